This design comes from an exercise in tuning for small area and a short achievable clock period on the open sky130 flow, not from production work. Only simulation tests tie the RTL to the original design; equivalence was not proved. Runs are listed by start time; runs that overlapped did not see each other's results, and the first one shown may already differ from the original design. Not every run is shown, and edits may drop behaviour that the tests do not exercise. Power and IR drop assume default switching activity.

### flow/constraint.sdc
create_clock -name core_clock -period 27.0 [get_ports {clk}]
set_input_delay 5.4000 -clock core_clock [delete_from_list [all_inputs] [get_ports {clk}]]
set_output_delay 5.4000 -clock core_clock [all_outputs]
set_load 0.01 [all_outputs]
### flow/config.mk
export PLATFORM = sky130hd
export DESIGN_NAME = cv_unit
export DESIGN_NICKNAME = cv_unit
export VERILOG_FILES = /design/flow/design.v
export SDC_FILE = /design/flow/constraint.sdc
export NUM_CORES = 4
export LEC_CHECK = 0
export CAP_MARGIN = 20
export CORE_MARGIN = 2
export CORE_UTILIZATION = 25
export PLACE_DENSITY = 0.35
export SLEW_MARGIN = 20
### flow/run.sh
#!/bin/bash
# synth_recipe.tcl (not shown) runs the flow's synth.tcl, then flattens the netlist and writes it again
# the make line also repeats each setting of config.mk as NAME=value (left out here)
make -C /OpenROAD-flow-scripts/flow DESIGN_CONFIG=/design/flow/config.mk WORK_HOME=/design/flow/orfs CLKGATE_MAP_FILE= SYNTH_SCRIPT=/design/flow/synth_recipe.tcl finish
### flow/design.v
module cv_unit (
    input             clk,
    input             rst,
    input             we,
    input      [3:0]  addr,
    input      [17:0] wdata,
    output reg [17:0] rdata,
    output reg        err,
    input             feed_valid,
    input      [3:0]  feed_n,
    input      [8:0]  feed_data
);
    reg [7:0]  cfg;
    reg [31:0] poly;
    reg [31:0] init;
    reg [31:0] val;
    wire [4:0]  wm1    = cfg[4:0];
    wire        refin  = cfg[5];
    wire        refout = cfg[6];
    wire        finv   = cfg[7];
    wire [31:0] mask     = 32'hFFFF_FFFF >> (5'd31 - wm1);
    wire [31:0] new_mask = 32'hFFFF_FFFF >> (5'd31 - wdata[4:0]);
    wire        feed_ok = (feed_n != 4'd0) && (feed_n <= 4'd9);
    reg  [31:0] fed;
    reg         b, fb;
    reg  [3:0]  idx;
    integer     j;
    always @* begin
        fed = val;
        idx = 4'd0;
        b   = 1'b0;
        fb  = 1'b0;
        for (j = 0; j < 9; j = j + 1) begin
            if (j < feed_n) begin
                idx = refin ? j[3:0] : (feed_n - 4'd1 - j[3:0]);
                b   = feed_data[idx];
                fb  = b ^ fed[wm1];
                fed = (fed << 1) & mask;
                if (fb)
                    fed = fed ^ poly;
            end
        end
    end
    reg  [31:0] rev;
    reg  [31:0] res;
    integer     k;
    always @* begin
        for (k = 0; k < 32; k = k + 1)
            rev[k] = val[31 - k];
        res = refout ? (rev >> (5'd31 - wm1)) : val;
        if (finv)
            res = res ^ mask;
    end
    reg [17:0] rd_word;
    always @* begin
        case (addr)
            4'd0:    rd_word = {10'd0, cfg};
            4'd1:    rd_word = poly[17:0];
            4'd2:    rd_word = {4'd0, poly[31:18]};
            4'd3:    rd_word = init[17:0];
            4'd4:    rd_word = {4'd0, init[31:18]};
            4'd5:    rd_word = val[17:0];
            4'd6:    rd_word = {4'd0, val[31:18]};
            4'd7:    rd_word = res[17:0];
            4'd8:    rd_word = {4'd0, res[31:18]};
            default: rd_word = 18'd0;
        endcase
    end
    always @(posedge clk) begin
        if (rst) begin
            cfg   <= 8'o037;
            poly  <= 32'd0;
            init  <= 32'd0;
            val   <= 32'd0;
            rdata <= 18'd0;
            err   <= 1'b0;
        end else begin
            rdata <= rd_word;
            err   <= 1'b0;
            if (we) begin
                case (addr)
                    4'd0: begin
                        if (wdata[4:0] < 5'd2) begin
                            err <= 1'b1;            
                        end else begin
                            cfg  <= wdata[7:0];
                            poly <= poly & new_mask;
                            init <= init & new_mask;
                            val  <= val  & new_mask;
                        end
                    end
                    4'd1: poly <= {poly[31:18], wdata}         & mask;
                    4'd2: poly <= {wdata[13:0], poly[17:0]}    & mask;
                    4'd3: init <= {init[31:18], wdata}         & mask;
                    4'd4: init <= {wdata[13:0], init[17:0]}    & mask;
                    4'd5: val  <= {val[31:18],  wdata}         & mask;
                    4'd6: val  <= {wdata[13:0], val[17:0]}     & mask;
                    4'd9: val  <= init;
                    default: ;                              
                endcase
            end else if (feed_valid && feed_ok) begin
                val <= fed;
            end
        end
    end
endmodule
==> impl_metrics.env, run 1 <==
export IMPL_wl_per_cell_um=38.82
export IMPL_slew_limit_headroom_pct=18.56
export IMPL_min_path_type="flop to flop"
export IMPL_reg2reg_from="cfg[2]"
export IMPL_syn_inst=4364
export IMPL_finalPower_w=0.001338
export IMPL_vias_per_cell=6.716
export IMPL_timing_fmax_ghz=0.03872
export IMPL_setup_violations=0
export IMPL_cp_depth=64
export IMPL_holdBufCountCts=0
export IMPL_finalWirelength_um=224600
export IMPL_r2r_end="val[31]"
export IMPL_arrival_ns=26.19
export IMPL_cts_setup_buffers=0
export IMPL_fin_cells=5785
export IMPL_synth_area_mm2=0.02767
export IMPL_layout_nets=4316
export IMPL_worstPathRequired_ns=27.36
export IMPL_critPathSlowestCell="nor3_1"
export IMPL_ys_flop_type="dfxtp_1"
export IMPL_power_leakage_nw=10.61
export IMPL_synth_top_area_share_pct=9.657
export IMPL_synth_sequential_area_ratio_pct=8.898
export IMPL_first_global_vias=34310
export IMPL_min_delay_start="poly[26]"
export IMPL_filler_cell_count=12490
export IMPL_grt_pass1_wl_um=301000
export IMPL_route_detailed_drc=0
export IMPL_crit_path_start_kind="input pin"
export IMPL_synth_edf_count=0
export IMPL_final_cell_area_mm2=0.03127
export IMPL_dp_cells=5736
export IMPL_synthArstFlopShare_pct=0
export IMPL_core_area_mm2=0.1102
export IMPL_status="no timing/DRC/antenna violations"
export IMPL_fp_dieW_um=336.7
export IMPL_ys_ff_latch=123
export IMPL_io_buffers=57
export IMPL_maxCapViolCount=0
export IMPL_die_h_um=336.7
export IMPL_grt_max_degree=66
export IMPL_cellPowerDensity_mw_per_mm2=42.80
export IMPL_ys_top_cells_by_count="nand2_1 (712), nor2_1 (617), clkbuf_1 (367)"
export IMPL_worstMarginPinSlew_ns=1.219
export IMPL_skew_ns=0.01108
export IMPL_synth_cell_type_count=110
export IMPL_htreeDepth=4
export IMPL_yosys_area_top_type="nand2_1"
export IMPL_r2r_slack_ns=5.91
export IMPL_cts_resized=0
export IMPL_routed_via_count=38850
export IMPL_period_minus_slack_ns=25.83
export IMPL_cts_buffers=17
export IMPL_fin_hold_ws_ns=0.5061
export IMPL_drv_slew=0
export IMPL_final_antenna_net_count=0
export IMPL_min_to="poly[26]"
export IMPL_fin_tns_setup_ns=0
export IMPL_path_max_fanout=38
export IMPL_path_common_cell="buf_4"
export IMPL_place_area_mm2=0.03066
export IMPL_syn_mean_instance_area_um2=6.341
export IMPL_hold_viol=0
export IMPL_cts_tree="built"
export IMPL_grt_overflow=0
export IMPL_antenna_found_initial=23
export IMPL_firstDrtPassIters=10
export IMPL_drt_iter0_markers=6478
export IMPL_syn_to_final_growth_pct=12.99
export IMPL_clk_latency_ns=0.46
export IMPL_num_rows=122
export IMPL_initial_core_util_pct=25.11
export IMPL_path_buf_inv=10
export IMPL_holdPathStages=2
export IMPL_ys_warnings_count=1
export IMPL_synthTopCellsByArea="nand2_1 (9.7%), dfxtp_1 (8.9%), nor2_1 (8.4%), mux4_2 (7.0%), o21ai_0 (5.1%)"
export IMPL_reg2regPathDepth=62
export IMPL_clk_path_buf_depth=2
export IMPL_drive_gt1_share_pct=12.94
export IMPL_endpoint_kind="flop"
export IMPL_min_period_over_period_pct=95.66
export IMPL_synth_most_common_cell="nand2_1"
export IMPL_dp_hpwl_um=161400
export IMPL_die_area_mm2=0.1134
export IMPL_cts_sinks=123
export IMPL_crit_type="input pin to flop"
export IMPL_grt_usage_pct=38.14
export IMPL_rsz0062_at_grt="no"
export IMPL_synth_nets=4413
export IMPL_cts_root_buffer="clkbuf_16"
export IMPL_critical_path_top_delay_family="compound AO/OA/AOI/OAI gates"
export IMPL_cp_slowest_stage_delay_ns=0.79
export IMPL_num_io_pins=58
export IMPL_clk_pin_slew_worst_paths_ns=0.07
export IMPL_gp_congestion=1.019
export IMPL_max_vdd_ir_drop_mv=0.04271
## worst max-delay path by stage
stage | start | to | slack, ns
5_1_grt | feed_n[0] | val[9] | 0.08
3_3_place_gp | feed_n[0] | val[31] | 1.25
3_5_place_dp | feed_n[0] | val[9] | 1.15
2_1_floorplan | feed_n[1] | val[19] | 6.76
6_report | feed_n[0] | val[31] | 1.17
4_1_cts | feed_n[0] | val[9] | 1.60
## tightest hold or removal path: cells and delay by family (launching register included)
kind	cells	cell delay, ns
AOI/OAI and AO/OA	2	0.15
DFF	1	0.31
## layer usage
layer | vias to the layer above | share of wire (%) | GRT usage [%]
met1 | 18950 | 40 | 50.45
met2 | 3158 | 39 | 51.84
met4 | 22 | 7.9 | 24.62
met3 | 730 | 13 | 13.24
met5 | - | 0.087 | 0.3830
li1 | 16000 | - | -
## kinds of logic (layout without fill, tap and decap cells)
| kind of cell | count (synthesis) | in the layout | synth area share (%) |
|---|---|---|---|
| adder cells (fa/ha/maj) | 10 | 10 | 0.4521 |
| buffers and inverters | 491 | 407 | 7.184 |
| XOR/XNOR | 153 | 153 | 4.964 |
| other | 0 | 17 | 0 |
| multiplexers | 224 | 224 | 12.24 |
| AND/OR/NAND/NOR | 2023 | 2023 | 32.72 |
| AO/OA/AOI/OAI | 1340 | 1340 | 33.54 |
| flip-flops | 123 | 123 | 8.898 |
## power breakdown
group	total [W]	switching [W]	internal, W
sequential	0.000196	0.00000994	0.000186
combinational	0.000906	0.000631	0.000275
clock	0.000237	0.000104	0.000132
total	0.00134	0.000745	0.000593
## flip-flops by register name (all words and copies together) (netlist names)
name / cells
cfg: 8
val: 32
err: 1
poly: 32
init: 32
rdata: 18
## layout make-up
class | count | area (um2) | share of cell area, %
diodes | 17 | 42.54 | 0.1360
clock buffers | 19 | 454.2 | 1.452
clock inverters | 13 | 117.6 | 0.3761
inverters | 41 | 153.9 | 0.4922
multi-input cells | 3750 | 23510 | 75.17
flip-flops and latches | 123 | 2479 | 7.927
well taps | 1488 | 1862 | 5.954
repair buffers | 334 | 2656 | 8.495
## layout by cell type, fill, tap and decap left out, drive strengths merged, types with 17 or more instances in the layout
| cell type | n |
|---|---|
| nand2 | 712 |
| nor2 | 619 |
| o21ai | 301 |
| buf | 279 |
| a21oi | 255 |
| nand3 | 240 |
| dfxtp | 123 |
| nor3 | 121 |
| mux2i | 109 |
| a22oi | 88 |
| mux4 | 88 |
| xnor2 | 84 |
| xor2 | 69 |
| o31ai | 60 |
| a31oi | 59 |
| clkdlybuf4s50 | 55 |
| and3 | 53 |
| o211ai | 53 |
| a211oi | 52 |
| nand4 | 50 |
| a32oi | 43 |
| or3 | 41 |
| and2 | 40 |
| inv | 38 |
| o311ai | 38 |
| nand2b | 36 |
| a21o | 36 |
| a221oi | 32 |
| or2 | 28 |
| mux2 | 27 |
| o22ai | 24 |
| nor4 | 22 |
| o221ai | 21 |
| a2111oi | 21 |
| a211o | 20 |
| clkbuf | 19 |
| diode | 17 |
| a31o | 17 |
## per-stage QoR
stage	util (%)	setup WS [ns]
6_report	28.37	1.172
2_1_floorplan	-	6.760
5_1_grt	28.34	0.07912
3_3_place_gp	27.79	1.249
4_1_cts	28.33	1.595
3_5_place_dp	27.82	1.151
==> run 2: changes to the inputs <==
==> flow/design.v (replaced) <==
module cv_unit (
    input             clk,
    input             rst,
    input             we,
    input      [3:0]  addr,
    input      [17:0] wdata,
    output reg [17:0] rdata,
    output reg        err,
    input             feed_valid,
    input      [3:0]  feed_n,
    input      [8:0]  feed_data
);
    reg [7:0]  cfg;
    reg [31:0] poly;
    reg [31:0] init;
    reg [31:0] val;
    wire [4:0]  wm1    = cfg[4:0];
    wire        refin  = cfg[5];
    wire        refout = cfg[6];
    wire        finv   = cfg[7];
    wire [31:0] mask = 32'hFFFF_FFFF >> (~wm1);
    wire [31:0] vl = val  << (~wm1);
    wire [31:0] pl = poly << (~wm1);
    wire        feed_ok = (feed_n != 4'd0) && (feed_n <= 4'd9);
    wire [3:0]  sh      = 4'd9 - feed_n;           
    reg  [8:0]  frev;
    integer     k;
    always @* begin
        for (k = 0; k < 9; k = k + 1)
            frev[k] = feed_data[8 - k];
    end
    wire [8:0]  vtop = vl[31:23] >> sh;                      
    wire [8:0]  dtop = refin ? (frev >> sh)                  
                             : (feed_data & (9'h1FF >> sh));  
    wire [8:0]  h    = vtop ^ dtop;
    reg  [8:0]  q;
    integer     i, j;
    always @* begin
        for (i = 8; i >= 0; i = i - 1) begin
            q[i] = h[i];
            for (j = i + 1; j < 9; j = j + 1)
                q[i] = q[i] ^ (q[j] & pl[32 - (j - i)]);
        end
    end
    reg  [31:0] fed;
    integer     m;
    always @* begin
        fed = val << feed_n;
        for (m = 0; m < 9; m = m + 1)
            if (q[m])
                fed = fed ^ (poly << m);
    end
    reg  [31:0] rev;
    integer     r;
    always @* begin
        for (r = 0; r < 32; r = r + 1)
            rev[r] = vl[31 - r];
    end
    reg  [31:0] src;
    always @* begin
        case (addr)
            4'd1, 4'd2: src = poly;
            4'd3, 4'd4: src = init;
            4'd5, 4'd6: src = val;
            4'd7, 4'd8: src = (refout ? rev : val) ^ {32{finv}};
            default:    src = 32'd0;
        endcase
        src = src & mask;
    end
    reg [17:0] rd_word;
    always @* begin
        case (addr)
            4'd0:                   rd_word = {10'd0, cfg};
            4'd1, 4'd3, 4'd5, 4'd7: rd_word = src[17:0];
            4'd2, 4'd4, 4'd6, 4'd8: rd_word = {4'd0, src[31:18]};
            default:                rd_word = 18'd0;
        endcase
    end
    always @(posedge clk) begin
        if (rst) begin
            cfg   <= 8'o037;
            poly  <= 32'd0;
            init  <= 32'd0;
            val   <= 32'd0;
            rdata <= 18'd0;
            err   <= 1'b0;
        end else begin
            rdata <= rd_word;
            err   <= 1'b0;
            if (we) begin
                case (addr)
                    4'd0: begin
                        if (wdata[4:0] < 5'd2) begin
                            err <= 1'b1;            
                        end else begin
                            cfg  <= wdata[7:0];
                            poly <= poly & mask;
                            init <= init & mask;
                            val  <= val  & mask;
                        end
                    end
                    4'd1: poly[17:0]  <= wdata;
                    4'd2: poly[31:18] <= wdata[13:0];
                    4'd3: init[17:0]  <= wdata;
                    4'd4: init[31:18] <= wdata[13:0];
                    4'd5: val[17:0]   <= wdata;
                    4'd6: val[31:18]  <= wdata[13:0];
                    4'd9: val         <= init;
                    default: ;                              
                endcase
            end else if (feed_valid && feed_ok) begin
                val <= fed;
            end
        end
    end
endmodule
--- a/flow/config.mk
+++ b/flow/config.mk
@@ -5,6 +5,7 @@
 export SDC_FILE = /design/flow/constraint.sdc
 export NUM_CORES = 4
 export LEC_CHECK = 0
+export ABC_AREA = 1
 export CAP_MARGIN = 20
 export CORE_MARGIN = 2
 export CORE_UTILIZATION = 25
==> run 2 against run 1 <==
Compared with the run above: worst hold slack got worse by 0.019 ns; final cell count decreased by 26%; first-iteration DRC count is 52% lower; clock-buffer cell count shrank 2; via count fell by 38%; sequential share of layout area rose by 4.6 points; cell area is 37% lower; register-to-register slack better by 12 ns; largest cell class unchanged; largest power group unchanged.
==> impl_metrics.env, run 2 <==
export IMPL_status="no timing/DRC/antenna violations"
export IMPL_sw_frac_of_total_pct=46.75
export IMPL_fin_cells=4271
export IMPL_die_area_mm2=0.07281
export IMPL_routed_via_count=24000
export IMPL_grt_max_degree=81
export IMPL_drv_slew=0
export IMPL_crit_path_start_kind="input pin"
export IMPL_period_minus_slack_ns=14.28
export IMPL_worstMarginPinSlew_ns=1.042
export IMPL_cts_sinks=123
export IMPL_min_path_type="flop to flop"
export IMPL_setup_violations=0
export IMPL_holdBufCountCts=0
export IMPL_cts_setup_buffers=0
export IMPL_min_delay_start="init[28]"
export IMPL_synth_edf_count=0
export IMPL_synth_sequential_area_ratio_pct=13.94
export IMPL_firstDrtPassIters=6
export IMPL_grt_usage_pct=31.47
export IMPL_diodes=0
export IMPL_clk_pin_slew_worst_paths_ns=0.07
export IMPL_finalPower_w=0.0007779
export IMPL_path_max_fanout=57
export IMPL_synthTopCellsByArea="nand2_1 (23%), dfxtp_1 (14%), nand3_1 (10%), o21ai_0 (8.3%), nor2_1 (6.8%)"
export IMPL_die_h_um=269.8
export IMPL_path_common_cell="nand2_1"
export IMPL_core_area_mm2=0.07003
export IMPL_pre_cts_ws_ns=11.94
export IMPL_wl_per_cell_um=27.81
export IMPL_p_int_w=0.0004142
export IMPL_power_leakage_nw=8.071
export IMPL_crit_type="input pin to flop"
export IMPL_ys_ff_latch=123
export IMPL_layout_nets=3360
export IMPL_pwr_share_seq_pct=26.0
export IMPL_final_cell_mix="nand2_1 (1,063), nand3_1 (365), nor2_1 (320)"
export IMPL_final_seq_area_mm2=0.002467
export IMPL_r2r_end="val[29]"
export IMPL_num_io_pins=58
export IMPL_io_buffers=57
export IMPL_min_period_over_period_pct=52.90
export IMPL_cts_root_buffer="clkbuf_16"
export IMPL_fin_tns_setup_ns=0
export IMPL_fp_dieW_um=269.8
export IMPL_antenna_found_initial=3
export IMPL_cp_slowest_stage_delay_ns=0.73
export IMPL_initial_core_util_pct=25.23
export IMPL_finalWirelength_um=118800
export IMPL_layout_commonest_cell="nand2_1"
export IMPL_ys_flop_type="dfxtp_1"
export IMPL_clk_path_buf_depth=2
export IMPL_arrival_ns=14.67
export IMPL_combPwrFrac_pct=41.0
export IMPL_top_regs="init x32, poly x32, val x32"
export IMPL_syn_to_final_growth_pct=11.76
export IMPL_cellPowerDensity_mw_per_mm2=39.39
export IMPL_dp_hpwl_um=89830
export IMPL_worstPathRequired_ns=27.38
export IMPL_power_switching_w=0.0003636
export IMPL_multi_input_area_mm2=0.01304
export IMPL_critical_path_top_delay_family="simple AND/OR/NAND/NOR gates"
export IMPL_synth_nets=3397
export IMPL_synthArstFlopShare_pct=0
export IMPL_synth_cell_type_count=55
export IMPL_skew_ns=0.01514
export IMPL_first_global_vias=21660
export IMPL_reg2reg_from="cfg[0]"
export IMPL_yosys_area_top_type="nand2_1"
export IMPL_path_buf_inv=8
export IMPL_route_detailed_drc=0
export IMPL_syn_inst=3355
export IMPL_num_rows=97
export IMPL_gp_congestion=0.9604
export IMPL_vias_per_cell=5.618
export IMPL_cts_resized=0
export IMPL_cts_buffers=17
export IMPL_ys_top_cells_by_count="nand2_1 (1,064), nand3_1 (365), nor2_1 (322)"
export IMPL_hold_viol=0
export IMPL_clk_latency_ns=0.47
export IMPL_min_to="init[28]"
export IMPL_rsz0062_at_grt="no"
export IMPL_final_antenna_net_count=0
export IMPL_drt_iter0_markers=3087
export IMPL_filler_cell_count=8086
export IMPL_holdPathStages=2
export IMPL_setup_ws_ns=12.72
export IMPL_grt_overflow=0
export IMPL_synth_area_mm2=0.01767
export IMPL_drive_gt1_share_pct=5.854
export IMPL_htreeDepth=4
export IMPL_syn_mean_instance_area_um2=5.266
export IMPL_synth_top_area_share_pct=22.61
export IMPL_synth_most_common_cell="nand2_1"
export IMPL_dp_cells=4239
export IMPL_maxCapViolCount=0
export IMPL_p_clk_share_pct=33.0
export IMPL_slew_limit_headroom_pct=30.43
export IMPL_endpoint_kind="flop"
export IMPL_reg2regPathDepth=43
export IMPL_r2r_slack_ns=18.04
export IMPL_critPathSlowestCell="ha_1"
export IMPL_timing_fmax_ghz=0.07001
export IMPL_ys_warnings_count=1
export IMPL_grt_pass1_wl_um=165000
export IMPL_max_vdd_ir_drop_mv=0.03225
export IMPL_cts_tree="built"
[run 2: cell types whose count changed in the layout (fill, tap and decap cells not counted), moves of 53 or more]
cell     previous run  this run
a21oi_1           244       170
mux2i_1           108        22
and3_1             53         0
mux4_2             86         0
nor2_1            602       320
nand2_1           709      1063
a22oi_1            88        11
nand3_1           240       365
o31ai_1            59         4
inv_1              34       294
nor3_1            113        20
buf_4             277        88
[run 2: cells by family (layout without fill, tap and decap cells)]
group           Yosys count  after routing  synth area share [%]
simple gates           1933           1933                 46.64
compound gates          677            677                 21.97
buf+inv                 529            505                 12.39
flops                   123            123                 13.94
xor+xnor                 68             68                 3.605
mux                      22             22                 1.246
fa+ha+maj                 3              3                0.2125
[run 2: metrics by stage]
| stage | hold WS (ns) | cell area [um2] | util, % |
|---|---|---|---|
| after floorplan | 0.4446 | 17670 | - |
| after global placement | 0.4669 | 19130 | 27.32 |
| after detailed placement | 0.4751 | 19130 | 27.32 |
| after CTS | 0.4846 | 19740 | 28.19 |
| after global routing | 0.5061 | 19750 | 28.20 |
| final | 0.4869 | 19750 | 28.20 |
[run 2: worst reg2reg max path, delay by kind of cell, from the launching register on]
family                 cells  cell delay [ns]
and+or+nand+nor           35             5.76
buffers and inverters      6             2.28
DFF                        1             0.51
AOI/OAI and AO/OA          2             0.33
[run 2: worst max path at each step]
| stage | startpoint | endpoint | slack (ns) | cells past startpoint |
|---|---|---|---|---|
| after floorplan | feed_n[1] | val[5] | 16.22 | 43 |
| after global placement | feed_n[2] | val[4] | 12.20 | 39 |
| after detailed placement | feed_n[2] | val[29] | 11.94 | 39 |
| after CTS | feed_n[2] | val[29] | 12.37 | 39 |
| after global routing | feed_n[2] | val[29] | 11.84 | 39 |
| final | feed_n[2] | val[29] | 12.72 | 39 |
[run 2: final cells by class]
class,instances,area share [%]
Clock buffer,17,2.154
Clock inverter,15,0.9442
Inverter,328,6.235
Multi-Input combinational cell,2703,66.03
Sequential cell,123,12.50
Tap cell,940,5.957
Timing Repair Buffer,145,6.185
[run 2: power by group through the flow]
stage,clock network [W],logic [W],registers [W]
floorplan,0,0.000195,0.000196
global placement,0,0.000310,0.000205
detailed placement,0,0.000311,0.000205
CTS,0.000258,0.000312,0.000201
global route,0.000265,0.000342,0.000201
finish,0.000257,0.000319,0.000202
[run 2: routing by layer]
layer / up-vias / GRT usage, % / wire length, um
met5: - / 0 / 10
met3: 208 / 4.285 / 8983
met2: 1239 / 47.48 / 50050
li1: 11070 / - / -
met1: 11480 / 43.45 / 52750
met4: 2 / 16.26 / 6970
==> run 3: changes to the inputs <==
--- a/flow/design.v
+++ b/flow/design.v
@@ -22,33 +22,71 @@
     wire [31:0] vl = val  << (~wm1);
     wire [31:0] pl = poly << (~wm1);
     wire        feed_ok = (feed_n != 4'd0) && (feed_n <= 4'd9);
-    wire [3:0]  sh      = 4'd9 - feed_n;           
-    reg  [8:0]  frev;
-    integer     k;
+    reg  [9:1]  hot;
+    integer     c;
     always @* begin
-        for (k = 0; k < 9; k = k + 1)
-            frev[k] = feed_data[8 - k];
+        for (c = 1; c < 10; c = c + 1)
+            hot[c] = (feed_n == c);
     end
-    wire [8:0]  vtop = vl[31:23] >> sh;                      
-    wire [8:0]  dtop = refin ? (frev >> sh)                  
-                             : (feed_data & (9'h1FF >> sh));  
-    wire [8:0]  h    = vtop ^ dtop;
-    reg  [8:0]  q;
-    integer     i, j;
+    reg  [8:0]  vtop, dtop;
+    integer     i2, c2;
     always @* begin
-        for (i = 8; i >= 0; i = i - 1) begin
-            q[i] = h[i];
-            for (j = i + 1; j < 9; j = j + 1)
-                q[i] = q[i] ^ (q[j] & pl[32 - (j - i)]);
+        for (i2 = 0; i2 < 9; i2 = i2 + 1) begin
+            vtop[i2] = 1'b0;
+            dtop[i2] = 1'b0;
+            for (c2 = i2 + 1; c2 < 10; c2 = c2 + 1) begin
+                vtop[i2] = vtop[i2] | (hot[c2] & vl[32 - c2 + i2]);
+                dtop[i2] = dtop[i2] | (hot[c2] & (refin ? feed_data[c2 - 1 - i2]
+                                                        : feed_data[i2]));
+            end
         end
     end
+    wire [8:0]  h    = vtop ^ dtop;
+    reg  [8:0]  mi;
+    integer     a, d;
+    always @* begin
+        mi[0] = 1'b1;
+        for (a = 1; a < 9; a = a + 1) begin
+            mi[a] = 1'b0;
+            for (d = 1; d <= a; d = d + 1)
+                mi[a] = mi[a] ^ (pl[32 - d] & mi[a - d]);
+        end
+    end
+    reg  [8:0]  q;
+    reg  [15:0] qt;
+    integer     i, j, t;
+    always @* begin
+        for (i = 0; i < 9; i = i + 1) begin
+            qt = 16'd0;
+            qt[0] = h[i];
+            for (j = i + 1; j < 9; j = j + 1)
+                qt[j - i] = mi[j - i] & h[j];
+            for (t = 0; t < 8; t = t + 1) qt[t] = qt[t] ^ qt[t + 8];
+            for (t = 0; t < 4; t = t + 1) qt[t] = qt[t] ^ qt[t + 4];
+            for (t = 0; t < 2; t = t + 1) qt[t] = qt[t] ^ qt[t + 2];
+            q[i] = qt[0] ^ qt[1];
+        end
+    end
+    reg  [31:0] vsh;
     reg  [31:0] fed;
-    integer     m;
+    reg  [15:0] ft;
+    integer     m, b2;
     always @* begin
-        fed = val << feed_n;
-        for (m = 0; m < 9; m = m + 1)
-            if (q[m])
-                fed = fed ^ (poly << m);
+        vsh = 32'd0;
+        for (m = 1; m < 10; m = m + 1)
+            if (hot[m])
+                vsh = val << m;
+        for (b2 = 0; b2 < 32; b2 = b2 + 1) begin
+            ft = 16'd0;
+            for (m = 0; m < 9; m = m + 1)
+                if (b2 >= m)
+                    ft[m] = q[m] & poly[b2 - m];
+            ft[9] = vsh[b2];
+            for (t = 0; t < 8; t = t + 1) ft[t] = ft[t] ^ ft[t + 8];
+            for (t = 0; t < 4; t = t + 1) ft[t] = ft[t] ^ ft[t + 4];
+            for (t = 0; t < 2; t = t + 1) ft[t] = ft[t] ^ ft[t + 2];
+            fed[b2] = ft[0] ^ ft[1];
+        end
     end
     reg  [31:0] rev;
     integer     r;
==> flow/flow/run.sh (new file) <==
#!/bin/bash
# Own layout flow: the standard ORFS flow (standard.sh) with
#  - synthesis mapped for area by ABC (flow/synth.tcl, flow/abc_area.script);
#  - plain buffers (buf_2) on the ports instead of delay buffers;
#  - ORFS's repair_timing aiming for extra setup slack (SETUP_SLACK_MARGIN),
#    so it sizes up the drivers on the long paths.
# The SDC, clock period, floorplan, power grid, CTS and routing are the standard ones.
set -euo pipefail
W=$(pwd)
export MY_ABC_SCRIPT=$W/flow/abc_area.script
make -C "$FLOW_HOME" DESIGN_CONFIG="$W/config.mk" WORK_HOME="$W/orfs" CLKGATE_MAP_FILE= \
  SYNTH_SCRIPT="$W/flow/synth.tcl" synth > "$W/synth.log" 2>&1
bash "$W/standard.sh" SETUP_SLACK_MARGIN=18 \
  "BUFFER_PORTS_ARGS=-buffer_cell sky130_fd_sc_hd__buf_2" finish > "$W/layout.log" 2>&1
==> flow/flow/abc_area.script (new file) <==
strash
dch
map -a
topo
stime -c
==> flow/flow/synth.tcl (new file) <==
# synth_recipe.tcl (the standard synthesis), with one change: ABC maps the logic
# with flow/abc_area.script (area-oriented mapping) instead of ORFS's script.
# Registers are mapped before ABC runs, so they are the standard synthesis's.
proc synth {args} { yosys synth -nofsm -noshare {*}$args }
proc abc {args} {
  set i [lsearch -exact $args -script]
  if { $i >= 0 } {
    set args [lreplace $args $i [expr {$i + 1}] -script $::env(MY_ABC_SCRIPT)]
  }
  yosys abc {*}$args
}
source $::env(SCRIPTS_DIR)/synth.tcl
# left out here: clear keep_hierarchy, flatten, clean up, hide names made inside functions, write 1_2_yosys.v
==> flow/standard.sh (new file) <==
#!/bin/bash
# synth_recipe.tcl (not shown) runs the flow's synth.tcl, then flattens the netlist and writes it again
# the make line also repeats each setting of config.mk as NAME=value (left out here)
make -C /OpenROAD-flow-scripts/flow DESIGN_CONFIG=/design/flow/config.mk WORK_HOME=/design/flow/orfs CLKGATE_MAP_FILE= SYNTH_SCRIPT=/design/flow/synth_recipe.tcl "${@:-finish}"
==> flow/config.mk (replaced) <==
export PLATFORM = sky130hd
export DESIGN_NAME = cv_unit
export DESIGN_NICKNAME = cv_unit
export VERILOG_FILES = /design/flow/design.v
export SDC_FILE = /design/flow/constraint.sdc
export NUM_CORES = 4
export LEC_CHECK = 0
export CAP_MARGIN = 20
export CORE_MARGIN = 2
export CORE_UTILIZATION = 40
export PLACE_DENSITY = 0.5
export SLEW_MARGIN = 20
removed: flow/run.sh
==> run 3 against run 2 <==
Compared with the run above: still clean; via count fell by 11%; register-to-register slack improved by 0.67 ns; area after synthesis fell by 16%; worst hold slack got worse by 0.0031 ns.
==> impl_metrics.env, run 3 <==
export IMPL_status="no timing/DRC/antenna violations"
export IMPL_drt_iter0_markers=3674
export IMPL_ys_ff_latch=123
export IMPL_power_leakage_nw=6.533
export IMPL_die_h_um=197.1
export IMPL_filler_cell_count=3863
export IMPL_min_period_over_period_pct=32.83
export IMPL_worstPathRequired_ns=27.36
export IMPL_synth_top_area_share_pct=16.51
export IMPL_fin_hold_ws_ns=0.4838
export IMPL_path_buf_inv=6
export IMPL_arrival_ns=9.22
export IMPL_synth_nets=2475
export IMPL_io_buffers=57
export IMPL_num_io_pins=58
export IMPL_synth_cell_type_count=35
export IMPL_reg2regPathDepth=32
export IMPL_reg2reg_from="cfg[3]"
export IMPL_clk_path_buf_depth=2
export IMPL_wl_per_cell_um=30.88
export IMPL_min_path_type="flop to flop"
export IMPL_min_delay_start="poly[28]"
export IMPL_critical_path_top_delay_family="simple AND/OR/NAND/NOR gates"
export IMPL_core_area_mm2=0.03670
export IMPL_synth_compound_area_share_pct=38.71
export IMPL_die_area_mm2=0.03885
export IMPL_grt_max_degree=62
export IMPL_syn_inst=2433
export IMPL_top_regs="init x32, poly x32, val x32"
export IMPL_cts_buffers=17
export IMPL_endpoint_kind="flop"
export IMPL_worstMarginPinSlew_ns=1.240
export IMPL_routed_via_count=21290
export IMPL_drive_gt1_share_pct=12.73
export IMPL_cellPowerDensity_mw_per_mm2=41.39
export IMPL_syn_mean_instance_area_um2=6.131
export IMPL_antenna_found_initial=3
export IMPL_slew_limit_headroom_pct=16.45
export IMPL_crit_type="input pin to flop"
export IMPL_timing_fmax_ghz=0.1128
export IMPL_route_detailed_drc=0
export IMPL_grt_usage_pct=48.29
export IMPL_final_seq_area_mm2=0.002466
export IMPL_max_vdd_ir_drop_mv=0.04185
export IMPL_path_common_cell="xor2_1"
export IMPL_clk_latency_ns=0.44
export IMPL_synth_mux_area_fraction_pct=0.2684
export IMPL_num_rows=70
export IMPL_setup_ws_ns=18.14
export IMPL_pre_cts_ws_ns=16.56
export IMPL_synth_most_common_cell="nand2_1"
export IMPL_final_cell_area_mm2=0.01829
export IMPL_layout_commonest_cell="nand2_1"
export IMPL_cp_slowest_stage_delay_ns=0.32
export IMPL_r2r_slack_ns=18.71
export IMPL_path_max_fanout=6
export IMPL_fp_dieW_um=197.1
export IMPL_skew_ns=0.01185
export IMPL_final_antenna_net_count=0
export IMPL_min_to="poly[28]"
export IMPL_hold_viol=0
export IMPL_rsz0062_at_grt="no"
export IMPL_synthTopCellsByArea="dfxtp_1 (17%), xor2_1 (14%), nand2_1 (12%), o21ai_0 (11%), nor2_1 (8.0%)"
export IMPL_critPathSlowestCell="or2_4"
export IMPL_ys_warnings_count=1
export IMPL_finalWirelength_um=96250
export IMPL_fin_tns_setup_ns=0
export IMPL_cts_sinks=123
export IMPL_crit_path_start_kind="input pin"
export IMPL_finalPower_w=0.0007571
export IMPL_dp_hpwl_um=67630
export IMPL_gp_congestion=1.084
export IMPL_synth_xor_area_share_pct=16.62
export IMPL_period_minus_slack_ns=8.865
export IMPL_yosys_area_top_type="dfxtp_1"
export IMPL_drv_slew=0
export IMPL_cts_tree="built"
export IMPL_firstDrtPassIters=8
export IMPL_layout_nets=2676
export IMPL_maxCapViolCount=0
export IMPL_ys_flop_type="dfxtp_1"
export IMPL_synthAdderAreaFrac_pct=0.2516
export IMPL_synth_simple_area_share_pct=22.11
export IMPL_first_global_vias=19260
export IMPL_synthArstFlopShare_pct=0
export IMPL_htreeDepth=4
export IMPL_multi_input_area_mm2=0.01237
export IMPL_grt_overflow=0
export IMPL_synth_sequential_area_ratio_pct=16.51
export IMPL_r2r_end="val[29]"
export IMPL_final_cell_mix="nand2_1 (443), o21ai_0 (319), nor2_1 (295)"
export IMPL_setup_violations=0
export IMPL_synth_comb_area_leader="compound AO/OA/AOI/OAI gates"
export IMPL_place_area_mm2=0.01644
export IMPL_vias_per_cell=6.831
export IMPL_ys_top_cells_by_count="nand2_1 (463), o21ai_0 (333), nor2_1 (318)"
export IMPL_synth_edf_count=0
export IMPL_synth_area_mm2=0.01492
export IMPL_clk_pin_slew_worst_paths_ns=0.06
export IMPL_cts_root_buffer="clkbuf_16"
export IMPL_initial_core_util_pct=40.65
export IMPL_syn_to_final_growth_pct=22.61
export IMPL_holdPathStages=2
export IMPL_grt_pass1_wl_um=136400
==> run 3: through the flow <==
| step | std cells | util [%] |
|---|---|---|
| after floorplan | 2433 | - |
| after detailed placement | 3013 | 44.79 |
| after global placement | 3013 | 44.79 |
| final | 3117 | 49.84 |
| after CTS | 3072 | 47.78 |
| after global routing | 3115 | 49.83 |
==> run 3: timing repair <==
action,4_1_cts,5_1_grt
setup endpoints to repair,32,32
gates cloned,12,4
pin swaps,18,78
hold buffers,0,0
gates resized for setup,50,87
setup buffers,15,39
==> run 3: area by class of cell <==
cell class / instances / share of cell area (%)
Tap cell: 468 / 3.202
Sequential cell: 123 / 13.48
Multi-Input combinational cell: 2100 / 67.66
Timing Repair Buffer: 169 / 7.217
Timing Repair inverter: 3 / 0.1231
Inverter: 220 / 5.165
Clock inverter: 13 / 0.6499
Antenna cell: 2 / 0.02736
Clock buffer: 19 / 2.476
==> run 3: per-layer routing <==
| metal | wire length (um) | up-vias | global-route usage [%] | part of all wire, % |
|---|---|---|---|---|
| met1 | 36250 | 9862 | 61.69 | 38 |
| met4 | 7543 | 4 | 30.74 | 7.8 |
| met5 | 72 | - | 0.8940 | 0.075 |
| met3 | 14530 | 448 | 17.74 | 15 |
| met2 | 37850 | 1820 | 68.07 | 39 |
| li1 | - | 9159 | - | - |
==> run 3: where the power goes <==
| part | internal [W] | total [W] | switching, W |
|---|---|---|---|
| combinational | 0.0000940 | 0.000323 | 0.000229 |
| sequential | 0.000188 | 0.000205 | 0.0000173 |
| clock | 0.000132 | 0.000229 | 0.0000968 |
| total | 0.000414 | 0.000757 | 0.000343 |
==> run 3: cells by family after synthesis <==
| kind of cell | count (synthesis) |
|---|---|
| simple gates | 850 |
| flops | 123 |
| buf+inv | 220 |
| compound gates | 950 |
| xor+xnor | 283 |
| mux | 4 |
| fa+ha+maj | 3 |
==> run 3: worst max path at each step <==
stage	start	end	slack, ns	depth (start not counted)
after floorplan	feed_n[2]	val[20]	17.96	22
after global placement	feed_n[2]	val[28]	16.64	22
after detailed placement	feed_n[2]	val[28]	16.56	22
after CTS	feed_n[0]	val[28]	17.93	18
after global routing	feed_n[1]	val[11]	17.95	22
final	feed_n[1]	val[18]	18.14	26
==> run 3: worst register-to-register path, delay by kind of cell (launching register included) <==
kind | cells | cell delay, ns
AND/OR/NAND/NOR | 7 | 1.90
flip-flops | 1 | 0.31
XOR/XNOR | 4 | 1.13
buffers and inverters | 6 | 2.09
adder cells (fa/ha/maj) | 2 | 0.81
AO/OA/AOI/OAI | 13 | 1.98
==> run 4: changes to the inputs <==
==> flow/design.v (replaced) <==
module cv_unit (
    input             clk,
    input             rst,
    input             we,
    input      [3:0]  addr,
    input      [17:0] wdata,
    output reg [17:0] rdata,
    output reg        err,
    input             feed_valid,
    input      [3:0]  feed_n,
    input      [8:0]  feed_data
);
    reg [7:0]  cfg_r;
    reg [31:0] poly_r;
    reg [31:0] init_r;
    reg [31:0] val_r;
    reg [8:0]  vt_r;
    reg [8:1]  mi_r;
    reg        p_we;
    reg        p_feed;
    reg [3:0]  p_sel;
    reg [17:0] p_data;
    wire [4:0]  wm1_r   = cfg_r[4:0];
    wire        refin_r = cfg_r[5];
    wire [31:0] mask_r  = 32'hFFFF_FFFF >> (~wm1_r);
    reg  [9:1]  hot;
    integer     c;
    always @* begin
        for (c = 1; c < 10; c = c + 1)
            hot[c] = (p_sel == c);
    end
    reg  [8:0]  vtop, dtop;
    integer     i2, c2;
    always @* begin
        for (i2 = 0; i2 < 9; i2 = i2 + 1) begin
            vtop[i2] = 1'b0;
            dtop[i2] = 1'b0;
            for (c2 = i2 + 1; c2 < 10; c2 = c2 + 1) begin
                vtop[i2] = vtop[i2] | (hot[c2] & vt_r[9 - c2 + i2]);
                dtop[i2] = dtop[i2] | (hot[c2] & (refin_r ? p_data[c2 - 1 - i2]
                                                          : p_data[i2]));
            end
        end
    end
    wire [8:0]  h = vtop ^ dtop;
    wire [8:0]  mi = {mi_r, 1'b1};
    reg  [8:0]  q;
    reg  [15:0] qt;
    integer     i, j, t;
    always @* begin
        for (i = 0; i < 9; i = i + 1) begin
            qt = 16'd0;
            qt[0] = h[i];
            for (j = i + 1; j < 9; j = j + 1)
                qt[j - i] = mi[j - i] & h[j];
            for (t = 0; t < 8; t = t + 1) qt[t] = qt[t] ^ qt[t + 8];
            for (t = 0; t < 4; t = t + 1) qt[t] = qt[t] ^ qt[t + 4];
            for (t = 0; t < 2; t = t + 1) qt[t] = qt[t] ^ qt[t + 2];
            q[i] = qt[0] ^ qt[1];
        end
    end
    reg  [31:0] vsh;
    reg  [31:0] fed;
    reg  [15:0] ft;
    integer     m, b2;
    always @* begin
        vsh = 32'd0;
        for (m = 1; m < 10; m = m + 1)
            if (hot[m])
                vsh = val_r << m;
        for (b2 = 0; b2 < 32; b2 = b2 + 1) begin
            ft = 16'd0;
            for (m = 0; m < 9; m = m + 1)
                if (b2 >= m)
                    ft[m] = q[m] & poly_r[b2 - m];
            ft[9] = vsh[b2];
            for (t = 0; t < 8; t = t + 1) ft[t] = ft[t] ^ ft[t + 8];
            for (t = 0; t < 4; t = t + 1) ft[t] = ft[t] ^ ft[t + 4];
            for (t = 0; t < 2; t = t + 1) ft[t] = ft[t] ^ ft[t + 2];
            fed[b2] = ft[0] ^ ft[1];
        end
    end
    reg [7:0]  cfg_t;
    reg [31:0] poly_t;
    reg [31:0] init_t;
    reg [31:0] val_t;
    always @* begin
        cfg_t  = cfg_r;
        poly_t = poly_r;
        init_t = init_r;
        val_t  = val_r;
        if (p_we) begin
            case (p_sel)
                4'd0: begin                      
                    cfg_t  = p_data[7:0];
                    poly_t = poly_r & mask_r;
                    init_t = init_r & mask_r;
                    val_t  = val_r  & mask_r;
                end
                4'd1: poly_t[17:0]  = p_data;
                4'd2: poly_t[31:18] = p_data[13:0];
                4'd3: init_t[17:0]  = p_data;
                4'd4: init_t[31:18] = p_data[13:0];
                4'd5: val_t[17:0]   = p_data;
                4'd6: val_t[31:18]  = p_data[13:0];
                4'd9: val_t         = init_r;
                default: ;
            endcase
        end
        if (p_feed)
            val_t = fed;
    end
    wire [4:0]  wm1_t  = cfg_t[4:0];
    wire        refout = cfg_t[6];
    wire        finv   = cfg_t[7];
    wire [31:0] mask_t = 32'hFFFF_FFFF >> (~wm1_t);
    wire [31:0] vl = val_t << (~wm1_t);
    wire [31:0] pl = poly_t << (~wm1_t);
    reg  [8:0]  mi_t;
    integer     a, d;
    always @* begin
        mi_t[0] = 1'b1;
        for (a = 1; a < 9; a = a + 1) begin
            mi_t[a] = 1'b0;
            for (d = 1; d <= a; d = d + 1)
                mi_t[a] = mi_t[a] ^ (pl[32 - d] & mi_t[a - d]);
        end
    end
    reg  [31:0] rev;
    integer     r;
    always @* begin
        for (r = 0; r < 32; r = r + 1)
            rev[r] = vl[31 - r];
    end
    reg  [31:0] src;
    always @* begin
        case (addr)
            4'd1, 4'd2: src = poly_t;
            4'd3, 4'd4: src = init_t;
            4'd5, 4'd6: src = val_t;
            4'd7, 4'd8: src = (refout ? rev : val_t) ^ {32{finv}};
            default:    src = 32'd0;
        endcase
        src = src & mask_t;
    end
    reg [17:0] rd_word;
    always @* begin
        case (addr)
            4'd0:                   rd_word = {10'd0, cfg_t};
            4'd1, 4'd3, 4'd5, 4'd7: rd_word = src[17:0];
            4'd2, 4'd4, 4'd6, 4'd8: rd_word = {4'd0, src[31:18]};
            default:                rd_word = 18'd0;
        endcase
    end
    wire refused = (addr == 4'd0) && (wdata[4:0] < 5'd2);    
    wire feed_ok = (feed_n != 4'd0) && (feed_n <= 4'd9);
    always @(posedge clk) begin
        if (rst) begin
            cfg_r  <= 8'o037;
            poly_r <= 32'd0;
            init_r <= 32'd0;
            val_r  <= 32'd0;
            vt_r   <= 9'd0;
            mi_r   <= 8'd0;
            p_we   <= 1'b0;
            p_feed <= 1'b0;
            p_sel  <= 4'd0;
            p_data <= 18'd0;
            rdata  <= 18'd0;
            err    <= 1'b0;
        end else begin
            cfg_r  <= cfg_t;
            poly_r <= poly_t;
            init_r <= init_t;
            val_r  <= val_t;
            vt_r   <= vl[31:23];
            mi_r   <= mi_t[8:1];
            rdata  <= rd_word;
            err    <= we && refused;
            p_we   <= we && !refused;
            p_feed <= !we && feed_valid && feed_ok;
            p_sel  <= we ? addr : feed_n;
            p_data <= we ? wdata : {9'd0, feed_data};
        end
    end
endmodule
--- a/flow/flow/run.sh
+++ b/flow/flow/run.sh
@@ -10,5 +10,5 @@
 export MY_ABC_SCRIPT=$W/flow/abc_area.script
 make -C "$FLOW_HOME" DESIGN_CONFIG="$W/config.mk" WORK_HOME="$W/orfs" CLKGATE_MAP_FILE= \
   SYNTH_SCRIPT="$W/flow/synth.tcl" synth > "$W/synth.log" 2>&1
-bash "$W/standard.sh" SETUP_SLACK_MARGIN=18 \
+bash "$W/standard.sh" SETUP_SLACK_MARGIN=20 \
   "BUFFER_PORTS_ARGS=-buffer_cell sky130_fd_sc_hd__buf_2" finish > "$W/layout.log" 2>&1
==> run 4 against run 3 <==
Compared with the run above: area after synthesis rose by 10%; first-iteration DRC count shrank 0.65%; clock skew rose by 0.0042 ns; critical path type unchanged; largest cell class unchanged.
==> impl_metrics.env, run 4 <==
export IMPL_syn_mean_instance_area_um2=6.076
export IMPL_crit_type="input pin to flop"
export IMPL_endpoint_kind="flop"
export IMPL_final_cell_mix="nor2_1 (499), nand2_1 (414), clkinv_1 (254)"
export IMPL_synthTopCellsByArea="dfxtp_1 (20%), nor2_1 (12%), xor2_1 (12%), nand2_1 (10%), o21ai_0 (10%)"
export IMPL_antenna_found_initial=2
export IMPL_holdBufCountCts=0
export IMPL_synthArstFlopShare_pct=0
export IMPL_slew_limit_headroom_pct=26.41
export IMPL_pre_cts_ws_ns=17.84
export IMPL_hold_viol=0
export IMPL_vias_per_cell=6.434
export IMPL_min_to="init_r[26]"
export IMPL_die_area_mm2=0.04274
export IMPL_reg2reg_from="p_sel[1]"
export IMPL_cts_root_buffer="clkbuf_16"
export IMPL_route_detailed_drc=0
export IMPL_dp_hpwl_um=71450
export IMPL_synth_top_area_share_pct=19.97
export IMPL_layout_nets=2963
export IMPL_wl_per_cell_um=28.76
export IMPL_grt_usage_pct=44.92
export IMPL_diodes=0
export IMPL_holdPathStages=2
export IMPL_ys_flop_type="dfxtp_1"
export IMPL_core_area_mm2=0.04074
export IMPL_worstPathRequired_ns=27.34
export IMPL_fin_tns_setup_ns=0
export IMPL_cts_tree="built"
export IMPL_gp_congestion=1.053
export IMPL_cts_sinks=164
export IMPL_htreeDepth=4
export IMPL_synth_edf_count=0
export IMPL_synth_sequential_area_ratio_pct=19.97
export IMPL_drv_slew=0
export IMPL_clk_latency_ns=0.48
export IMPL_r2r_end="rdata[5]"
export IMPL_grt_max_degree=83
export IMPL_layout_commonest_cell="nor2_1"
export IMPL_finalWirelength_um=99700
export IMPL_syn_inst=2706
export IMPL_status="no timing/DRC/antenna violations"
export IMPL_initial_core_util_pct=40.36
export IMPL_ys_warnings_count=1
export IMPL_arrival_ns=7.37
export IMPL_top_regs="init_r x32, poly_r x32, val_r x32"
export IMPL_num_rows=74
export IMPL_synth_nets=2748
export IMPL_syn_to_final_growth_pct=23.19
export IMPL_grt_pass1_wl_um=138500
export IMPL_path_max_fanout=18
export IMPL_synth_most_common_cell="nor2_1"
export IMPL_timing_fmax_ghz=0.1422
export IMPL_synth_area_mm2=0.01644
export IMPL_clk_pin_slew_worst_paths_ns=0.07
export IMPL_firstDrtPassIters=8
export IMPL_setup_violations=0
export IMPL_r2r_slack_ns=20.02
export IMPL_crit_path_start_kind="input pin"
export IMPL_setup_ws_ns=19.97
export IMPL_drt_iter0_markers=3650
export IMPL_routed_via_count=22300
export IMPL_max_vdd_ir_drop_mv=0.05349
export IMPL_ys_ff_latch=164
export IMPL_synth_cell_type_count=36
export IMPL_reg2regPathDepth=37
export IMPL_cts_buffers=17
export IMPL_period_minus_slack_ns=7.032
export IMPL_ys_top_cells_by_count="nor2_1 (527), nand2_1 (440), o21ai_0 (330)"
export IMPL_yosys_area_top_type="dfxtp_1"
export IMPL_grt_overflow=0
export IMPL_worstMarginPinSlew_ns=1.100
export IMPL_first_global_vias=19920
export IMPL_num_io_pins=58
export IMPL_final_antenna_net_count=0
export IMPL_min_period_over_period_pct=26.05
export IMPL_power_leakage_nw=6.919
export IMPL_cellPowerDensity_mw_per_mm2=45.65
export IMPL_skew_ns=0.01602
export IMPL_die_h_um=206.7
export IMPL_fp_dieW_um=206.7
export IMPL_drive_gt1_share_pct=14.66
export IMPL_min_path_type="flop to flop"
export IMPL_min_delay_start="init_r[26]"
export IMPL_rsz0062_at_grt="yes"
export IMPL_io_buffers=57
export IMPL_clk_path_buf_depth=2
export IMPL_maxCapViolCount=0
==> run 4: worst max-delay path by stage <==
| stage | from | end | slack [ns] | cells past startpoint |
|---|---|---|---|---|
| 2_1_floorplan | p_sel[1] | rdata[1] | 20.02 | 38 |
| 3_3_place_gp | p_sel[1] | rdata[1] | 17.81 | 34 |
| 3_5_place_dp | p_sel[0] | rdata[1] | 17.84 | 37 |
| 4_1_cts | p_we | mi_r[8] | 20.00 | 37 |
| 5_1_grt | p_sel[1] | rdata[4] | 19.84 | 38 |
| 6_report | addr[0] | rdata[10] | 19.97 | 11 |
==> run 4: logic make-up after synthesis <==
group                    count (synthesis)  synth area share, %
AND/OR/NAND/NOR                       1036                24.38
flip-flops                             164                19.97
AO/OA/AOI/OAI                          932                33.77
XOR/XNOR                               273                14.54
adder cells (fa/ha/maj)                  3               0.2283
buffers and inverters                  290                6.621
multiplexers                             8               0.4871
==> run 4: final cells by class <==
cell class,count,area [um2]
clock inverters,13,118.9
well taps,532,665.6
clock buffers,19,432.9
flip-flops and latches,164,3308
fillers,4246,20490
repair buffers,192,1627
inverters,290,1217
repair inverters,3,15.01
multi-input cells,2253,12870
==> run 4: power breakdown <==
part           internal, W  switching [W]  total [W]  leakage (nW)
Sequential        0.000253      0.0000193   0.000273          1.34
Clock             0.000121       0.000125   0.000246         0.273
Combinational     0.000122       0.000284   0.000406          5.31
==> run 4: stage by stage <==
step	std cells	hold slack, ns	total power, W	utilization (%)	instance area, um2
after floorplan	2706	0.4830	0.0004728	-	16570
final	3466	0.5350	0.0009246	49.71	20250
after global routing	3466	0.5731	0.0009519	49.71	20250
after global placement	3352	0.5045	0.0006071	44.11	17970
after detailed placement	3352	0.5109	0.0006057	44.11	17970
after CTS	3405	0.5338	0.0008648	46.86	19090
==> run 4: repair_timing <==
| action | 4_1_cts | 5_1_grt |
|---|---|---|
| endpoints found under the setup margin | 31 | 21 |
| hold endpoints to repair | 0 | 0 |
| pin swaps | 13 | 45 |
| gates resized for setup | 142 | 192 |
| cloned | 3 | 9 |
| setup buffers | 18 | 51 |
==> run 4: per-layer routing <==
| metal | vias to the layer above | track usage, % | share of wire, % |
|---|---|---|---|
| li1 | 9848 | - | - |
| met1 | 10380 | 55.63 | 37 |
| met2 | 1627 | 65.80 | 41 |
| met3 | 446 | 13.56 | 13 |
| met4 | 2 | 32.93 | 9.0 |
| met5 | - | 0 | 0.018 |
==> run 4: worst max-delay path, cell delays in order <==
cell	delay [ns]
buf_2	0.11
clkinv_1	0.15
nor2_2	0.18
nor2_1	0.07
clkinv_1	0.12
nor2_4	0.07
buf_4	0.21
a21oi_1	0.24
o211ai_1	0.28
a32oi_2	0.46
nor2_1	0.07
==> run 5: changes to the inputs <==
--- a/flow/design.v
+++ b/flow/design.v
@@ -23,6 +23,7 @@
     wire [4:0]  wm1_r   = cfg_r[4:0];
     wire        refin_r = cfg_r[5];
     wire [31:0] mask_r  = 32'hFFFF_FFFF >> (~wm1_r);
+    wire [31:0] mask_w  = 32'hFFFF_FFFF >> (~p_data[4:0]);
     reg  [9:1]  hot;
     integer     c;
     always @* begin
@@ -93,9 +94,9 @@
             case (p_sel)
                 4'd0: begin                      
                     cfg_t  = p_data[7:0];
-                    poly_t = poly_r & mask_r;
-                    init_t = init_r & mask_r;
-                    val_t  = val_r  & mask_r;
+                    poly_t = poly_r & mask_w;
+                    init_t = init_r & mask_w;
+                    val_t  = val_r  & mask_w;
                 end
                 4'd1: poly_t[17:0]  = p_data;
                 4'd2: poly_t[31:18] = p_data[13:0];
@@ -108,7 +109,7 @@
             endcase
         end
         if (p_feed)
-            val_t = fed;
+            val_t = fed & mask_r;
     end
     wire [4:0]  wm1_t  = cfg_t[4:0];
     wire        refout = cfg_t[6];
@@ -132,28 +133,27 @@
         for (r = 0; r < 32; r = r + 1)
             rev[r] = vl[31 - r];
     end
-    reg  [31:0] src;
+    wire [31:0] res = (refout ? rev : val_t) ^ ({32{finv}} & mask_t);
+    reg  [15:0] sel;
+    integer     k;
     always @* begin
-        case (addr)
-            4'd1, 4'd2: src = poly_t;
-            4'd3, 4'd4: src = init_t;
-            4'd5, 4'd6: src = val_t;
-            4'd7, 4'd8: src = (refout ? rev : val_t) ^ {32{finv}};
-            default:    src = 32'd0;
-        endcase
-        src = src & mask_t;
+        for (k = 0; k < 16; k = k + 1)
+            sel[k] = (addr == k);
     end
-    reg [17:0] rd_word;
-    always @* begin
-        case (addr)
-            4'd0:                   rd_word = {10'd0, cfg_t};
-            4'd1, 4'd3, 4'd5, 4'd7: rd_word = src[17:0];
-            4'd2, 4'd4, 4'd6, 4'd8: rd_word = {4'd0, src[31:18]};
-            default:                rd_word = 18'd0;
-        endcase
-    end
+    wire [17:0] rd_word = ({18{sel[0]}} & {10'd0, cfg_t})
+                        | ({18{sel[1]}} & poly_t[17:0])
+                        | ({18{sel[2]}} & {4'd0, poly_t[31:18]})
+                        | ({18{sel[3]}} & init_t[17:0])
+                        | ({18{sel[4]}} & {4'd0, init_t[31:18]})
+                        | ({18{sel[5]}} & val_t[17:0])
+                        | ({18{sel[6]}} & {4'd0, val_t[31:18]})
+                        | ({18{sel[7]}} & res[17:0])
+                        | ({18{sel[8]}} & {4'd0, res[31:18]});
     wire refused = (addr == 4'd0) && (wdata[4:0] < 5'd2);    
     wire feed_ok = (feed_n != 4'd0) && (feed_n <= 4'd9);
+    wire [17:0] wmask = (addr == 4'd0) ? 18'h3FFFF
+                      : addr[0]        ? mask_t[17:0]
+                                       : {4'hF, mask_t[31:18]};
     always @(posedge clk) begin
         if (rst) begin
             cfg_r  <= 8'o037;
@@ -180,7 +180,7 @@
             p_we   <= we && !refused;
             p_feed <= !we && feed_valid && feed_ok;
             p_sel  <= we ? addr : feed_n;
-            p_data <= we ? wdata : {9'd0, feed_data};
+            p_data <= we ? (wdata & wmask) : {9'd0, feed_data};
         end
     end
 endmodule
--- a/flow/flow/run.sh
+++ b/flow/flow/run.sh
@@ -10,5 +10,5 @@
 export MY_ABC_SCRIPT=$W/flow/abc_area.script
 make -C "$FLOW_HOME" DESIGN_CONFIG="$W/config.mk" WORK_HOME="$W/orfs" CLKGATE_MAP_FILE= \
   SYNTH_SCRIPT="$W/flow/synth.tcl" synth > "$W/synth.log" 2>&1
-bash "$W/standard.sh" SETUP_SLACK_MARGIN=20 \
+bash "$W/standard.sh" SETUP_SLACK_MARGIN=20.5 \
   "BUFFER_PORTS_ARGS=-buffer_cell sky130_fd_sc_hd__buf_2" finish > "$W/layout.log" 2>&1
==> run 5 against run 4 <==
Compared with the run above: global-route usage increased by 1.7 points; die area grew 2.4%; clock-buffer cell count fell by 2; fmax rose by 7.9%; largest cell class unchanged.
==> impl_metrics.env, run 5 <==
export IMPL_grt_usage_pct=46.58
export IMPL_antenna_found_initial=4
export IMPL_hold_viol=0
export IMPL_min_period_over_period_pct=24.13
export IMPL_r2r_slack_ns=20.71
export IMPL_gp_congestion=1.085
export IMPL_cts_sinks=164
export IMPL_synth_edf_count=0
export IMPL_dp_hpwl_um=76670
export IMPL_setup_violations=0
export IMPL_synth_cell_type_count=41
export IMPL_status="no timing/DRC/antenna violations"
export IMPL_layout_nets=3029
export IMPL_die_area_mm2=0.04377
export IMPL_synth_area_mm2=0.01684
export IMPL_path_max_fanout=7
export IMPL_timing_fmax_ghz=0.1535
export IMPL_drv_slew=0
export IMPL_period_minus_slack_ns=6.516
export IMPL_worstPathRequired_ns=27.35
export IMPL_grt_overflow=0
export IMPL_critPathSlowestCell="a21oi_2"
export IMPL_cts_tree="built"
export IMPL_drive_gt1_share_pct=15.77
export IMPL_power_leakage_nw=7.309
export IMPL_clk_latency_ns=0.49
export IMPL_synth_sequential_area_ratio_pct=19.49
export IMPL_path_cells="buf_16 > inv_16 > nor3_4 > buf_12 > clkinv_16 > o22ai_1 > a21oi_2 > o221ai_1 > a211oi_2 > a31oi_1"
export IMPL_core_area_mm2=0.04176
export IMPL_initial_core_util_pct=40.34
export IMPL_slew_limit_headroom_pct=31.92
export IMPL_skew_ns=0.01651
export IMPL_final_cell_mix="nor2_1 (492), nand2_1 (462), o21ai_0 (283)"
export IMPL_path_buf_inv=4
export IMPL_cellPowerDensity_mw_per_mm2=45.15
export IMPL_synthArstFlopShare_pct=0
export IMPL_endpoint_kind="flop"
export IMPL_syn_to_final_growth_pct=25.14
export IMPL_cts_root_buffer="clkbuf_16"
export IMPL_min_path_type="flop to flop"
export IMPL_syn_inst=2779
export IMPL_route_detailed_drc=0
export IMPL_maxCapViolCount=0
export IMPL_layout_commonest_cell="nor2_1"
export IMPL_io_buffers=57
export IMPL_clk_path_buf_depth=2
export IMPL_synth_nets=2821
export IMPL_synth_top_area_share_pct=19.49
export IMPL_grt_pass1_wl_um=148800
export IMPL_ys_flop_type="dfxtp_1"
export IMPL_ys_top_cells_by_count="nor2_1 (523), nand2_1 (488), o21ai_0 (352)"
export IMPL_wl_per_cell_um=29.84
export IMPL_vias_per_cell=6.575
export IMPL_fin_tns_setup_ns=0
export IMPL_grt_max_degree=68
export IMPL_firstDrtPassIters=9
export IMPL_fp_dieW_um=209.2
export IMPL_setup_ws_ns=20.48
export IMPL_critical_path_top_delay_family="compound AO/OA/AOI/OAI gates"
export IMPL_top_regs="init_r x32, poly_r x32, val_r x32"
export IMPL_syn_mean_instance_area_um2=6.061
export IMPL_first_global_vias=21190
export IMPL_crit_type="input pin to flop"
export IMPL_max_vdd_ir_drop_mv=0.05053
export IMPL_pre_cts_ws_ns=18.02
export IMPL_drt_iter0_markers=3881
export IMPL_num_io_pins=58
export IMPL_final_antenna_net_count=0
export IMPL_num_rows=75
export IMPL_cts_buffers=17
export IMPL_holdBufCountCts=0
export IMPL_finalWirelength_um=105600
export IMPL_ys_warnings_count=1
export IMPL_worstMarginPinSlew_ns=1.011
export IMPL_htreeDepth=4
export IMPL_synthTopCellsByArea="dfxtp_1 (19%), nor2_1 (12%), nand2_1 (11%), o21ai_0 (10%), xor2_1 (9.5%)"
export IMPL_synth_most_common_cell="nor2_1"
export IMPL_arrival_ns=6.86
export IMPL_routed_via_count=23280
export IMPL_rsz0062_at_grt="yes"
export IMPL_crit_path_start_kind="input pin"
export IMPL_ys_ff_latch=164
export IMPL_yosys_area_top_type="dfxtp_1"
export IMPL_cp_slowest_stage_delay_ns=0.30
export IMPL_die_h_um=209.2
export IMPL_clk_pin_slew_worst_paths_ns=0.08
[run 5: cell types whose count changed in the layout (fill, tap and decap cells not counted), sizes merged, moves of 11 or more]
cell,change
nor3,+17
xnor2,+54
o22ai,+16
a22oi,-31
o221ai,+11
o21ai,+22
xor2,-35
o211ai,-22
a21oi,-61
nand2,+48
[run 5: timing repair]
| item | 4_1_cts | 5_1_grt |
|---|---|---|
| cloned | 2 | 8 |
| resized for setup | 166 | 204 |
| setup endpoints to repair | 76 | 34 |
| setup buffers | 30 | 35 |
| pin swaps | 15 | 42 |
[run 5: worst paths after layout]
path / start / cells past startpoint / endpoint
worst max-delay path: addr[0] / 10 / rdata[4]
worst min-delay path: init_r[28] / 2 / init_r[28]
worst max register to register: p_sel[3] / 34 / rdata[5]
worst min register to register: init_r[28] / 2 / init_r[28]
[run 5: stage by stage]
step | total power [W] | utilization (%) | hold slack (ns) | area, um2 | cells
2_1_floorplan | 0.0004757 | - | 0.4713 | 17100 | 2779
3_3_place_gp | 0.0006202 | 44.33 | 0.5076 | 18510 | 3432
3_5_place_dp | 0.0006205 | 44.33 | 0.5086 | 18510 | 3432
4_1_cts | 0.0008997 | 47.93 | 0.5290 | 20010 | 3496
5_1_grt | 0.0009753 | 50.47 | 0.5576 | 21080 | 3539
6_report | 0.0009516 | 50.47 | 0.5316 | 21080 | 3540
[run 5: per-layer routing]
metal	track usage, %	vias up	share of wire, %
met2	67.95	1805	41
met3	11.48	519	12
met5	0.3337	-	0.037
met4	38.23	6	10
met1	57.99	10920	37
li1	-	10030	-
[run 5: kinds of logic (layout without fill, tap and decap cells)]
logic type | after synthesis | after routing | share of synthesized area (%)
muxes | 9 | 9 | 0.5349
other | 0 | 1 | 0
buffers and inverters | 309 | 529 | 6.886
adders and majority gates | 3 | 3 | 0.2229
DFF | 164 | 164 | 19.49
AOI/OAI and AO/OA | 890 | 890 | 31.86
xor gates and xnor gates | 292 | 292 | 15.18
and+or+nand+nor | 1112 | 1113 | 25.82
[run 5: tightest hold or removal path, delay by kind of cell, from the launching register on]
kind	cells	cell delay [ns]
AOI/OAI and AO/OA	1	0.08
DFF	1	0.33
and+or+nand+nor	1	0.08
[run 5: area by class of cell]
class,instances,area (um2)
sequential,164,3293
timing repair buffer,187,1659
clock inverter,15,178.9
fill,4362,20680
tap,539,674.4
multi-input combinational,2307,13410
clock buffer,17,425.4
inverter,308,1415
antenna,1,2.502
timing repair inverter,2,16.27
[run 5: where the power goes]
group | switching (W) | internal, W | leakage (nW)
logic | 0.000290 | 0.000120 | 5.68
registers | 0.0000216 | 0.000254 | 1.34
clock network | 0.000133 | 0.000133 | 0.295
==> run 6: changes to the inputs <==
--- a/flow/design.v
+++ b/flow/design.v
@@ -23,7 +23,6 @@
     wire [4:0]  wm1_r   = cfg_r[4:0];
     wire        refin_r = cfg_r[5];
     wire [31:0] mask_r  = 32'hFFFF_FFFF >> (~wm1_r);
-    wire [31:0] mask_w  = 32'hFFFF_FFFF >> (~p_data[4:0]);
     reg  [9:1]  hot;
     integer     c;
     always @* begin
@@ -65,10 +64,7 @@
     reg  [15:0] ft;
     integer     m, b2;
     always @* begin
-        vsh = 32'd0;
-        for (m = 1; m < 10; m = m + 1)
-            if (hot[m])
-                vsh = val_r << m;
+        vsh = val_r << p_sel;
         for (b2 = 0; b2 < 32; b2 = b2 + 1) begin
             ft = 16'd0;
             for (m = 0; m < 9; m = m + 1)
@@ -94,9 +90,9 @@
             case (p_sel)
                 4'd0: begin                      
                     cfg_t  = p_data[7:0];
-                    poly_t = poly_r & mask_w;
-                    init_t = init_r & mask_w;
-                    val_t  = val_r  & mask_w;
+                    poly_t = poly_r & mask_r;
+                    init_t = init_r & mask_r;
+                    val_t  = val_r  & mask_r;
                 end
                 4'd1: poly_t[17:0]  = p_data;
                 4'd2: poly_t[31:18] = p_data[13:0];
@@ -109,14 +105,20 @@
             endcase
         end
         if (p_feed)
-            val_t = fed & mask_r;
+            val_t = fed;
     end
     wire [4:0]  wm1_t  = cfg_t[4:0];
     wire        refout = cfg_t[6];
     wire        finv   = cfg_t[7];
     wire [31:0] mask_t = 32'hFFFF_FFFF >> (~wm1_t);
     wire [31:0] vl = val_t << (~wm1_t);
-    wire [31:0] pl = poly_t << (~wm1_t);
+    wire [38:0] pla = {poly_t, 7'd0};                  
+    wire [22:0] pl16 = wm1_t[4] ? pla[38:16] : pla[22:0];
+    wire [14:0] pl8  = wm1_t[3] ? pl16[22:8] : pl16[14:0];
+    wire [10:0] pl4  = wm1_t[2] ? pl8[14:4]  : pl8[10:0];
+    wire [8:0]  pl2  = wm1_t[1] ? pl4[10:2]  : pl4[8:0];
+    wire [7:0]  pl1  = wm1_t[0] ? pl2[8:1]   : pl2[7:0];   
+    wire [31:0] pl   = {pl1, 24'd0};
     reg  [8:0]  mi_t;
     integer     a, d;
     always @* begin
@@ -133,27 +135,32 @@
         for (r = 0; r < 32; r = r + 1)
             rev[r] = vl[31 - r];
     end
-    wire [31:0] res = (refout ? rev : val_t) ^ ({32{finv}} & mask_t);
-    reg  [15:0] sel;
-    integer     k;
+    wire [31:0] res = (refout ? rev : val_t) ^ {32{finv}};
+    reg  [17:0] lw;
+    reg  [13:0] hw;
     always @* begin
-        for (k = 0; k < 16; k = k + 1)
-            sel[k] = (addr == k);
+        case (addr[2:1])
+            2'd0:    lw = poly_t[17:0];              
+            2'd1:    lw = init_t[17:0];              
+            2'd2:    lw = val_t[17:0];               
+            default: lw = res[17:0];                 
+        endcase
+        case (addr[2:1])
+            2'd1:    hw = poly_t[31:18];             
+            2'd2:    hw = init_t[31:18];             
+            2'd3:    hw = val_t[31:18];              
+            default: hw = res[31:18];                
+        endcase
     end
-    wire [17:0] rd_word = ({18{sel[0]}} & {10'd0, cfg_t})
-                        | ({18{sel[1]}} & poly_t[17:0])
-                        | ({18{sel[2]}} & {4'd0, poly_t[31:18]})
-                        | ({18{sel[3]}} & init_t[17:0])
-                        | ({18{sel[4]}} & {4'd0, init_t[31:18]})
-                        | ({18{sel[5]}} & val_t[17:0])
-                        | ({18{sel[6]}} & {4'd0, val_t[31:18]})
-                        | ({18{sel[7]}} & res[17:0])
-                        | ({18{sel[8]}} & {4'd0, res[31:18]});
+    wire        is_l  = !addr[3] && addr[0];                         
+    wire        is_h  = (!addr[3] && !addr[0] && addr[2:1] != 2'd0)
+                     || (addr == 4'd8);                              
+    wire        is_c  = (addr == 4'd0);
+    wire [17:0] rd_word = ({18{is_l}} & mask_t[17:0] & lw)
+                        | ({18{is_h}} & {4'd0, mask_t[31:18] & hw})
+                        | ({18{is_c}} & {10'd0, cfg_t});
     wire refused = (addr == 4'd0) && (wdata[4:0] < 5'd2);    
     wire feed_ok = (feed_n != 4'd0) && (feed_n <= 4'd9);
-    wire [17:0] wmask = (addr == 4'd0) ? 18'h3FFFF
-                      : addr[0]        ? mask_t[17:0]
-                                       : {4'hF, mask_t[31:18]};
     always @(posedge clk) begin
         if (rst) begin
             cfg_r  <= 8'o037;
@@ -180,7 +187,7 @@
             p_we   <= we && !refused;
             p_feed <= !we && feed_valid && feed_ok;
             p_sel  <= we ? addr : feed_n;
-            p_data <= we ? (wdata & wmask) : {9'd0, feed_data};
+            p_data <= we ? wdata : {9'd0, feed_data};
         end
     end
 endmodule
--- a/flow/flow/run.sh
+++ b/flow/flow/run.sh
@@ -1,6 +1,6 @@
 #!/bin/bash
 # Own layout flow: the standard ORFS flow (standard.sh) with
-#  - synthesis mapped for area by ABC (flow/synth.tcl, flow/abc_area.script);
+#  - synthesis mapped by ABC with area recovery (flow/synth.tcl, flow/abc_area.script);
 #  - plain buffers (buf_2) on the ports instead of delay buffers;
 #  - ORFS's repair_timing aiming for extra setup slack (SETUP_SLACK_MARGIN),
 #    so it sizes up the drivers on the long paths.
==> flow/flow/abc_area.script (replaced) <==
&get -n
&st
&dch -f
&nf -R 1000
&put
topo
stime -c
--- a/flow/flow/synth.tcl
+++ b/flow/flow/synth.tcl
@@ -1,5 +1,5 @@
 # synth_recipe.tcl (the standard synthesis), with one change: ABC maps the logic
-# with flow/abc_area.script (area-oriented mapping) instead of ORFS's script.
+# with flow/abc_area.script (mapping with area recovery) instead of ORFS's script.
 # Registers are mapped before ABC runs, so they are the standard synthesis's.
 proc synth {args} { yosys synth -nofsm -noshare {*}$args }
 proc abc {args} {
==> run 6 against run 5 <==
Compared with the run above: global-route usage fell by 5.7 points; setup slack got worse by 0.098 ns; area after synthesis fell by 9.9%; core utilization barely moved; synthesized cell count fell by 21%; clock-buffer cell count rose by 1; cell area fell by 10%; worst hold slack got worse by 0.0078 ns; sequential cell count did not move; via count fell by 20%.
==> impl_metrics.env, run 6 <==
export IMPL_drive_gt1_share_pct=14.74
export IMPL_io_buffers=57
export IMPL_yosys_area_top_type="dfxtp_1"
export IMPL_final_cell_area_mm2=0.01894
export IMPL_hold_viol=0
export IMPL_synth_area_mm2=0.01518
export IMPL_place_area_mm2=0.01685
export IMPL_final_antenna_net_count=0
export IMPL_p_int_w=0.0005148
export IMPL_synth_most_common_cell="nand2_1"
export IMPL_top_regs="init_r x32, poly_r x32, val_r x32"
export IMPL_rsz0062_at_grt="yes"
export IMPL_synth_cell_type_count=48
export IMPL_initial_core_util_pct=40.50
export IMPL_syn_inst=2187
export IMPL_die_area_mm2=0.03953
export IMPL_finalWirelength_um=81640
export IMPL_power_switching_w=0.0003501
export IMPL_synth_edf_count=0
export IMPL_ys_ff_latch=164
export IMPL_ys_top_cells_by_count="nand2_1 (494), nor2_1 (266), xnor2_1 (262)"
export IMPL_combPwrFrac_pct=37.0
export IMPL_gp_congestion=1.017
export IMPL_synthTopCellsByArea="dfxtp_1 (22%), xnor2_1 (15%), nand2_1 (12%), o21ai_0 (7.0%), nor2_1 (6.6%)"
export IMPL_num_rows=71
export IMPL_firstDrtPassIters=9
export IMPL_cts_root_buffer="clkbuf_16"
export IMPL_endpoint_kind="flop"
export IMPL_cts_sinks=164
export IMPL_route_detailed_drc=0
export IMPL_vias_per_cell=6.461
export IMPL_path_max_fanout=28
export IMPL_core_area_mm2=0.03749
export IMPL_crit_path_start_kind="input pin"
export IMPL_crit_type="input pin to flop"
export IMPL_filler_cell_count=3902
export IMPL_final_cell_mix="nand2_1 (483), nor2_1 (251), xnor2_1 (226)"
export IMPL_timing_fmax_ghz=0.1512
export IMPL_p_clk_share_pct=31.9
export IMPL_slew_limit_headroom_pct=34.34
export IMPL_syn_to_final_growth_pct=24.73
export IMPL_routed_via_count=18700
export IMPL_fp_dieW_um=198.8
export IMPL_wl_per_cell_um=28.21
export IMPL_synth_top_area_share_pct=21.62
export IMPL_die_h_um=198.8
export IMPL_pwr_share_seq_pct=31.0
export IMPL_synthArstFlopShare_pct=0
export IMPL_grt_pass1_wl_um=118000
export IMPL_skew_ns=0.01562
export IMPL_fin_util_pct=50.52
export IMPL_drv_slew=0
export IMPL_first_global_vias=17170
export IMPL_setup_violations=0
export IMPL_grt_usage_pct=40.90
export IMPL_clk_path_buf_depth=2
export IMPL_status="no timing/DRC/antenna violations"
export IMPL_fin_tns_setup_ns=0
export IMPL_power_leakage_nw=6.317
export IMPL_worstPathRequired_ns=27.33
export IMPL_antenna_found_initial=2
export IMPL_dp_hpwl_um=58640
export IMPL_sw_frac_of_total_pct=40.48
export IMPL_synth_nets=2229
export IMPL_maxCapViolCount=0
export IMPL_cts_buffers=17
export IMPL_dp_cells=2821
export IMPL_period_minus_slack_ns=6.615
export IMPL_max_vdd_ir_drop_mv=0.05339
export IMPL_min_path_type="flop to flop"
export IMPL_num_io_pins=58
export IMPL_htreeDepth=4
export IMPL_min_period_over_period_pct=24.50
export IMPL_worstMarginPinSlew_ns=0.9812
export IMPL_drt_iter0_markers=2311
export IMPL_clk_pin_slew_worst_paths_ns=0.08
export IMPL_synth_sequential_area_ratio_pct=21.62
export IMPL_holdBufCountCts=0
export IMPL_cts_tree="built"
export IMPL_fin_cells=2894
export IMPL_arrival_ns=6.95
export IMPL_layout_commonest_cell="nand2_1"
export IMPL_layout_nets=2412
export IMPL_ys_warnings_count=1
export IMPL_clk_latency_ns=0.47
export IMPL_ys_flop_type="dfxtp_1"
export IMPL_grt_overflow=0
export IMPL_grt_max_degree=102
export IMPL_cellPowerDensity_mw_per_mm2=45.67
export IMPL_syn_mean_instance_area_um2=6.943
[run 6: changes by cell type after synthesis, moves of 55 or more]
cell | before | now
xor2_1 | 182 | 74
xnor2_1 | 110 | 262
o22ai_1 | 135 | 39
mux2i_1 | 9 | 64
clkinv_1 | 308 | 8
a22o_1 | 0 | 60
o21ai_0 | 352 | 211
nor2_1 | 523 | 266
[run 6: per-stage QoR]
step | hold WS, ns | setup slack [ns] | total power (W)
6_report | 0.5238 | 20.39 | 0.0008649
5_1_grt | 0.5448 | 20.39 | 0.0008882
4_1_cts | 0.5183 | 20.42 | 0.0008379
3_5_place_dp | 0.5009 | 19.02 | 0.0005475
3_3_place_gp | 0.4954 | 19.02 | 0.0005490
2_1_floorplan | 0.4683 | 20.26 | 0.0004331
[run 6: worst paths after layout]
kind | from | endpoint | slack, ns | cells after the start
worst max-delay path | addr[1] | rdata[6] | 20.39 | 8
worst min-delay path | init_r[11] | init_r[11] | 0.52 | 2
worst max register to register | p_sel[0] | mi_r[8] | 20.66 | 30
worst min register to register | init_r[11] | init_r[11] | 0.52 | 2
[run 6: logic make-up (layout without fill, tap and decap cells)]
group | after synthesis | count (layout) | synth area share, %
AND/OR/NAND/NOR | 912 | 913 | 24.63
AO/OA/AOI/OAI | 682 | 682 | 28.36
XOR/XNOR | 336 | 336 | 19.38
flip-flops | 164 | 164 | 21.62
multiplexers | 82 | 82 | 5.554
buffers and inverters | 8 | 202 | 0.1978
adder cells (fa/ha/maj) | 3 | 3 | 0.2472
other | 0 | 1 | 0
[run 6: cell type report]
type	instances	area, um2	area share (%)
well taps	511	639.4	3.376
flip-flops and latches	164	3288	17.36
multi-input cells	2016	12950	68.36
clock inverters	13	197.7	1.044
repair buffers	163	1393	7.353
diodes	1	2.502	0.01321
inverters	8	42.54	0.2246
clock buffers	18	429.2	2.266
[run 6: timing repair]
action / CTS / global route
pin swaps: 18 / 25
endpoints found under the setup margin: 134 / 31
setup buffers: 21 / 16
resized for setup: 107 / 128
gates cloned: 2 / 2
[run 6: power groups by stage]
stage	Clock, W	Combinational [W]	Sequential, W
5_1_grt	0.000285	0.000334	0.000269
3_5_place_dp	0	0.000275	0.000272
3_3_place_gp	0	0.000276	0.000273
2_1_floorplan	0	0.000162	0.000271
6_report	0.000276	0.000320	0.000269
4_1_cts	0.000277	0.000294	0.000267
[run 6: critical path: stages]
cell and delay, ns:
buf_16 0.13, buf_12 0.13, nand2_4 0.31, o22ai_1 0.13, o31ai_1 0.53, a21oi_1 0.09
a21oi_1 0.13, a21oi_1 0.07
[run 6: routing by layer]
layer	part of all wire, %	wire (um)	global-route usage [%]
met5	0	0	0
met4	7.3	5939	24.16
met3	11	8934	8.630
met2	42	34510	61.94
met1	40	32260	53.43
==> run 7: changes to the inputs <==
--- a/flow/design.v
+++ b/flow/design.v
@@ -167,12 +167,8 @@
             poly_r <= 32'd0;
             init_r <= 32'd0;
             val_r  <= 32'd0;
-            vt_r   <= 9'd0;
-            mi_r   <= 8'd0;
             p_we   <= 1'b0;
             p_feed <= 1'b0;
-            p_sel  <= 4'd0;
-            p_data <= 18'd0;
             rdata  <= 18'd0;
             err    <= 1'b0;
         end else begin
@@ -180,14 +176,14 @@
             poly_r <= poly_t;
             init_r <= init_t;
             val_r  <= val_t;
-            vt_r   <= vl[31:23];
-            mi_r   <= mi_t[8:1];
             rdata  <= rd_word;
             err    <= we && refused;
             p_we   <= we && !refused;
             p_feed <= !we && feed_valid && feed_ok;
-            p_sel  <= we ? addr : feed_n;
-            p_data <= we ? wdata : {9'd0, feed_data};
         end
+        vt_r   <= vl[31:23];
+        mi_r   <= mi_t[8:1];
+        p_sel  <= we ? addr : feed_n;
+        p_data <= {wdata[17:9], we ? wdata[8:0] : feed_data};
     end
 endmodule
==> run 7 against run 6 <==
Compared with the run above: synthesized cell count down 1.7%; non-clock buffer count up 8; fmax down 1.3%; register-to-register slack worse by 0.10 ns; setup slack worse by 0.089 ns; critical path depth unchanged.
==> impl_metrics.env, run 7 <==
export IMPL_final_seq_area_mm2=0.003298
export IMPL_synth_edf_count=0
export IMPL_period_minus_slack_ns=6.703
export IMPL_synth_sequential_area_ratio_pct=21.92
export IMPL_first_global_vias=17290
export IMPL_hold_viol=0
export IMPL_cts_root_buffer="clkbuf_16"
export IMPL_endpoint_kind="flop"
export IMPL_slew_limit_headroom_pct=31.20
export IMPL_die_h_um=197.5
export IMPL_grt_pass1_wl_um=118800
export IMPL_route_detailed_drc=0
export IMPL_clk_pin_slew_worst_paths_ns=0.07
export IMPL_rsz0062_at_grt="yes"
export IMPL_timing_fmax_ghz=0.1492
export IMPL_holdPathStages=2
export IMPL_grt_max_degree=73
export IMPL_setup_ws_ns=20.30
export IMPL_multi_input_area_mm2=0.01235
export IMPL_pre_cts_ws_ns=18.94
export IMPL_yosys_area_top_type="dfxtp_1"
export IMPL_cellPowerDensity_mw_per_mm2=43.46
export IMPL_crit_type="input pin to flop"
export IMPL_cts_sinks=164
export IMPL_antenna_found_initial=2
export IMPL_synthTopCellsByArea="dfxtp_1 (22%), xnor2_1 (15%), nand2_1 (14%), nor2_1 (6.6%), o21ai_0 (5.5%)"
export IMPL_routed_via_count=18560
export IMPL_ys_warnings_count=1
export IMPL_critical_path_top_delay_family="simple AND/OR/NAND/NOR gates"
export IMPL_num_io_pins=58
export IMPL_clk_path_buf_depth=2
export IMPL_syn_to_final_growth_pct=22.01
export IMPL_fin_cells=2827
export IMPL_reg2regPathDepth=27
export IMPL_layout_commonest_cell="nand2_1"
export IMPL_io_buffers=57
export IMPL_fin_util_pct=49.68
export IMPL_max_vdd_ir_drop_mv=0.04484
export IMPL_final_cell_mix="nand2_1 (540), nor2_1 (254), xnor2_1 (228)"
export IMPL_path_cells="buf_16 > or2_4 > a21oi_2 > o21ai_2 > nor2_4 > buf_6 > nand4_1 > a31oi_1"
export IMPL_holdBufCountCts=0
export IMPL_vias_per_cell=6.564
export IMPL_synth_nets=2192
export IMPL_synth_area_mm2=0.01498
export IMPL_synth_cell_type_count=47
export IMPL_status="no timing/DRC/antenna violations"
export IMPL_dp_hpwl_um=56840
export IMPL_cp_slowest_stage_delay_ns=0.31
export IMPL_drv_slew=0
export IMPL_clk_latency_ns=0.47
export IMPL_cts_tree="built"
export IMPL_fin_tns_setup_ns=0
export IMPL_crit_path_start_kind="input pin"
export IMPL_syn_inst=2150
export IMPL_synthArstFlopShare_pct=0
export IMPL_finalPower_w=0.0007943
export IMPL_ys_flop_type="dfxtp_1"
export IMPL_layout_nets=2385
export IMPL_fp_dieW_um=197.5
export IMPL_grt_usage_pct=41.40
export IMPL_cts_buffers=17
export IMPL_gp_congestion=1.013
export IMPL_path_max_fanout=7
export IMPL_filler_cell_count=3781
export IMPL_path_buf_inv=2
export IMPL_dp_cells=2735
export IMPL_grt_overflow=0
export IMPL_worstPathRequired_ns=27.38
export IMPL_skew_ns=0.01604
export IMPL_min_path_type="flop to flop"
export IMPL_finalWirelength_um=82000
export IMPL_num_rows=70
export IMPL_syn_mean_instance_area_um2=6.967
export IMPL_drive_gt1_share_pct=13.92
export IMPL_core_area_mm2=0.03679
export IMPL_critPathSlowestCell="nor2_4"
export IMPL_drt_iter0_markers=2566
export IMPL_htreeDepth=4
export IMPL_worstMarginPinSlew_ns=1.023
export IMPL_setup_violations=0
export IMPL_cp_depth=8
export IMPL_firstDrtPassIters=7
export IMPL_power_leakage_nw=6.131
export IMPL_maxCapViolCount=0
export IMPL_top_regs="init_r x32, poly_r x32, val_r x32"
export IMPL_ys_ff_latch=164
export IMPL_die_area_mm2=0.03901
export IMPL_final_antenna_net_count=0
export IMPL_min_period_over_period_pct=24.83
export IMPL_wl_per_cell_um=29.01
export IMPL_initial_core_util_pct=40.72
export IMPL_synth_top_area_share_pct=21.92
export IMPL_ys_top_cells_by_count="nand2_1 (554), nor2_1 (264), xnor2_1 (251)"
export IMPL_synth_most_common_cell="nand2_1"
export IMPL_arrival_ns=7.08
run 7: final cells by class:
class / count / area share [%]
Clock inverter: 14 / 0.9105
Clock buffer: 18 / 2.403
Multi-Input combinational cell: 1982 / 67.58
Timing Repair Buffer: 171 / 7.585
Antenna cell: 3 / 0.04108
Inverter: 7 / 0.2328
Sequential cell: 164 / 18.05
Tap cell: 468 / 3.204
run 7: path summary, 6_finish.rpt:
check             start    endpoint  slack, ns
max             addr[1]    rdata[7]      20.30
min          init_r[18]  init_r[18]       0.53
max reg2reg    p_sel[0]    rdata[2]      20.56
min reg2reg  init_r[18]  init_r[18]       0.53
run 7: kinds of logic after synthesis:
kind of cell             Yosys count  share of synthesized area (%)
AO/OA/AOI/OAI                    608                          26.07
buffers and inverters              7                         0.1754
AND/OR/NAND/NOR                  932                          24.93
adder cells (fa/ha/maj)            3                         0.2506
XOR/XNOR                         329                          19.24
multiplexers                     107                          7.417
flip-flops                       164                          21.92
run 7: tightest hold or removal path: stages, from the launching register on:
cell     delay (ns)
dfxtp_1        0.33
a32oi_1        0.09
nor2_1         0.08
run 7: per-layer routing:
metal / wire [um] / track usage, % / vias to the layer above
met3: 9743 / 9.237 / 258
met2: 34550 / 61.65 / 1354
met4: 5423 / 24.95 / 0
met5: 0 / 0 / -
li1: - / - / 8138
met1: 32290 / 54.46 / 8807
run 7: where the power goes:
group / leakage, nW / internal, W / switching (W)
logic: 4.50 / 0.0000870 / 0.000176
registers: 1.34 / 0.000251 / 0.0000151
clock network: 0.297 / 0.000142 / 0.000124
total: 6.13 / 0.000480 / 0.000315
run 7: through the flow:
step / area [um2] / hold WS (ns)
after global placement: 16510 / 0.4922
after CTS: 17650 / 0.5259
after global routing: 18270 / 0.5444
final: 18280 / 0.5314
after floorplan: 15130 / 0.4666
after detailed placement: 16510 / 0.5079
run 7: timing repair:
action,4_1_cts,5_1_grt
cloned,4,1
setup endpoints to repair,66,20
setup buffers,20,32
pin swaps,9,24
gates resized for setup,82,81
==> run 8: changes to the inputs <==
--- a/flow/design.v
+++ b/flow/design.v
@@ -135,29 +135,32 @@
         for (r = 0; r < 32; r = r + 1)
             rev[r] = vl[31 - r];
     end
-    wire [31:0] res = (refout ? rev : val_t) ^ {32{finv}};
+    wire [1:0]  sel_l = (addr[2:1] == 2'd3 && !refout) ? 2'd2 : addr[2:1];
+    wire [1:0]  sel_h = (addr[2:1] == 2'd0 && !refout) ? 2'd3 : addr[2:1];
     reg  [17:0] lw;
     reg  [13:0] hw;
     always @* begin
-        case (addr[2:1])
+        case (sel_l)
             2'd0:    lw = poly_t[17:0];              
             2'd1:    lw = init_t[17:0];              
             2'd2:    lw = val_t[17:0];               
-            default: lw = res[17:0];                 
+            default: lw = rev[17:0];                 
         endcase
-        case (addr[2:1])
+        case (sel_h)
             2'd1:    hw = poly_t[31:18];             
             2'd2:    hw = init_t[31:18];             
             2'd3:    hw = val_t[31:18];              
-            default: hw = res[31:18];                
+            default: hw = rev[31:18];                
         endcase
     end
     wire        is_l  = !addr[3] && addr[0];                         
     wire        is_h  = (!addr[3] && !addr[0] && addr[2:1] != 2'd0)
                      || (addr == 4'd8);                              
+    wire        inv_l = finv && (addr == 4'd7);
+    wire        inv_h = finv && (addr == 4'd8);
     wire        is_c  = (addr == 4'd0);
-    wire [17:0] rd_word = ({18{is_l}} & mask_t[17:0] & lw)
-                        | ({18{is_h}} & {4'd0, mask_t[31:18] & hw})
+    wire [17:0] rd_word = ({18{is_l}} & mask_t[17:0] & (lw ^ {18{inv_l}}))
+                        | ({18{is_h}} & {4'd0, mask_t[31:18] & (hw ^ {14{inv_h}})})
                         | ({18{is_c}} & {10'd0, cfg_t});
     wire refused = (addr == 4'd0) && (wdata[4:0] < 5'd2);    
     wire feed_ok = (feed_n != 4'd0) && (feed_n <= 4'd9);
==> run 8 against run 7 <==
Compared with the run above: fmax up 2.0%; first-iteration DRC count shrank 13%; clock skew grew 0.0049 ns; worst hold slack got worse by 0.018 ns; core utilization rose by 1.7 points; still clean on timing, DRC and antenna; clock-buffer cell count grew 2; synthesized cell count down 1.4%; wire length is 9.4% lower; sequential power hardly changed.
==> impl_metrics.env, run 8 <==
export IMPL_worstPathRequired_ns=27.38
export IMPL_synthTopCellsByArea="dfxtp_1 (22%), xnor2_1 (15%), nand2_1 (14%), nor2_1 (6.9%), o21ai_0 (5.2%)"
export IMPL_min_period_over_period_pct=24.35
export IMPL_synth_nets=2162
export IMPL_synth_sequential_area_ratio_pct=22.26
export IMPL_layout_commonest_cell="nand2_1"
export IMPL_top_regs="init_r x32, poly_r x32, val_r x32"
export IMPL_die_h_um=196.0
export IMPL_first_global_vias=16350
export IMPL_timing_fmax_ghz=0.1521
export IMPL_cellPowerDensity_mw_per_mm2=41.52
export IMPL_die_area_mm2=0.03843
export IMPL_gp_congestion=1.040
export IMPL_final_cell_mix="nand2_1 (539), nor2_1 (255), xnor2_1 (230)"
export IMPL_drt_iter0_markers=2237
export IMPL_clk_path_buf_depth=2
export IMPL_core_area_mm2=0.03643
export IMPL_syn_to_final_growth_pct=26.94
export IMPL_cts_sinks=164
export IMPL_worstMarginPinSlew_ns=1.050
export IMPL_cts_root_buffer="clkbuf_16"
export IMPL_firstDrtPassIters=9
export IMPL_fp_dieW_um=196.0
export IMPL_path_max_fanout=5
export IMPL_max_vdd_ir_drop_mv=0.04361
export IMPL_rsz0062_at_grt="yes"
export IMPL_grt_usage_pct=37.65
export IMPL_grt_pass1_wl_um=108400
export IMPL_min_to="init_r[7]"
export IMPL_ys_top_cells_by_count="nand2_1 (560), nor2_1 (272), xnor2_1 (255)"
export IMPL_cts_tree="built"
export IMPL_fin_tns_setup_ns=0
export IMPL_initial_core_util_pct=40.48
export IMPL_fin_util_pct=51.39
export IMPL_period_minus_slack_ns=6.574
export IMPL_maxCapViolCount=0
export IMPL_layout_nets=2365
export IMPL_endpoint_kind="flop"
export IMPL_htreeDepth=4
export IMPL_vias_per_cell=6.263
export IMPL_crit_path_start_kind="input pin"
export IMPL_io_buffers=57
export IMPL_synth_cell_type_count=46
export IMPL_num_io_pins=58
export IMPL_clk_pin_slew_worst_paths_ns=0.08
export IMPL_min_path_type="flop to flop"
export IMPL_reg2reg_from="p_sel[0]"
export IMPL_setup_violations=0
export IMPL_syn_mean_instance_area_um2=6.958
export IMPL_grt_max_degree=65
export IMPL_min_delay_start="init_r[7]"
export IMPL_num_rows=70
export IMPL_drv_slew=0
export IMPL_synth_most_common_cell="nand2_1"
export IMPL_yosys_area_top_type="dfxtp_1"
export IMPL_synth_edf_count=0
export IMPL_slew_limit_headroom_pct=29.40
export IMPL_status="no timing/DRC/antenna violations"
export IMPL_wl_per_cell_um=26.49
export IMPL_ys_flop_type="dfxtp_1"
export IMPL_hold_viol=0
export IMPL_drive_gt1_share_pct=17.17
export IMPL_cts_buffers=17
export IMPL_r2r_slack_ns=20.60
export IMPL_skew_ns=0.02093
export IMPL_fin_cells=2804
export IMPL_synth_top_area_share_pct=22.26
export IMPL_routed_via_count=17560
export IMPL_reg2regPathDepth=31
export IMPL_synth_area_mm2=0.01475
export IMPL_fin_hold_ws_ns=0.5137
export IMPL_clk_latency_ns=0.46
export IMPL_r2r_end="rdata[3]"
export IMPL_final_antenna_net_count=0
export IMPL_ys_warnings_count=1
export IMPL_synthArstFlopShare_pct=0
export IMPL_dp_cells=2704
export IMPL_crit_type="input pin to flop"
export IMPL_antenna_found_initial=1
export IMPL_holdPathStages=2
export IMPL_ys_ff_latch=164
export IMPL_syn_inst=2120
export IMPL_route_detailed_drc=0
export IMPL_finalWirelength_um=74280
export IMPL_arrival_ns=6.95
export IMPL_dp_hpwl_um=53190
export IMPL_filler_cell_count=3684
export IMPL_grt_overflow=0
export IMPL_power_leakage_nw=6.242
==> run 8: changes by cell type after synthesis, sizes merged, moves of 6 or more <==
cell / delta
a211oi: +7
a21oi: -15
mux2i: -7
nand2: +6
nand3: -6
nor2: +8
nor2b: +7
o21ai: -12
o221ai: -9
xor2: +7
==> run 8: report_power, final <==
| group | switching, W | internal [W] |
|---|---|---|
| Sequential | 0.0000140 | 0.000251 |
| Combinational | 0.000163 | 0.0000859 |
| Clock | 0.000113 | 0.000151 |
==> run 8: per-layer routing <==
layer	track usage [%]	vias to the layer above	part of all wire [%]
met4	20.26	0	6.2
met3	6.137	208	8.8
li1	-	7953	-
met5	0	-	0
met2	58.80	1005	44
met1	49.76	8395	41
==> run 8: cell type report <==
class	count	area, um2	area share [%]
well taps	468	585.6	3.127
multi-input cells	1952	12620	67.38
inverters	8	43.79	0.2339
clock buffers	20	456.7	2.439
repair buffers	180	1579	8.433
diodes	1	2.502	0.01336
flip-flops and latches	164	3291	17.57
clock inverters	11	150.1	0.8019
==> run 8: worst max path at each step <==
stage                         from  endpoint  depth (start not counted)
after global placement    p_sel[3]   mi_r[8]                         27
after global routing       addr[1]  rdata[4]                          9
after detailed placement  p_sel[3]   mi_r[8]                         27
after CTS                  addr[2]  rdata[3]                          9
after floorplan            addr[1]  rdata[3]                          8
final                      addr[1]  rdata[7]                          9
==> run 8: stage by stage <==
| step | worst slack (ns) | instance area (um2) | total power, W |
|---|---|---|---|
| after floorplan | 20.17 | 14930 | 0.0003870 |
| after global placement | 18.97 | 16290 | 0.0004728 |
| after detailed placement | 19.00 | 16290 | 0.0004720 |
| after CTS | 20.40 | 17860 | 0.0007484 |
| after global routing | 20.36 | 18720 | 0.0008007 |
| final | 20.43 | 18720 | 0.0007775 |
==> run 8: repair_timing <==
action                     4_1_cts  5_1_grt
gates resized for setup        132      138
hold buffers                     0        0
setup buffers                   32       27
gates cloned                     6        3
pin swaps                       32       53
setup endpoints to repair       44       21
==> run 8: critical path: stages <==
cell	delay (ns)
buf_16	0.12
or2_4	0.29
nor2_4	0.19
buf_6	0.14
o31ai_2	0.07
o31ai_2	0.09
xor2_1	0.11
or3_4	0.34
a31oi_1	0.20
==> run 8: cells by family (layout without fill, tap and decap cells) <==
family / Yosys count / in the layout / synth area share, %
other: 0 / 1 / 0
AO/OA/AOI/OAI: 569 / 569 / 24.71
AND/OR/NAND/NOR: 936 / 939 / 25.33
multiplexers: 100 / 101 / 7.057
XOR/XNOR: 340 / 340 / 20.19
flip-flops: 164 / 164 / 22.26
buffers and inverters: 8 / 219 / 0.2036
adder cells (fa/ha/maj): 3 / 3 / 0.2545
==> run 9: changes to the inputs <==
==> flow/flow/run.sh (replaced) <==
#!/bin/bash
# Own layout flow: the standard ORFS flow (standard.sh) with
#  - synthesis mapped by ABC with area recovery (flow/synth.tcl, flow/abc_area.script);
#  - plain buffers (buf_2) on the ports instead of delay buffers;
#  - clkbuf_8 for the clock tree;
#  - ORFS's repair_timing aiming for extra setup slack (SETUP_SLACK_MARGIN),
#    so it sizes up the drivers on the long paths.
# The SDC, clock period, floorplan, power grid and routing are the standard ones.
set -euo pipefail
W=$(pwd)
export MY_ABC_SCRIPT=$W/flow/abc_area.script
make -C "$FLOW_HOME" DESIGN_CONFIG="$W/config.mk" WORK_HOME="$W/orfs" CLKGATE_MAP_FILE= \
  SYNTH_SCRIPT="$W/flow/synth.tcl" synth > "$W/synth.log" 2>&1
bash "$W/standard.sh" SETUP_SLACK_MARGIN=20.5 CTS_BUF_LIST=sky130_fd_sc_hd__clkbuf_8 \
  "BUFFER_PORTS_ARGS=-buffer_cell sky130_fd_sc_hd__buf_2" finish > "$W/layout.log" 2>&1
==> run 9 against run 8 <==
Compared with the run above: still clean; worst hold slack improved by 0.0035 ns; first-iteration DRC count rose by 5.0%; sequential power about the same; clock skew rose by 0.0064 ns; setup slack got worse by 0.0071 ns; register-to-register slack about the same; global-route usage down 0.20 points; critical path type unchanged.
==> impl_metrics.env, run 9 <==
export IMPL_status="no timing/DRC/antenna violations"
export IMPL_wl_per_cell_um=26.47
export IMPL_worstPathRequired_ns=27.41
export IMPL_vias_per_cell=6.268
export IMPL_num_rows=70
export IMPL_synthArstFlopShare_pct=0
export IMPL_num_io_pins=58
export IMPL_layout_nets=2345
export IMPL_fp_dieW_um=196.0
export IMPL_rsz0062_at_grt="yes"
export IMPL_syn_mean_instance_area_um2=6.958
export IMPL_path_cells="buf_12 > or2_4 > buf_12 > o22ai_1 > a211oi_2 > buf_4 > or3_1 > a31oi_1"
export IMPL_routed_via_count=17450
export IMPL_cellPowerDensity_mw_per_mm2=39.31
export IMPL_ys_top_cells_by_count="nand2_1 (560), nor2_1 (272), xnor2_1 (255)"
export IMPL_skew_ns=0.02734
export IMPL_power_leakage_nw=5.950
export IMPL_min_period_over_period_pct=24.38
export IMPL_die_area_mm2=0.03843
export IMPL_synth_top_area_share_pct=22.26
export IMPL_syn_to_final_growth_pct=21.90
export IMPL_cts_sinks=164
export IMPL_die_h_um=196.0
export IMPL_final_cell_mix="nand2_1 (543), nor2_1 (260), xnor2_1 (237)"
export IMPL_fin_tns_setup_ns=0
export IMPL_firstDrtPassIters=7
export IMPL_max_vdd_ir_drop_mv=0.03530
export IMPL_min_path_type="flop to flop"
export IMPL_synth_edf_count=0
export IMPL_dp_hpwl_um=53190
export IMPL_endpoint_kind="flop"
export IMPL_crit_type="input pin to flop"
export IMPL_setup_ws_ns=20.42
export IMPL_cts_tree="built"
export IMPL_clk_path_buf_depth=2
export IMPL_path_common_cell="buf_12"
export IMPL_drive_gt1_share_pct=14.64
export IMPL_synthTopCellsByArea="dfxtp_1 (22%), xnor2_1 (15%), nand2_1 (14%), nor2_1 (6.9%), o21ai_0 (5.2%)"
export IMPL_drv_slew=0
export IMPL_slew_limit_headroom_pct=32.48
export IMPL_setup_violations=0
export IMPL_grt_pass1_wl_um=107800
export IMPL_grt_usage_pct=37.44
export IMPL_finalWirelength_um=73690
export IMPL_synth_area_mm2=0.01475
export IMPL_arrival_ns=6.99
export IMPL_synth_cell_type_count=46
export IMPL_final_cell_area_mm2=0.01798
export IMPL_synth_most_common_cell="nand2_1"
export IMPL_place_area_mm2=0.01629
export IMPL_critPathSlowestCell="or3_1"
export IMPL_path_buf_inv=3
export IMPL_grt_overflow=0
export IMPL_ys_ff_latch=164
export IMPL_cts_root_buffer="clkbuf_8"
export IMPL_cts_buffers=17
export IMPL_drt_iter0_markers=2349
export IMPL_critical_path_top_delay_family="simple AND/OR/NAND/NOR gates"
export IMPL_grt_max_degree=65
export IMPL_layout_commonest_cell="nand2_1"
export IMPL_gp_congestion=1.040
export IMPL_yosys_area_top_type="dfxtp_1"
export IMPL_hold_viol=0
export IMPL_antenna_found_initial=1
export IMPL_clk_latency_ns=0.50
export IMPL_clk_pin_slew_worst_paths_ns=0.09
export IMPL_io_buffers=57
export IMPL_htreeDepth=4
export IMPL_pre_cts_ws_ns=19.00
export IMPL_top_regs="init_r x32, poly_r x32, val_r x32"
export IMPL_synth_sequential_area_ratio_pct=22.26
export IMPL_maxCapViolCount=0
export IMPL_syn_inst=2120
export IMPL_initial_core_util_pct=40.48
export IMPL_synth_nets=2162
export IMPL_path_max_fanout=8
export IMPL_worstMarginPinSlew_ns=1.004
export IMPL_crit_path_start_kind="input pin"
export IMPL_route_detailed_drc=0
export IMPL_final_antenna_net_count=0
export IMPL_first_global_vias=16230
export IMPL_fin_hold_ws_ns=0.5172
export IMPL_ys_warnings_count=1
export IMPL_cp_slowest_stage_delay_ns=0.31
export IMPL_ys_flop_type="dfxtp_1"
export IMPL_period_minus_slack_ns=6.581
export IMPL_core_area_mm2=0.03643
export IMPL_timing_fmax_ghz=0.1519
## run 9: cell counts after synthesis
No cell type changed its count.
## run 9: power breakdown
group          total [W]  leakage (nW)  switching, W  internal, W
Sequential      0.000265          1.34     0.0000140     0.000251
Clock           0.000202         0.210      0.000106    0.0000961
Combinational   0.000240          4.40      0.000159    0.0000809
Total           0.000707          5.95      0.000279     0.000428
## run 9: path summary, 6_finish.rpt
path | to | startpoint | slack, ns | cells past startpoint
max | rdata[0] | addr[2] | 20.42 | 8
min | init_r[7] | init_r[7] | 0.52 | 2
min reg2reg | init_r[7] | init_r[7] | 0.52 | 2
max reg2reg | rdata[6] | p_sel[3] | 20.61 | 31
## run 9: worst reg2reg max path: cells and delay by family, from the launching register on
| family | cells | cell delay (ns) |
|---|---|---|
| AO/OA/AOI/OAI | 8 | 1.97 |
| XOR/XNOR | 9 | 1.68 |
| buffers and inverters | 4 | 0.88 |
| flip-flops | 1 | 0.36 |
| multiplexers | 1 | 0.20 |
| AND/OR/NAND/NOR | 9 | 1.21 |
## run 9: per-layer routing
layer | share of wire, % | wire length, um | vias to the layer above | GRT usage (%)
li1 | - | - | 7916 | -
met1 | 41 | 30020 | 8316 | 49.37
met2 | 44 | 32640 | 1032 | 58.28
met3 | 9.1 | 6739 | 187 | 6.687
met4 | 5.8 | 4289 | 0 | 19.92
met5 | 0 | 0 | - | 0
## run 9: repair_timing
item,in CTS,in global routing
gates resized for setup,105,100
endpoints found under the hold margin,0,0
setup buffers,26,15
pin swaps,23,24
hold buffers,0,0
gates cloned,4,3
setup endpoints to repair,33,22
## run 9: per-stage QoR
stage | power [W] | std cells | utilization [%]
after detailed placement | 0.0004720 | 2704 | 44.71
after CTS | 0.0006832 | 2765 | 47.76
after global routing | 0.0007291 | 2783 | 49.34
after global placement | 0.0004728 | 2704 | 44.71
final | 0.0007068 | 2784 | 49.35
after floorplan | 0.0003870 | 2120 | -
## run 9: cells by family after synthesis
| logic type | after synthesis | synth area share (%) |
|---|---|---|
| xor gates and xnor gates | 340 | 20.19 |
| buffers and inverters | 8 | 0.2036 |
| adders and majority gates | 3 | 0.2545 |
| and+or+nand+nor | 936 | 25.33 |
| DFF | 164 | 22.26 |
| muxes | 100 | 7.057 |
| AOI/OAI and AO/OA | 569 | 24.71 |
## run 9: layout make-up
type,count,area (um2)
fill,3777,18450
sequential,164,3292
timing repair buffer,160,1309
clock buffer,19,261.5
clock inverter,12,153.9
inverter,8,43.79
multi-input combinational,1952,12330
tap,468,585.6
antenna,1,2.502

[re-timing with driven ports]
How much do the figures lean on ideal ports? The routed layouts below were timed once more, with nothing changed but the port constraints. Step 1 assumes that a clkbuf_16 drives the clock port and a buf_2 every other input. Step 2 also shifts input and output timing later by t, the mid clock arrival at the registers, as if the neighbouring blocks saw the same clock. Three values: ideal ports, drivers, drivers and shift; two values: the first two.
run | t, ns | setup WS [ns] | worst setup path at the end
run 1 | 0.522 | 1.172 / 1.214 / 0.692 | input to register
run 2 | 0.516 | 12.716 / 12.748 / 12.233 | input to register
run 3 | 0.478 | 18.135 / 18.157 / 17.679 | input to register
run 4 | 0.533 | 19.968 / 20.008 / 19.475 | input to register
run 5 | 0.533 | 20.484 / 20.460 / 19.927 | input to register
run 6 | 0.520 | 20.385 / 20.316 / 19.795 | input to register
run 7 | 0.516 | 20.297 / 20.222 / 19.706 | input to register
run 8 | 0.498 | 20.426 / 20.341 / 19.843 | input to register
run 9 | 0.542 | 20.419 / 20.369 / 19.828 | input to register
After both steps setup and hold are still met in every run listed.
